Context: an optimization exercise on an open-source flow, tuned for small area. The choices shown serve that exercise and are no tape-out recipe. The RTL was checked by simulation tests, not by an equivalence proof against the original design. Order is by start time. A run may have started before the one above it ended, and the first run may already hold edits. Some runs may be left out. An edit can pass the tests and still lose a function that they never use. The clock port is modelled as an ideal driver; clocking choices that lean on that would not hold on a real chip.

--- design/flow/run.sh ---
#!/bin/bash
# synth_recipe.tcl (not shown) runs the flow's synth.tcl, then flattens the netlist and writes it again
# the make line also repeats each setting of config.mk as NAME=value (left out here)
make -C /OpenROAD-flow-scripts/flow DESIGN_CONFIG=/design/flow/config.mk WORK_HOME=/design/flow/orfs CLKGATE_MAP_FILE= SYNTH_SCRIPT=/design/flow/synth_recipe.tcl finish
--- design/flow/config.mk ---
export PLATFORM = sky130hd
export DESIGN_NAME = acq_decim
export DESIGN_NICKNAME = acq_decim
export VERILOG_FILES = /design/flow/design.v
export SDC_FILE = /design/flow/constraint.sdc
export NUM_CORES = 4
export LEC_CHECK = 0
export CAP_MARGIN = 20
export CORE_MARGIN = 2
export CORE_UTILIZATION = 40
export SLEW_MARGIN = 20
--- design/flow/constraint.sdc ---
create_clock -name core_clock -period 50.0 [get_ports {clk}]
set_input_delay 10.0000 -clock core_clock [delete_from_list [all_inputs] [get_ports {clk}]]
set_output_delay 10.0000 -clock core_clock [all_outputs]
set_load 0.01 [all_outputs]
--- design/flow/design.v ---
module acq_decim (
    input  wire        clk,
    input  wire        rst,         
    input  wire        md,          
    output reg         out_valid,   
    output reg  [27:0] out_data,    
    output reg         out_ovr      
);
    localparam integer CIC_W  = 37;
    localparam integer SMP_W  = 28;
    localparam integer COEF_W = 24;
    localparam integer ACC_W  = 56;
    localparam integer NTAPS  = 95;
    reg  signed [CIC_W-1:0] integ1, integ2, integ3, integ4, integ5;
    wire signed [CIC_W-1:0] x_in = md ? 37'sd1 : -37'sd1;
    wire signed [CIC_W-1:0] s1 = integ1 + x_in;
    wire signed [CIC_W-1:0] s2 = integ2 + s1;
    wire signed [CIC_W-1:0] s3 = integ3 + s2;
    wire signed [CIC_W-1:0] s4 = integ4 + s3;
    wire signed [CIC_W-1:0] s5 = integ5 + s4;
    reg [6:0] phase;
    wire      cic_tick = (phase == 7'd124);
    reg  signed [CIC_W-1:0] comb_z1, comb_z2, comb_z3, comb_z4, comb_z5;
    wire signed [CIC_W-1:0] d1 = s5 - comb_z1;
    wire signed [CIC_W-1:0] d2 = d1 - comb_z2;
    wire signed [CIC_W-1:0] d3 = d2 - comb_z3;
    wire signed [CIC_W-1:0] d4 = d3 - comb_z4;
    wire signed [CIC_W-1:0] d5 = d4 - comb_z5;
    wire signed [SMP_W-1:0] cic_trunc = d5[CIC_W-1:9];
    wire                    cic_up    = d5[8] & ((|d5[7:0]) | d5[9]);
    wire signed [SMP_W-1:0] cic_smp   = cic_trunc + {{(SMP_W-1){1'b0}}, cic_up};
    reg [SMP_W*NTAPS-1:0] line;
    reg [2:0]             smp_cnt;    
    reg                     busy;
    reg                     fin;
    reg [6:0]               tap;
    reg signed [ACC_W-1:0]  acc;
    reg signed [COEF_W-1:0] coef;
    always @* begin
        case (tap)
      7'd0 : coef = -24'sd1;
      7'd1 : coef = -24'sd4;
      7'd2 : coef = -24'sd14;
      7'd3 : coef = -24'sd36;
      7'd4 : coef = -24'sd69;
      7'd5 : coef = -24'sd96;
      7'd6 : coef = -24'sd67;
      7'd7 : coef =  24'sd96;
      7'd8 : coef =  24'sd464;
      7'd9 : coef =  24'sd1027;
      7'd10: coef =  24'sd1588;
      7'd11: coef =  24'sd1708;
      7'd12: coef =  24'sd778;
      7'd13: coef = -24'sd1704;
      7'd14: coef = -24'sd5665;
      7'd15: coef = -24'sd9997;
      7'd16: coef = -24'sd12405;
      7'd17: coef = -24'sd9929;
      7'd18: coef = -24'sd247;
      7'd19: coef =  24'sd16504;
      7'd20: coef =  24'sd36222;
      7'd21: coef =  24'sd50693;
      7'd22: coef =  24'sd49669;
      7'd23: coef =  24'sd25140;
      7'd24: coef = -24'sd23447;
      7'd25: coef = -24'sd85388;
      7'd26: coef = -24'sd138937;
      7'd27: coef = -24'sd157033;
      7'd28: coef = -24'sd117742;
      7'd29: coef = -24'sd16015;
      7'd30: coef =  24'sd128420;
      7'd31: coef =  24'sd271808;
      7'd32: coef =  24'sd357746;
      7'd33: coef =  24'sd336769;
      7'd34: coef =  24'sd187525;
      7'd35: coef = -24'sd68978;
      7'd36: coef = -24'sd368911;
      7'd37: coef = -24'sd620823;
      7'd38: coef = -24'sd732090;
      7'd39: coef = -24'sd637331;
      7'd40: coef = -24'sd318406;
      7'd41: coef =  24'sd191047;
      7'd42: coef =  24'sd817211;
      7'd43: coef =  24'sd1468057;
      7'd44: coef =  24'sd2056396;
      7'd45: coef =  24'sd2515604;
      7'd46: coef =  24'sd2804349;
      7'd47: coef =  24'sd2902489;
      7'd48: coef =  24'sd2804349;
      7'd49: coef =  24'sd2515604;
      7'd50: coef =  24'sd2056396;
      7'd51: coef =  24'sd1468057;
      7'd52: coef =  24'sd817211;
      7'd53: coef =  24'sd191047;
      7'd54: coef = -24'sd318406;
      7'd55: coef = -24'sd637331;
      7'd56: coef = -24'sd732090;
      7'd57: coef = -24'sd620823;
      7'd58: coef = -24'sd368911;
      7'd59: coef = -24'sd68978;
      7'd60: coef =  24'sd187525;
      7'd61: coef =  24'sd336769;
      7'd62: coef =  24'sd357746;
      7'd63: coef =  24'sd271808;
      7'd64: coef =  24'sd128420;
      7'd65: coef = -24'sd16015;
      7'd66: coef = -24'sd117742;
      7'd67: coef = -24'sd157033;
      7'd68: coef = -24'sd138937;
      7'd69: coef = -24'sd85388;
      7'd70: coef = -24'sd23447;
      7'd71: coef =  24'sd25140;
      7'd72: coef =  24'sd49669;
      7'd73: coef =  24'sd50693;
      7'd74: coef =  24'sd36222;
      7'd75: coef =  24'sd16504;
      7'd76: coef = -24'sd247;
      7'd77: coef = -24'sd9929;
      7'd78: coef = -24'sd12405;
      7'd79: coef = -24'sd9997;
      7'd80: coef = -24'sd5665;
      7'd81: coef = -24'sd1704;
      7'd82: coef =  24'sd778;
      7'd83: coef =  24'sd1708;
      7'd84: coef =  24'sd1588;
      7'd85: coef =  24'sd1027;
      7'd86: coef =  24'sd464;
      7'd87: coef =  24'sd96;
      7'd88: coef = -24'sd67;
      7'd89: coef = -24'sd96;
      7'd90: coef = -24'sd69;
      7'd91: coef = -24'sd36;
      7'd92: coef = -24'sd14;
      7'd93: coef = -24'sd4;
      7'd94: coef = -24'sd1;
      default: coef = 24'sd0;
        endcase
    end
    wire signed [SMP_W-1:0]         tap_smp = line[tap*SMP_W +: SMP_W];
    wire signed [SMP_W+COEF_W-1:0]  prod    = tap_smp * coef;
    wire signed [ACC_W-1:0]         acc_nxt = acc + {{(ACC_W-SMP_W-COEF_W){prod[SMP_W+COEF_W-1]}}, prod};
    wire signed [ACC_W-24:0] fir_trunc = acc[ACC_W-1:23];
    wire                     fir_up    = acc[22] & ((|acc[21:0]) | acc[23]);
    wire signed [ACC_W-23:0] fir_rnd   = {fir_trunc[ACC_W-24], fir_trunc} + {{(ACC_W-23){1'b0}}, fir_up};
    wire signed [ACC_W-23:0] SAT_MAX   = 34'sd134217727;
    wire signed [ACC_W-23:0] SAT_MIN   = -34'sd134217728;
    reg  signed [SMP_W-1:0]  fir_out;
    always @* begin
        if (fir_rnd > SAT_MAX)
            fir_out = 28'sh7ffffff;
        else if (fir_rnd < SAT_MIN)
            fir_out = -28'sh8000000;
        else
            fir_out = fir_rnd[SMP_W-1:0];
    end
    localparam signed [SMP_W-1:0] OVR_THR = 28'sd114085069;
    wire fir_ovr = (fir_out >= OVR_THR) || (fir_out <= -OVR_THR);
    always @(posedge clk) begin
        if (rst) begin
            integ1    <= 0;
            integ2    <= 0;
            integ3    <= 0;
            integ4    <= 0;
            integ5    <= 0;
            comb_z1   <= 0;
            comb_z2   <= 0;
            comb_z3   <= 0;
            comb_z4   <= 0;
            comb_z5   <= 0;
            phase     <= 0;
            smp_cnt   <= 0;
            line      <= 0;
            busy      <= 1'b0;
            fin       <= 1'b0;
            tap       <= 0;
            acc       <= 0;
            out_valid <= 1'b0;
            out_data  <= 0;
            out_ovr   <= 1'b0;
        end else begin
            integ1 <= s1;
            integ2 <= s2;
            integ3 <= s3;
            integ4 <= s4;
            integ5 <= s5;
            out_valid <= 1'b0;
            if (cic_tick) begin
                phase   <= 0;
                comb_z1 <= s5;
                comb_z2 <= d1;
                comb_z3 <= d2;
                comb_z4 <= d3;
                comb_z5 <= d4;
                line    <= {line[SMP_W*(NTAPS-1)-1:0], cic_smp};
                if (smp_cnt == 3'd4) begin
                    smp_cnt <= 0;
                    busy    <= 1'b1;
                    tap     <= 0;
                    acc     <= 0;
                end else begin
                    smp_cnt <= smp_cnt + 3'd1;
                end
            end else begin
                phase <= phase + 7'd1;
            end
            if (busy) begin
                acc <= acc_nxt;
                if (tap == NTAPS - 1) begin
                    busy <= 1'b0;
                    fin  <= 1'b1;
                end else begin
                    tap <= tap + 7'd1;
                end
            end
            if (fin) begin
                fin       <= 1'b0;
                out_valid <= 1'b1;
                out_data  <= fir_out;
                out_ovr   <= fir_ovr;
            end
        end
    end
endmodule
==> results of run 1 <==
==> synthesized netlist by cell type (31+ instances only) <==
| cell | n |
|---|---|
| nand2b_1 | 72 |
| fa_1 | 707 |
| nor3_1 | 98 |
| o22ai_1 | 39 |
| nor2_1 | 482 |
| inv_1 | 1060 |
| xnor2_1 | 305 |
| o21a_1 | 70 |
| buf_1 | 111 |
| nand3_1 | 122 |
| clkbuf_1 | 1230 |
| dfxtp_1 | 3158 |
| and3_1 | 76 |
| a31oi_1 | 81 |
| o211ai_1 | 31 |
| a211oi_1 | 91 |
| and2_1 | 126 |
| o21ai_1 | 34 |
| nor2b_1 | 245 |
| or2_2 | 42 |
| o21bai_1 | 83 |
| ha_1 | 581 |
| nand4_1 | 31 |
| a21oi_1 | 3207 |
| a21o_1 | 239 |
| xor2_1 | 134 |
| buf_2 | 73 |
| mux2i_1 | 67 |
| nand2_1 | 6365 |
| o21ai_0 | 376 |
| mux4_2 | 833 |
==> critical path, delay by kind of cell <==
family	cells	cell delay (ns)
AO/OA/AOI/OAI	31	8.05
AND/OR/NAND/NOR	30	4.53
adder cells (fa/ha/maj)	10	3.28
XOR/XNOR	8	1.58
buffers and inverters	4	1.00
==> worst paths after layout <==
path | end | slack [ns] | startpoint | cells past startpoint
min | line[2597] | 0.39 | line[2569] | 2
min reg2reg | line[2597] | 0.39 | line[2569] | 2
max reg2reg | line[27] | 32.12 | integ1[1] | 80
max | line[27] | 22.34 | md | 83
==> final cells by class <==
type	instances	share of cell area
repair buffers	250	0.0115
flip-flops and latches	3158	0.332
inverters	1065	0.0210
diodes	4	0.0000525
multi-input cells	15000	0.537
well taps	5734	0.0377
clock inverters	93	0.00609
clock buffers	525	0.0545
==> stage by stage <==
| stage | utilization | setup slack [ns] |
|---|---|---|
| after floorplan | - | 24.69 |
| after global placement | 0.412 | 21.63 |
| after detailed placement | 0.412 | 21.52 |
| after CTS | 0.438 | 22.46 |
| after global routing | 0.438 | 20.76 |
| final | 0.438 | 22.34 |
==> cell families after synthesis <==
family,after synthesis,synth area share
XOR/XNOR,444,0.0226
multiplexers,911,0.112
buffers and inverters,2482,0.0539
flip-flops,3158,0.362
adder cells (fa/ha/maj),1288,0.123
AO/OA/AOI/OAI,4586,0.147
AND/OR/NAND/NOR,7782,0.180
==> layer usage <==
metal / part of all wire / GRT usage / wire length (microns) / up-vias
li1: - / - / - / 67700
met4: 0.021 / 0.0429 / 9210 / 2
met3: 0.044 / 0.0239 / 19000 / 611
met1: 0.47 / 0.265 / 201000 / 66300
met2: 0.47 / 0.309 / 200000 / 2752
met5: 0.000030 / 0 / 13 / -
==> run summary, run 1 <==
* Syn_area_per_cell at around 8.5 sq um
* Cell accounting for the most synthesized area: dfxtp_1
* H-tree depth at 5
* Synth-to-Final Area Change at 8.99%
* Worst Hold Class: flip-flop to flip-flop
* Setup violations, final at 0
* FF/Latch Area at 63300 sq um
* Clk pin slew, worst setup/hold paths at 0.06 ns
* Placed Instances at between 20000 and 30000
* Global-route wire length before repair at around 700000 microns
* Post-Route WL at about 430000 microns
* Max FFs per register at ~2700
* Max cap viols at 0
* Gr ovfl total at 0
* Vias in the first global route at 131000
* Initial antenna violation count at 9
* Maximum clock rate at about 0.036 GHz
* Skew final at between 0.09 and 0.1 ns
* #FFs+latches synth at around 3200
* Non-filler cells, final at between 20000 and 30000
* Initial core utilization at 0.402
* Worst-skew pair later-pin latency at just under 1 ns
* Finished Cell Area at approximately 190000 sq um
* Vias per cell at 5.31
* Largest net degree at the start of global routing at 230
* Clock tree buffer depth at 4
* CP endpoint kind: flip-flop
* Die width at 665 microns
* Vias at between 100k and 150k
* 1st-iter DRT viols at about 11000
* Netlist Area Pre-Place at 175000 sq um
* Post-route DRC at 0
* Period minus WS final at roughly 28 ns
* Synth top area share at 0.362
* Top flop regs: line x2660, acc x56
* Cells after Synth at about 21000
* Fin nets at roughly 21000
* Fillcell total at 42300
* Port bufs at 32
* CTS buffer count at around 350
* Drt wl/cell at ~17 microns
* Final GP Congestion at about 0.86
* Die height at between 600 and 700 microns
* Main area contributors after synthesis: dfxtp_1, nand2_1, mux4_2, a21oi_1, fa_1
* Dpl cell area at about 180000 sq um
* Critical Path RT at 50.82 ns
* Post-CTS Hold Fix Bufs at 0
* Clock root buffer: clkbuf_16
* Max incr delay on CP at 0.82 ns
* Status: timing/DRC/antenna clean
* Slew Limit Headroom at 0.223
* TritonCTS clock tree: done
* Hold WS at ~0.39 ns
* Fraction of layout cells with a size suffix above 1 at 0.0872
* Post-synth net total at approximately 22000
* Period Utilization, post-route at 0.553
* CTS Sinks at about 3200
* RSZ-0062 raised after global routing: false
* Most flop-heavy register: line
* Die Area at roughly 440000 sq um
* Post-DRT Antenna Nets at 0
* Cell repeated most along the worst path: ha_1
* Critical path launch point type: input port
* IO Count at 33
* Setup CP Type: input port to flip-flop
* Most frequent cells in the layout: nand2_1, a21oi_1, dfxtp_1
* Gr usage total at 0.188
* Warnings from Yosys at 1
* Rows at around 240
* Netlist cell types at ~110
* Commonest non-fill, non-tap cell in the layout: nand2_1
* Detailed Place HPWL at around 270000 microns
* EDFF count, synth at 0
* Setup TNS at 0 ns
* Worst EP arrival at between 20 and 30 ns
* PostCTS Resize Cnt at 0
* Area of the multi-input gates at a little over 100000 sq um
* Slew @ Worst Pin at about 1.2 ns
* Crit Path Max Fanout at 36
* Max-slew violation count at 0
* Setup Buffers After CTS at 0
* Final Hold Viols at 0
* Async set-reset flop share out of synthesis at 0
* Primary FF master, synth: dfxtp_1
* Drt pass-1 iters at 6
* Core area at between 400000 and 500000 sq um
* Post-synthesis sequential area ratio at 0.362
* Slowest stage cell, crit path: a2111oi_0
Power of run 1 is left out: the tool's default activity adds up to more than one toggle a clock period on the data nets, which glitch-free logic cannot reach.
==> run 2: changes to the inputs <==
==> design/flow/design.v (replaced) <==
module acq_decim (
    input  wire        clk,
    input  wire        rst,         
    input  wire        md,          
    output reg         out_valid,   
    output reg  [27:0] out_data,    
    output reg         out_ovr      
);
    localparam integer CW = 36;     
    localparam integer AW = 52;     
    localparam integer NS = 19;     
    reg  [CW-1:0] integ1, integ2, integ3, integ4, integ5;
    wire [CW-1:0] s1 = integ1 + {{(CW-1){~md}}, 1'b1};
    wire [CW-1:0] s2 = integ2 + s1;
    wire [CW-1:0] s3 = integ3 + s2;
    wire [CW-1:0] s4 = integ4 + s3;
    wire [CW-1:0] s5 = integ5 + s4;
    always @(posedge clk) begin
        if (rst) begin
            integ1 <= 0; integ2 <= 0; integ3 <= 0; integ4 <= 0; integ5 <= 0;
        end else begin
            integ1 <= s1; integ2 <= s2; integ3 <= s3; integ4 <= s4; integ5 <= s5;
        end
    end
    reg [6:0] phase;
    reg       ticked;      
    reg       first;       
    reg [2:0] p;           
    reg [4:0] rel;         
    wire tick    = (phase == 7'd124);
    wire cstep   = tick | (ticked & (phase < 7'd4));
    wire rstep   = ticked & (phase == 7'd4);
    wire win     = ticked & (phase >= 7'd5) & (phase <= 7'd118);
    reg [2:0] vis;         
    always @* begin
        if (phase < 7'd24)       vis = 3'd0;
        else if (phase < 7'd43)  vis = 3'd1;
        else if (phase < 7'd62)  vis = 3'd2;
        else if (phase < 7'd81)  vis = 3'd3;
        else if (phase < 7'd100) vis = 3'd4;
        else                     vis = 3'd5;
    end
    always @(posedge clk) begin
        if (rst) begin
            phase  <= 0;
            ticked <= 1'b0;
            first  <= 1'b1;
            p      <= 0;
            rel    <= 0;
        end else begin
            phase <= tick ? 7'd0 : phase + 7'd1;
            if (tick) begin
                ticked <= 1'b1;
                p      <= (!ticked || p == 3'd4) ? 3'd0 : p + 3'd1;
            end
            if (ticked && phase == 7'd118)
                first <= 1'b0;
            if (!(tick && ticked && p == 3'd4))
                rel <= (rel == NS - 1) ? 5'd0 : rel + 5'd1;
        end
    end
    reg  [CW-1:0] zr0, zr1, zr2, zr3, zr4;    
    reg  [CW-1:0] v;                          
    wire [CW-1:0] ca  = tick ? s5 : v;
    wire [CW-1:0] cb  = rstep ? {{(CW-8){1'b1}}, 7'd0, ~v[9]}
                              : (first ? {CW{1'b0}} : zr4);
    wire [CW-1:0] cd  = ca - cb;
    always @(posedge clk) begin
        zr0 <= cstep ? ca : zr4;
        zr1 <= zr0;
        zr2 <= zr1;
        zr3 <= zr2;
        zr4 <= zr3;
        if (cstep | rstep)
            v <= cd;
    end
    wire signed [26:0] r = v[CW-1:9];
    wire [6:0] ci = {rel, 2'b00} + {2'b00, rel} + 7'd4 - {4'd0, p};
    function [23:0] coef_of;
        input [6:0] idx;
        begin
            case (idx)
            7'd0: coef_of = -24'sd1;
            7'd1: coef_of = -24'sd4;
            7'd2: coef_of = -24'sd14;
            7'd3: coef_of = -24'sd36;
            7'd4: coef_of = -24'sd69;
            7'd5: coef_of = -24'sd96;
            7'd6: coef_of = -24'sd67;
            7'd7: coef_of =  24'sd96;
            7'd8: coef_of =  24'sd464;
            7'd9: coef_of =  24'sd1027;
            7'd10: coef_of =  24'sd1588;
            7'd11: coef_of =  24'sd1708;
            7'd12: coef_of =  24'sd778;
            7'd13: coef_of = -24'sd1704;
            7'd14: coef_of = -24'sd5665;
            7'd15: coef_of = -24'sd9997;
            7'd16: coef_of = -24'sd12405;
            7'd17: coef_of = -24'sd9929;
            7'd18: coef_of = -24'sd247;
            7'd19: coef_of =  24'sd16504;
            7'd20: coef_of =  24'sd36222;
            7'd21: coef_of =  24'sd50693;
            7'd22: coef_of =  24'sd49669;
            7'd23: coef_of =  24'sd25140;
            7'd24: coef_of = -24'sd23447;
            7'd25: coef_of = -24'sd85388;
            7'd26: coef_of = -24'sd138937;
            7'd27: coef_of = -24'sd157033;
            7'd28: coef_of = -24'sd117742;
            7'd29: coef_of = -24'sd16015;
            7'd30: coef_of =  24'sd128420;
            7'd31: coef_of =  24'sd271808;
            7'd32: coef_of =  24'sd357746;
            7'd33: coef_of =  24'sd336769;
            7'd34: coef_of =  24'sd187525;
            7'd35: coef_of = -24'sd68978;
            7'd36: coef_of = -24'sd368911;
            7'd37: coef_of = -24'sd620823;
            7'd38: coef_of = -24'sd732090;
            7'd39: coef_of = -24'sd637331;
            7'd40: coef_of = -24'sd318406;
            7'd41: coef_of =  24'sd191047;
            7'd42: coef_of =  24'sd817211;
            7'd43: coef_of =  24'sd1468057;
            7'd44: coef_of =  24'sd2056396;
            7'd45: coef_of =  24'sd2515604;
            7'd46: coef_of =  24'sd2804349;
            7'd47: coef_of =  24'sd2902489;
            7'd48: coef_of =  24'sd2804349;
            7'd49: coef_of =  24'sd2515604;
            7'd50: coef_of =  24'sd2056396;
            7'd51: coef_of =  24'sd1468057;
            7'd52: coef_of =  24'sd817211;
            7'd53: coef_of =  24'sd191047;
            7'd54: coef_of = -24'sd318406;
            7'd55: coef_of = -24'sd637331;
            7'd56: coef_of = -24'sd732090;
            7'd57: coef_of = -24'sd620823;
            7'd58: coef_of = -24'sd368911;
            7'd59: coef_of = -24'sd68978;
            7'd60: coef_of =  24'sd187525;
            7'd61: coef_of =  24'sd336769;
            7'd62: coef_of =  24'sd357746;
            7'd63: coef_of =  24'sd271808;
            7'd64: coef_of =  24'sd128420;
            7'd65: coef_of = -24'sd16015;
            7'd66: coef_of = -24'sd117742;
            7'd67: coef_of = -24'sd157033;
            7'd68: coef_of = -24'sd138937;
            7'd69: coef_of = -24'sd85388;
            7'd70: coef_of = -24'sd23447;
            7'd71: coef_of =  24'sd25140;
            7'd72: coef_of =  24'sd49669;
            7'd73: coef_of =  24'sd50693;
            7'd74: coef_of =  24'sd36222;
            7'd75: coef_of =  24'sd16504;
            7'd76: coef_of = -24'sd247;
            7'd77: coef_of = -24'sd9929;
            7'd78: coef_of = -24'sd12405;
            7'd79: coef_of = -24'sd9997;
            7'd80: coef_of = -24'sd5665;
            7'd81: coef_of = -24'sd1704;
            7'd82: coef_of =  24'sd778;
            7'd83: coef_of =  24'sd1708;
            7'd84: coef_of =  24'sd1588;
            7'd85: coef_of =  24'sd1027;
            7'd86: coef_of =  24'sd464;
            7'd87: coef_of =  24'sd96;
            7'd88: coef_of = -24'sd67;
            7'd89: coef_of = -24'sd96;
            7'd90: coef_of = -24'sd69;
            7'd91: coef_of = -24'sd36;
            7'd92: coef_of = -24'sd14;
            7'd93: coef_of = -24'sd4;
            7'd94: coef_of = -24'sd1;
            default: coef_of = 24'sd0;
            endcase
        end
    endfunction
    wire [23:0] cf  = coef_of(ci);
    wire [24:0] cfx = {cf, 1'b0};
    wire [4:0]  bw  = cfx[{vis, 2'b00} +: 5];    
    function [27:0] booth;
        input [2:0]  d;
        input [26:0] x;
        begin
            case (d)
                3'b001, 3'b010: booth = {x[26], x};
                3'b011:         booth = {x, 1'b0};
                3'b100:         booth = -{x, 1'b0};
                3'b101, 3'b110: booth = -{x[26], x};
                default:        booth = 28'd0;
            endcase
        end
    endfunction
    wire [27:0] t_lo = win ? booth(bw[2:0], r) : 28'd0;
    wire [27:0] t_hi = win ? booth(bw[4:2], r) : 28'd0;
    wire [AW-1:0] e_lo = {{(AW-28){t_lo[27]}}, t_lo};
    wire [AW-1:0] e_hi = {{(AW-28){t_hi[27]}}, t_hi};
    reg  [AW-1:0] F [0:NS-1];
    wire zero_old = win && vis == 3'd0 && (first || ci == 7'd94);
    wire [AW-1:0] old = zero_old ? {AW{1'b0}} : F[NS-1];
    wire [AW-1:0] acc = old + (e_lo << {vis, 2'b00}) + (e_hi << {vis, 2'b10});
    integer j;
    always @(posedge clk) begin
        F[0] <= acc;
        for (j = 1; j < NS; j = j + 1)
            F[j] <= F[j-1];
    end
    always @(posedge clk) begin
        if (rst)
            out_valid <= 1'b0;
        else
            out_valid <= win && vis == 3'd5 && rel == 5'd0 && p == 3'd4;
    end
    wire [AW-1:0] fa = F[0];
    wire          fup = fa[22] & ((|fa[21:0]) | fa[23]);
    wire signed [28:0] frnd = fa[AW-1:23] + {28'd0, fup};
    localparam signed [27:0] OVR_THR = 28'sd114085069;
    reg signed [27:0] fout;
    always @* begin
        if (frnd > 29'sd134217727)
            fout = 28'sh7ffffff;
        else if (frnd < -29'sd134217728)
            fout = 28'sh8000000;
        else
            fout = frnd[27:0];
        out_data = fout;
        out_ovr  = (fout >= OVR_THR) || (fout <= -OVR_THR);
    end
endmodule
==> run 2 against run 1 <==
Non-clock buffer count down 170. Die area down 69%. Via count down 73%. Cell area down 68%.
==> run summary, run 2 <==
* IO Count at 33 (unchanged)
* Primary FF master, synth: dfxtp_1 (unchanged)
* Netlist Area Pre-Place at 54200 sq um (was 175000 sq um)
* Syn_area_per_cell at 10.2 sq um (was 8.46 sq um)
* H-tree depth at 4 (was 5)
* Max incr delay on CP at 0.73 ns (was 0.82 ns)
* Skew final at 0.0463 ns (was 0.0982 ns)
* Post-synthesis sequential area ratio at 0.525 (was 0.362)
* Setup TNS at 0 ns (unchanged)
* Cell repeated most along the worst path: a21o_1 (was ha_1)
* Reg2reg start: rel[0] (was integ1[1])
* Detailed Place HPWL at 86300 microns (was 272000 microns)
* CP bufs+invs at 3 (was 4)
* Main area contributors after synthesis: dfxtp_1, ha_1, xnor2_1, a21oi_1, nor2_1 (was dfxtp_1, nand2_1, mux4_2, a21oi_1, fa_1)
* Top delay family on crit path: compound AO/OA/AOI/OAI gates (unchanged)
* Most numerous cell in the Yosys netlist: dfxtp_1 (was nand2_1)
* Die Area at 138000 sq um (was 442000 sq um)
* Critical Path RT at 50.50 ns (was 50.82 ns)
* Crit Path Max Fanout at 34 (was 36)
* RSZ-0062 raised after global routing: false (unchanged)
* Final Hold Viols at 0 (unchanged)
* Clock tree buffer depth at 3 (was 4)
* Post-CTS Hold Fix Bufs at 0 (unchanged)
* Largest net degree at the start of global routing at 96 (was 230)
* Fraction of layout cells with a size suffix above 1 at 0.0708 (was 0.0872)
* Status: timing/DRC/antenna clean (unchanged)
* Initial antenna violation count at 1 (was 9)
* Clock root buffer: clkbuf_16 (unchanged)
* Hold depth at 0 (was 2)
* Global-route wire length before repair at 196000 microns (was 702000 microns)
* Synth cell count leaders: dfxtp_1, nor2_1, nand2_1, a21oi_1, ha_1 (was nand2_1, a21oi_1, dfxtp_1, clkbuf_1, inv_1)
* Rows at 135 (was 242)
* Drt pass-1 iters at 7 (was 6)
* EDFF count, synth at 36 (was 0)
* Slowest stage cell, crit path: a2111oi_0 (unchanged)
* Setup Buffers After CTS at 0 (unchanged)
* Post-Route WL at 123000 microns (was 429000 microns)
* Synth-to-Final Area Change at 12.9% (was 8.99%)
* Netlist cell types at 99 (was 111)
* PostCTS Resize Cnt at 0 (unchanged)
* Final GP Congestion at 0.943 (was 0.862)
* Commonest non-fill, non-tap cell in the layout: dfxtp_1 (was nand2_1)
* TritonCTS clock tree: done (unchanged)
* Ant diodes at 0 (was 4)
* Slew @ Worst Pin at 1.05 ns (was 1.16 ns)
* Post-DRT Antenna Nets at 0 (unchanged)
* Async set-reset flop share out of synthesis at 0 (unchanged)
* Worst setup path endpoint: v[35] (was line[27])
* Port bufs at 32 (unchanged)
* Max-slew violation count at 0 (unchanged)
* Vias per cell at 5.20 (was 5.31)
* CTS buffer count at 137 (was 347)
* WP depth at 55 (was 83)
* Post-synth net total at 5660 (was 21900)
* Cell accounting for the most synthesized area: dfxtp_1 (unchanged)
* Maximum clock rate at 0.0469 GHz (was 0.0362 GHz)
* Slew Limit Headroom at 0.302 (was 0.223)
* Most frequent cells in the layout: dfxtp_1, nor2_1, nand2_1 (was nand2_1, a21oi_1, dfxtp_1)
* Fin nets at 5662 (was 21100)
* Post-route DRC at 0 (unchanged)
* CP startpoint: md (unchanged)
* Worst Hold Class: flip-flop to flip-flop (unchanged)
* Max FFs per register at 988 (was 2660)
* Uppermost layer routed: met4 (was met5)
* Cells after Synth at 5297 (was 20700)
* CTS Sinks at 1402 (was 3158)
* R2r endpoint: F[0][50] (was line[27])
* Initial core utilization at 0.401 (was 0.402)
* Period minus WS final at 21.30 ns (was 27.66 ns)
* #FFs+latches synth at 1402 (was 3158)
* Reg2reg setup slack at 37.04 ns (was 32.12 ns)
* Die width at 372 microns (was 665 microns)
* 1st-iter DRT viols at 2273 (was 11000)
* Die height at 372 microns (was 665 microns)
* Critical path launch point type: input port (unchanged)
* Warnings from Yosys at 2 (was 1)
* Clk pin slew, worst setup/hold paths at 0.06 ns (about the same)
* WL met2 at 55300 microns (was 200000 microns)
* Core area at 135000 sq um (was 435000 sq um)
* Period Utilization, post-route at 0.426 (was 0.553)
* Max cap viols at 0 (unchanged)
* Vias in the first global route at 36400 (was 131000)
* Vias at 37400 (was 137000)
* Gr usage total at 0.177 (was 0.188)
* Worst-skew pair later-pin latency at 0.78 ns (was 0.98 ns)
* WL met1 at 56800 microns (was 201000 microns)
* Gr ovfl total at 0 (unchanged)
* Setup violations, final at 0 (unchanged)
* Worst EP arrival at 21.80 ns (was 28.48 ns)
* Setup CP Type: input port to flip-flop (unchanged)
* Met3 wire len at 5770 microns (was 19000 microns)
* Synth top area share at 0.505 (was 0.362)
* Most flop-heavy register: F (was line)
* CP endpoint kind: flip-flop (unchanged)
* Drt wl/cell at 17.0 microns (was 16.6 microns)
* Worst reg2reg path depth at 38 (was 80)
## run 2: changes by cell type after synthesis, moves of 136 or more
cell      before   now
fa_1         707    58
dfxtp_1     3158  1366
ha_1         581   302
inv_1       1060   195
o21ai_0      376   240
clkbuf_1    1230   161
nand2_1     6365   380
a21oi_1     3207   363
mux4_2       833     6
## run 2: logic make-up (layout without fill, tap and decap cells)
family / count (synthesis) / count (layout) / synth area share
and+or+nand+nor: 1414 / 1414 / 0.126
adders and majority gates: 361 / 361 / 0.0914
xor gates and xnor gates: 317 / 317 / 0.0520
DFF: 1402 / 1402 / 0.525
buffers and inverters: 413 / 526 / 0.0296
muxes: 78 / 78 / 0.0165
AOI/OAI and AO/OA: 1312 / 1312 / 0.159
## run 2: per-stage QoR
step                cells  instance area, sq um  hold slack [ns]  setup slack (ns)   util
floorplan            5297                 54200            0.310             29.72      -
global placement     6941                 56300            0.310             28.01  0.417
detailed placement   6941                 56300            0.312             27.93  0.417
CTS                  7191                 61200            0.309             28.74  0.453
global route         7191                 61200            0.320             27.38  0.453
finish               7191                 61200            0.304             28.70  0.453
## run 2: cell type report
| cell class | instances | area, sq um |
|---|---|---|
| tap | 1781 | 2230 |
| sequential | 1402 | 28400 |
| multi-input combinational | 3482 | 24300 |
| inverter | 196 | 736 |
| timing repair buffer | 80 | 682 |
| clock buffer | 190 | 3970 |
| clock inverter | 60 | 866 |
| fill | 12600 | 73800 |
## run 2: worst min path at each step
stage | from | end | slack [ns]
finish | zr2[17] | zr3[17] | 0.30
global route | F[17][34] | F[18][34] | 0.32
CTS | zr2[17] | zr3[17] | 0.31
global placement | F[16][30] | F[17][30] | 0.31
detailed placement | F[9][51] | F[10][51] | 0.31
floorplan | F[9][0] | F[10][0] | 0.31
## run 2: worst reg2reg max path: cells and delay by family, from the launching register on
| family | cells | cell delay [ns] |
|---|---|---|
| compound gates | 21 | 5.60 |
| xor+xnor | 1 | 0.30 |
| fa+ha+maj | 6 | 2.94 |
| buf+inv | 5 | 1.17 |
| flops | 1 | 0.40 |
| mux | 1 | 0.58 |
| simple gates | 4 | 1.85 |
## run 2: metal layers
| metal | GRT usage | up-vias |
|---|---|---|
| met5 | 0 | - |
| met4 | 0.0787 | 0 |
| met3 | 0.0264 | 285 |
| met2 | 0.282 | 972 |
| met1 | 0.237 | 17600 |
| li1 | - | 18600 |
Power of run 2 is left out for the same reason.
==> run 3: changes to the inputs <==
--- a/design/flow/design.v
+++ b/design/flow/design.v
@@ -1 +1,17 @@
+module acq_decim_rca #(parameter integer W = 8) (
+    input  wire [W-1:0] a,
+    input  wire [W-1:0] b,
+    input  wire         ci,
+    output wire [W-1:0] s
+);
+    wire [W:0] c;
+    assign c[0] = ci;
+    genvar k;
+    generate
+        for (k = 0; k < W; k = k + 1) begin : g
+            assign s[k]   = a[k] ^ b[k] ^ c[k];
+            assign c[k+1] = (a[k] & b[k]) | (a[k] & c[k]) | (b[k] & c[k]);
+        end
+    endgenerate
+endmodule
 module acq_decim (
@@ -12,7 +28,8 @@
     reg  [CW-1:0] integ1, integ2, integ3, integ4, integ5;
-    wire [CW-1:0] s1 = integ1 + {{(CW-1){~md}}, 1'b1};
-    wire [CW-1:0] s2 = integ2 + s1;
-    wire [CW-1:0] s3 = integ3 + s2;
-    wire [CW-1:0] s4 = integ4 + s3;
-    wire [CW-1:0] s5 = integ5 + s4;
+    wire [CW-1:0] s1, s2, s3, s4, s5;
+    acq_decim_rca #(CW) u_i1 (.a(integ1), .b({{(CW-1){~md}}, 1'b1}), .ci(1'b0), .s(s1));
+    acq_decim_rca #(CW) u_i2 (.a(integ2), .b(s1), .ci(1'b0), .s(s2));
+    acq_decim_rca #(CW) u_i3 (.a(integ3), .b(s2), .ci(1'b0), .s(s3));
+    acq_decim_rca #(CW) u_i4 (.a(integ4), .b(s3), .ci(1'b0), .s(s4));
+    acq_decim_rca #(CW) u_i5 (.a(integ5), .b(s4), .ci(1'b0), .s(s5));
     always @(posedge clk) begin
@@ -66,3 +83,4 @@
                               : (first ? {CW{1'b0}} : zr4);
-    wire [CW-1:0] cd  = ca - cb;
+    wire [CW-1:0] cd;
+    acq_decim_rca #(CW) u_c (.a(ca), .b(~cb), .ci(1'b1), .s(cd));
     always @(posedge clk) begin
@@ -76,3 +94,3 @@
     end
-    wire signed [26:0] r = v[CW-1:9];
+    wire [26:0] r = v[CW-1:9];
     wire [6:0] ci = {rel, 2'b00} + {2'b00, rel} + 7'd4 - {4'd0, p};
@@ -183,24 +201,26 @@
     wire [24:0] cfx = {cf, 1'b0};
-    wire [4:0]  bw  = cfx[{vis, 2'b00} +: 5];    
-    function [27:0] booth;
-        input [2:0]  d;
-        input [26:0] x;
-        begin
-            case (d)
-                3'b001, 3'b010: booth = {x[26], x};
-                3'b011:         booth = {x, 1'b0};
-                3'b100:         booth = -{x, 1'b0};
-                3'b101, 3'b110: booth = -{x[26], x};
-                default:        booth = 28'd0;
-            endcase
-        end
-    endfunction
-    wire [27:0] t_lo = win ? booth(bw[2:0], r) : 28'd0;
-    wire [27:0] t_hi = win ? booth(bw[4:2], r) : 28'd0;
-    wire [AW-1:0] e_lo = {{(AW-28){t_lo[27]}}, t_lo};
-    wire [AW-1:0] e_hi = {{(AW-28){t_hi[27]}}, t_hi};
+    wire [4:0]  bw  = win ? cfx[{vis, 2'b00} +: 5] : 5'd0;    
+    wire one_lo = bw[0] ^ bw[1];
+    wire two_lo = (bw[2] & ~bw[1] & ~bw[0]) | (~bw[2] & bw[1] & bw[0]);
+    wire neg_lo = bw[2] & ~(bw[1] & bw[0]);
+    wire one_hi = bw[2] ^ bw[3];
+    wire two_hi = (bw[4] & ~bw[3] & ~bw[2]) | (~bw[4] & bw[3] & bw[2]);
+    wire neg_hi = bw[4] & ~(bw[3] & bw[2]);
+    wire [27:0] rx = {r[26], r};
+    wire [27:0] m_lo = ({28{one_lo}} & rx) | ({28{two_lo}} & {rx[26:0], 1'b0});
+    wire [27:0] m_hi = ({28{one_hi}} & rx) | ({28{two_hi}} & {rx[26:0], 1'b0});
+    wire [AW-1:0] e_lo = {{(AW-28){m_lo[27]}}, m_lo};
+    wire [AW-1:0] e_hi = {{(AW-28){m_hi[27]}}, m_hi};
     reg  [AW-1:0] F [0:NS-1];
+    wire [AW-1:0] head = F[NS-1];
     wire zero_old = win && vis == 3'd0 && (first || ci == 7'd94);
-    wire [AW-1:0] old = zero_old ? {AW{1'b0}} : F[NS-1];
-    wire [AW-1:0] acc = old + (e_lo << {vis, 2'b00}) + (e_hi << {vis, 2'b10});
+    wire fin      = win && vis == 3'd5 && rel == 5'd0 && p == 3'd4;
+    wire fin_up   = fin & head[22] & ((|head[21:0]) | head[23]);
+    wire [AW-1:0] op_o = zero_old ? {AW{1'b0}} : head;
+    wire [AW-1:0] op_a = (e_lo << {vis, 2'b00}) ^ {AW{neg_lo}};
+    wire [AW-1:0] op_b = ((e_hi << {vis, 2'b10}) ^ {AW{neg_hi}}) | {{(AW-24){1'b0}}, fin_up, 23'd0};
+    wire [AW-1:0] cs_s = op_o ^ op_a ^ op_b;
+    wire [AW-1:0] cs_c = (op_o & op_a) | (op_o & op_b) | (op_a & op_b);
+    wire [AW-1:0] acc;
+    acq_decim_rca #(AW) u_f (.a(cs_s), .b({cs_c[AW-2:0], neg_lo}), .ci(neg_hi), .s(acc));
     integer j;
@@ -215,18 +235,11 @@
         else
-            out_valid <= win && vis == 3'd5 && rel == 5'd0 && p == 3'd4;
-    end
-    wire [AW-1:0] fa = F[0];
-    wire          fup = fa[22] & ((|fa[21:0]) | fa[23]);
-    wire signed [28:0] frnd = fa[AW-1:23] + {28'd0, fup};
-    localparam signed [27:0] OVR_THR = 28'sd114085069;
-    reg signed [27:0] fout;
+            out_valid <= fin;
+    end
+    wire [28:0] frnd = F[0][AW-1:23];
+    wire        sat  = frnd[28] ^ frnd[27];
+    localparam [27:0] OVR_POS = 28'd114085069;
+    localparam [27:0] OVR_NEG = 28'd154350387;    
     always @* begin
-        if (frnd > 29'sd134217727)
-            fout = 28'sh7ffffff;
-        else if (frnd < -29'sd134217728)
-            fout = 28'sh8000000;
-        else
-            fout = frnd[27:0];
-        out_data = fout;
-        out_ovr  = (fout >= OVR_THR) || (fout <= -OVR_THR);
+        out_data = sat ? {frnd[28], {27{~frnd[28]}}} : frnd[27:0];
+        out_ovr  = sat | (frnd[27] ? (frnd[27:0] <= OVR_NEG) : (frnd[27:0] >= OVR_POS));
     end
==> run 3 against run 2 <==
Sequential share of layout area increased by 8.2 points. Non-clock buffer count fell by 10. Maximum frequency is 26% lower. Still clean on timing, DRC and antenna. Critical path type unchanged. Sequential cell count unchanged. Largest cell class unchanged.
==> run summary, run 3 <==
* Netlist Area Pre-Place at 46200 sq um (was 54200 sq um)
* #FFs+latches synth at 1402 (unchanged)
* Largest net degree at the start of global routing at 105 (was 96)
* Die width at 344 microns (was 372 microns)
* RSZ-0062 raised after global routing: false (unchanged)
* Slew @ Worst Pin at 1.03 ns (was 1.05 ns)
* Clock tree buffer depth at 3 (unchanged)
* Reg2reg start: rel[0] (unchanged)
* Reg2reg setup slack at 26.39 ns (was 37.04 ns)
* Post-synth net total at 3978 (was 5660)
* IO Count at 33 (unchanged)
* Max cap viols at 0 (unchanged)
* Syn_area_per_cell at 12.8 sq um (was 10.2 sq um)
* Commonest non-fill, non-tap cell in the layout: dfxtp_1 (unchanged)
* Primary FF master, synth: dfxtp_1 (unchanged)
* Top delay family on crit path: adder cells (was compound AO/OA/AOI/OAI gates)
* Critical path launch point type: input port (unchanged)
* Main area contributors after synthesis: dfxtp_1, fa_1, edfxtp_1, xnor2_1, a21oi_1 (was dfxtp_1, ha_1, xnor2_1, a21oi_1, nor2_1)
* Synth cell count leaders: dfxtp_1, fa_1, nand2_1, nor2_1, inv_1 (was dfxtp_1, nor2_1, nand2_1, a21oi_1, ha_1)
* Setup Buffers After CTS at 0 (unchanged)
* Post-CTS Hold Fix Bufs at 0 (unchanged)
* Status: timing/DRC/antenna clean (unchanged)
* Hold endpoint: zr2[24] (was zr3[17])
* H-tree depth at 3 (was 4)
* Fraction of layout cells with a size suffix above 1 at 0.0850 (was 0.0708)
* Maximum clock rate at 0.0348 GHz (was 0.0469 GHz)
* 1st-iter DRT viols at 1971 (was 2273)
* Post-route DRC at 0 (unchanged)
* TritonCTS clock tree: done (unchanged)
* Critical hold path startpoint: zr1[24] (was zr2[17])
* Post-synthesis sequential area ratio at 0.615 (was 0.525)
* Setup CP Type: input port to flip-flop (unchanged)
* Critical Path RT at 50.43 ns (was 50.50 ns)
* Port bufs at 32 (unchanged)
* CP bufs+invs at 4 (was 3)
* Cells after Synth at 3621 (was 5297)
* Max FFs per register at 988 (unchanged)
* Fin nets at 3964 (was 5662)
* Clock root buffer: clkbuf_16 (unchanged)
* CTS buffer count at 121 (was 137)
* Setup violations, final at 0 (unchanged)
* Die Area at 118000 sq um (was 138000 sq um)
* Core area at 115000 sq um (was 135000 sq um)
* Clk pin slew, worst setup/hold paths at 0.06 ns (about the same)
* Most frequent cells in the layout: dfxtp_1, fa_1, nand2_1 (was dfxtp_1, nor2_1, nand2_1)
* Global-route wire length before repair at 144000 microns (was 196000 microns)
* Hold depth at 0 (unchanged)
* Most flop-heavy register: F (unchanged)
* Initial antenna violation count at 3 (was 1)
* Gr usage total at 0.154 (was 0.177)
* Warnings from Yosys at 2 (unchanged)
* Detailed Place HPWL at 59800 microns (was 86300 microns)
* Vias in the first global route at 25100 (was 36400)
* Crit Path Max Fanout at 34 (unchanged)
* Cell repeated most along the worst path: fa_1 (was a21o_1)
* Drt pass-1 iters at 6 (was 7)
* Async set-reset flop share out of synthesis at 0 (unchanged)
* Slew Limit Headroom at 0.308 (was 0.302)
* Synth top area share at 0.591 (was 0.505)
* Max incr delay on CP at 0.56 ns (was 0.73 ns)
* Synth-to-Final Area Change at 12.5% (was 12.9%)
* Post-DRT Antenna Nets at 0 (unchanged)
* R2r endpoint: F[0][51] (was F[0][50])
* Final Hold Viols at 0 (unchanged)
* Most numerous cell in the Yosys netlist: dfxtp_1 (unchanged)
* Max-slew violation count at 0 (unchanged)
* CTS Sinks at 1402 (unchanged)
* Post-Route WL at 90300 microns (was 123000 microns)
* Period Utilization, post-route at 0.576 (was 0.426)
* EDFF count, synth at 36 (unchanged)
* Setup TNS at 0 ns (unchanged)
* Gr ovfl total at 0 (unchanged)
* PostCTS Resize Cnt at 0 (unchanged)
* Initial core utilization at 0.404 (was 0.401)
* Worst-skew pair later-pin latency at 0.71 ns (was 0.78 ns)
* Worst reg2reg path depth at 79 (was 38)
* Drt wl/cell at 17.3 microns (was 17.0 microns)
* Worst EP arrival at 29.21 ns (was 21.80 ns)
* Period minus WS final at 28.78 ns (was 21.30 ns)
* Cell accounting for the most synthesized area: dfxtp_1 (unchanged)
* Skew final at 0.0683 ns (was 0.0463 ns)
* Netlist cell types at 87 (was 99)
* CP endpoint kind: flip-flop (unchanged)
* Vias at 25200 (was 37400)
* Vias per cell at 4.82 (was 5.20)
* Final GP Congestion at 0.905 (was 0.943)
* Worst Hold Class: flip-flop to flip-flop (unchanged)
* Die height at 344 microns (was 372 microns)
* Rows at 124 (was 135)
* Slowest stage cell, crit path: fa_1 (was a2111oi_0)
==> run 3: cell types whose count changed in the layout (fill, tap and decap cells not counted), moves of 105 or more <==
| cell | before | now |
|---|---|---|
| ha_1 | 301 | 46 |
| fa_1 | 57 | 306 |
| a21oi_1 | 363 | 144 |
| nor2_1 | 381 | 177 |
| nand2_1 | 379 | 183 |
| o21ai_0 | 240 | 110 |
| a21o_1 | 144 | 39 |
==> run 3: logic make-up after synthesis <==
| group | count (synthesis) | synth area share |
|---|---|---|
| flip-flops | 1402 | 0.615 |
| XOR/XNOR | 129 | 0.0246 |
| adder cells (fa/ha/maj) | 354 | 0.146 |
| multiplexers | 70 | 0.0183 |
| buffers and inverters | 368 | 0.0336 |
| AND/OR/NAND/NOR | 672 | 0.0701 |
| AO/OA/AOI/OAI | 626 | 0.0931 |
==> run 3: area by class of cell <==
cell class / count / area, sq um
Sequential cell: 1402 / 28400
Tap cell: 1512 / 1890
Fill cell: 10300 / 62500
Clock inverter: 47 / 539
Antenna cell: 3 / 7.51
Timing Repair Buffer: 70 / 611
Multi-Input combinational cell: 1851 / 16400
Clock buffer: 175 / 3560
Inverter: 161 / 604
==> run 3: worst max-delay path by stage <==
| stage | slack, ns | from | endpoint | cells after the start |
|---|---|---|---|---|
| 2_1_floorplan | 20.74 | md | v[35] | 43 |
| 3_3_place_gp | 20.44 | md | v[35] | 45 |
| 3_5_place_dp | 20.31 | md | v[35] | 45 |
| 4_1_cts | 21.03 | md | v[35] | 45 |
| 5_1_grt | 20.31 | md | v[35] | 45 |
| 6_report | 21.22 | md | v[35] | 45 |
==> run 3: stage by stage <==
stage	worst slack, ns	hold WS (ns)	util	instance area, sq um	std cells
finish	21.22	0.285	0.454	52000	5221
global route	20.31	0.290	0.454	52000	5218
CTS	21.03	0.281	0.454	52000	5218
detailed placement	20.31	0.312	0.418	47900	4996
global placement	20.44	0.310	0.418	47900	4996
floorplan	20.74	0.310	-	46200	3621
==> run 3: metal layers <==
layer / vias to the layer above / GRT usage / part of all wire
li1: 12100 / - / -
met2: 632 / 0.224 / 0.43
met3: 177 / 0.0252 / 0.049
met1: 12300 / 0.233 / 0.49
met5: - / 0 / 0
met4: 0 / 0.0515 / 0.029
Power of run 3 is not shown: the default activity estimate is doubtful for this run.
==> run 4: changes to the inputs <==
--- a/design/flow/config.mk
+++ b/design/flow/config.mk
@@ -9,3 +9,4 @@
 export CORE_MARGIN = 2
-export CORE_UTILIZATION = 40
+export CORE_UTILIZATION = 65
+export CTS_BUF_LIST = sky130_fd_sc_hd__clkbuf_4 sky130_fd_sc_hd__clkbuf_8
 export SLEW_MARGIN = 20
==> run 4 against run 3 <==
Count of clock-buffer cells in the layout grew 119. Synthesized cell count is the same. Routed wire length grew 26%. Clock skew grew 0.038 ns. Critical path depth grew 1. Cell area shrank 0.44%. Die area shrank 38%. Global-route usage grew 16 points. Non-clock buffer count grew 10. First-iteration DRC count grew 40%. Critical path type unchanged. Highest routed layer unchanged.
==> run summary, run 4 <==
* CTS buffer count at 191 (was 121)
* Slowest stage cell, crit path: fa_1 (unchanged)
* Final GP Congestion at 0.914 (was 0.905)
* Cell repeated most along the worst path: fa_1 (unchanged)
* Main area contributors after synthesis: dfxtp_1, fa_1, edfxtp_1, xnor2_1, a21oi_1 (unchanged)
* Worst setup path endpoint: v[35] (unchanged)
* Slew Limit Headroom at 0.215 (was 0.308)
* Commonest non-fill, non-tap cell in the layout: dfxtp_1 (unchanged)
* EDFF count, synth at 36 (unchanged)
* Period minus WS final at 29.26 ns (was 28.78 ns)
* Port bufs at 32 (unchanged)
* Netlist cell types at 87 (unchanged)
* Gr usage total at 0.318 (was 0.154)
* Most flop-heavy register: F (unchanged)
* Worst EP arrival at 29.84 ns (was 29.21 ns)
* Status: timing/DRC/antenna clean (unchanged)
* Synth-to-Final Area Change at 12.0% (was 12.5%)
* Netlist Area Pre-Place at 46200 sq um (unchanged)
* Die Area at 73300 sq um (was 118000 sq um)
* TritonCTS clock tree: done (unchanged)
* Die height at 271 microns (was 344 microns)
* Critical Path RT at 50.58 ns (was 50.43 ns)
* 1st-iter DRT viols at 2751 (was 1971)
* Most frequent cells in the layout: dfxtp_1, fa_1, clkbuf_8 (was dfxtp_1, fa_1, nand2_1)
* Max-slew violation count at 0 (unchanged)
* Final Hold Viols at 0 (unchanged)
* Cells after Synth at 3621 (unchanged)
* Max incr delay on CP at 0.75 ns (was 0.56 ns)
* Max FFs per register at 988 (unchanged)
* Fraction of layout cells with a size suffix above 1 at 0.126 (was 0.0850)
* Fin nets at 4044 (was 3964)
* Gr ovfl total at 0 (unchanged)
* Post-route DRC at 0 (unchanged)
* Die width at 271 microns (was 344 microns)
* Post-synth net total at 3978 (unchanged)
* Clock root buffer: clkbuf_8 (was clkbuf_16)
* R2r endpoint: F[0][51] (unchanged)
* Clk pin slew, worst setup/hold paths at 0.06 ns (about the same)
* Initial antenna violation count at 1 (was 3)
* Post-Route WL at 114000 microns (was 90300 microns)
* Crit Path Max Fanout at 34 (unchanged)
* Synth cell count leaders: dfxtp_1, fa_1, nand2_1, nor2_1, inv_1 (unchanged)
* Post-synthesis sequential area ratio at 0.615 (unchanged)
* Fillcell total at 3931 (was 10300)
* Worst-skew pair later-pin latency at 0.90 ns (was 0.71 ns)
* Primary FF master, synth: dfxtp_1 (unchanged)
* Post-DRT Antenna Nets at 0 (unchanged)
* RSZ-0062 raised after global routing: false (unchanged)
* CP endpoint kind: flip-flop (unchanged)
* CTS Sinks at 1402 (unchanged)
* Detailed Place HPWL at 69900 microns (was 59800 microns)
* Warnings from Yosys at 2 (unchanged)
* Setup Buffers After CTS at 0 (unchanged)
* Skew final at 0.106 ns (was 0.0683 ns)
* Most numerous cell in the Yosys netlist: dfxtp_1 (unchanged)
* Drt wl/cell at 23.8 microns (was 17.3 microns)
* Setup TNS at 0 ns (unchanged)
* Async set-reset flop share out of synthesis at 0 (unchanged)
* Synth top area share at 0.591 (unchanged)
* Largest net degree at the start of global routing at 112 (was 105)
* Slew @ Worst Pin at 1.17 ns (was 1.03 ns)
* Setup CP Type: input port to flip-flop (unchanged)
* H-tree depth at 4 (was 3)
* Worst reg2reg path depth at 80 (was 79)
* Syn_area_per_cell at 12.8 sq um (unchanged)
* Vias per cell at 5.74 (was 4.82)
* IO Count at 33 (unchanged)
* Reg2reg setup slack at 25.71 ns (was 26.39 ns)
* Drt pass-1 iters at 8 (was 6)
* CP startpoint: md (unchanged)
* Critical path launch point type: input port (unchanged)
* Vias at 27500 (was 25200)
* Setup violations, final at 0 (unchanged)
* Maximum clock rate at 0.0342 GHz (was 0.0348 GHz)
* Reg2reg start: rel[0] (unchanged)
* Post-CTS Hold Fix Bufs at 0 (unchanged)
* Rows at 97 (was 124)
* Initial core utilization at 0.658 (was 0.404)
* Vias in the first global route at 29500 (was 25100)
* Core area at 70300 sq um (was 115000 sq um)
* Worst Hold Class: flip-flop to flip-flop (unchanged)
* Cell accounting for the most synthesized area: dfxtp_1 (unchanged)
* Global-route wire length before repair at 177000 microns (was 144000 microns)
* Max cap viols at 0 (unchanged)
* #FFs+latches synth at 1402 (unchanged)
* Clock tree buffer depth at 3 (unchanged)
* Period Utilization, post-route at 0.585 (was 0.576)
* PostCTS Resize Cnt at 0 (unchanged)
-- run 4: metrics by stage --
step	util	setup slack, ns	instances	hold slack, ns	instance area, sq um
floorplan	-	20.74	3621	0.310	46200
global placement	0.672	20.30	4432	0.309	47300
detailed placement	0.672	20.04	4432	0.312	47300
CTS	0.737	20.79	4779	0.277	51800
global route	0.737	19.97	4782	0.273	51800
finish	0.737	20.74	4782	0.263	51800
-- run 4: worst max-delay path: cells and delay by family --
family / cells / cell delay [ns]
AOI/OAI and AO/OA: 1 / 0.26
xor gates and xnor gates: 2 / 0.28
adders and majority gates: 38 / 17.83
buffers and inverters: 4 / 1.40
and+or+nand+nor: 1 / 0.06
-- run 4: per-layer routing --
layer,wire length [microns],global-route usage,vias up,part of all wire
met5,0,0,-,0
met4,5370,0.152,0,0.047
met3,7740,0.0620,312,0.068
met2,53700,0.506,1174,0.47
met1,46800,0.423,13800,0.41
li1,-,-,12200,-
-- run 4: kinds of logic (layout without fill, tap and decap cells) --
family          Yosys count  count (layout)  synth area share
fa+ha+maj               354             354             0.146
mux                      70              70            0.0183
compound gates          626             626            0.0931
simple gates            672             672            0.0701
other cells               0               1                 0
buf+inv                 368             588            0.0336
flops                  1402            1402             0.615
xor+xnor                129             129            0.0246
-- run 4: cell type report --
class,instances,area [sq um],share of cell area
antenna,1,2.50,0.0000483
clock buffer,294,3700,0.0714
clock inverter,53,811,0.0157
inverter,161,606,0.0117
multi-input combinational,1851,16400,0.316
sequential,1402,28400,0.549
tap,940,1180,0.0227
timing repair buffer,80,702,0.0136
-- run 4: worst min path at each step --
stage | cells past startpoint | slack [ns] | endpoint | startpoint
3_3_place_gp | 0 | 0.31 | F[9][48] | F[8][48]
3_5_place_dp | 0 | 0.31 | F[16][22] | F[15][22]
2_1_floorplan | 0 | 0.31 | F[10][0] | F[9][0]
5_1_grt | 0 | 0.27 | zr3[20] | zr2[20]
4_1_cts | 0 | 0.28 | F[9][51] | F[8][51]
6_report | 0 | 0.26 | F[9][51] | F[8][51]
Power of run 4 is not shown: the default activity estimate is doubtful for this run.
==> run 5: changes to the inputs <==
==> design/flow/design.v (replaced) <==
module acq_decim_rca #(parameter integer W = 8) (
    input  wire [W-1:0] a,
    input  wire [W-1:0] b,
    input  wire         ci,
    output wire [W-1:0] s
);
    wire [W:0] c;
    assign c[0] = ci;
    genvar k;
    generate
        for (k = 0; k < W; k = k + 1) begin : g
            assign s[k]   = a[k] ^ b[k] ^ c[k];
            assign c[k+1] = (a[k] & b[k]) | (a[k] & c[k]) | (b[k] & c[k]);
        end
    endgenerate
endmodule
module acq_decim (
    input  wire        clk,
    input  wire        rst,         
    input  wire        md,          
    output reg         out_valid,   
    output reg  [27:0] out_data,    
    output reg         out_ovr      
);
    localparam integer CW = 36;     
    localparam integer AW = 52;     
    localparam integer NS = 19;     
    reg  [CW-1:0] integ1, integ2, integ3, integ4, integ5;
    wire [CW-1:0] s1, s2, s3, s4, s5;
    acq_decim_rca #(CW) u_i1 (.a(integ1), .b({{(CW-1){~md}}, 1'b1}), .ci(1'b0), .s(s1));
    acq_decim_rca #(CW) u_i2 (.a(integ2), .b(s1), .ci(1'b0), .s(s2));
    acq_decim_rca #(CW) u_i3 (.a(integ3), .b(s2), .ci(1'b0), .s(s3));
    acq_decim_rca #(CW) u_i4 (.a(integ4), .b(s3), .ci(1'b0), .s(s4));
    acq_decim_rca #(CW) u_i5 (.a(integ5), .b(s4), .ci(1'b0), .s(s5));
    always @(posedge clk) begin
        if (rst) begin
            integ1 <= 0; integ2 <= 0; integ3 <= 0; integ4 <= 0; integ5 <= 0;
        end else begin
            integ1 <= s1; integ2 <= s2; integ3 <= s3; integ4 <= s4; integ5 <= s5;
        end
    end
    reg [6:0] phase;
    reg       ticked;      
    reg       first;       
    reg [2:0] p;           
    reg [4:0] rel;         
    wire tick    = (phase == 7'd124);
    wire cstep   = tick | (ticked & (phase < 7'd4));
    wire rstep   = ticked & (phase == 7'd4);
    wire win     = ticked & (phase >= 7'd5) & (phase <= 7'd118);
    reg [2:0] vis;         
    always @* begin
        if (phase < 7'd24)       vis = 3'd0;
        else if (phase < 7'd43)  vis = 3'd1;
        else if (phase < 7'd62)  vis = 3'd2;
        else if (phase < 7'd81)  vis = 3'd3;
        else if (phase < 7'd100) vis = 3'd4;
        else                     vis = 3'd5;
    end
    always @(posedge clk) begin
        if (rst) begin
            phase  <= 0;
            ticked <= 1'b0;
            first  <= 1'b1;
            p      <= 0;
            rel    <= 0;
        end else begin
            phase <= tick ? 7'd0 : phase + 7'd1;
            if (tick) begin
                ticked <= 1'b1;
                p      <= (!ticked || p == 3'd4) ? 3'd0 : p + 3'd1;
            end
            if (ticked && phase == 7'd118)
                first <= 1'b0;
            if (!(tick && ticked && p == 3'd4))
                rel <= (rel == NS - 1) ? 5'd0 : rel + 5'd1;
        end
    end
    reg  [CW-1:0] zr0, zr1, zr2, zr3, zr4;    
    reg  [CW-1:0] v;                          
    wire [CW-1:0] ca  = tick ? s5 : v;
    wire [CW-1:0] cb  = rstep ? {{(CW-8){1'b1}}, 7'd0, ~v[9]}
                              : (first ? {CW{1'b0}} : zr4);
    wire [CW-1:0] cd;
    acq_decim_rca #(CW) u_c (.a(ca), .b(~cb), .ci(1'b1), .s(cd));
    always @(posedge clk) begin
        zr0 <= cstep ? ca : zr4;
        zr1 <= zr0;
        zr2 <= zr1;
        zr3 <= zr2;
        zr4 <= zr3;
        if (cstep | rstep)
            v <= cd;
    end
    wire [26:0] r = v[CW-1:9];
    wire [6:0] ci    = {rel, 2'b00} + {2'b00, rel} + 7'd4 - {4'd0, p};
    wire [6:0] cm    = 7'd94 - ci;
    wire [5:0] cfold = (ci > 7'd47) ? cm[5:0] : ci[5:0];
    reg  [23:0] cf;
    always @* begin
        case (cfold)
            6'd0: cf = -24'sd1;
            6'd1: cf = -24'sd4;
            6'd2: cf = -24'sd14;
            6'd3: cf = -24'sd36;
            6'd4: cf = -24'sd69;
            6'd5: cf = -24'sd96;
            6'd6: cf = -24'sd67;
            6'd7: cf =  24'sd96;
            6'd8: cf =  24'sd464;
            6'd9: cf =  24'sd1027;
            6'd10: cf =  24'sd1588;
            6'd11: cf =  24'sd1708;
            6'd12: cf =  24'sd778;
            6'd13: cf = -24'sd1704;
            6'd14: cf = -24'sd5665;
            6'd15: cf = -24'sd9997;
            6'd16: cf = -24'sd12405;
            6'd17: cf = -24'sd9929;
            6'd18: cf = -24'sd247;
            6'd19: cf =  24'sd16504;
            6'd20: cf =  24'sd36222;
            6'd21: cf =  24'sd50693;
            6'd22: cf =  24'sd49669;
            6'd23: cf =  24'sd25140;
            6'd24: cf = -24'sd23447;
            6'd25: cf = -24'sd85388;
            6'd26: cf = -24'sd138937;
            6'd27: cf = -24'sd157033;
            6'd28: cf = -24'sd117742;
            6'd29: cf = -24'sd16015;
            6'd30: cf =  24'sd128420;
            6'd31: cf =  24'sd271808;
            6'd32: cf =  24'sd357746;
            6'd33: cf =  24'sd336769;
            6'd34: cf =  24'sd187525;
            6'd35: cf = -24'sd68978;
            6'd36: cf = -24'sd368911;
            6'd37: cf = -24'sd620823;
            6'd38: cf = -24'sd732090;
            6'd39: cf = -24'sd637331;
            6'd40: cf = -24'sd318406;
            6'd41: cf =  24'sd191047;
            6'd42: cf =  24'sd817211;
            6'd43: cf =  24'sd1468057;
            6'd44: cf =  24'sd2056396;
            6'd45: cf =  24'sd2515604;
            6'd46: cf =  24'sd2804349;
            6'd47: cf =  24'sd2902489;
            default: cf = 24'sd0;
        endcase
    end
    wire [24:0] cfx = {cf, 1'b0};
    wire [4:0]  bw  = win ? cfx[{vis, 2'b00} +: 5] : 5'd0;    
    wire one_lo = bw[0] ^ bw[1];
    wire two_lo = (bw[2] & ~bw[1] & ~bw[0]) | (~bw[2] & bw[1] & bw[0]);
    wire neg_lo = bw[2] & ~(bw[1] & bw[0]);
    wire one_hi = bw[2] ^ bw[3];
    wire two_hi = (bw[4] & ~bw[3] & ~bw[2]) | (~bw[4] & bw[3] & bw[2]);
    wire neg_hi = bw[4] & ~(bw[3] & bw[2]);
    wire [27:0] rx = {r[26], r};
    wire [27:0] m_lo = (({28{one_lo}} & rx) | ({28{two_lo}} & {rx[26:0], 1'b0})) ^ {28{neg_lo}};
    wire [27:0] m_hi = (({28{one_hi}} & rx) | ({28{two_hi}} & {rx[26:0], 1'b0})) ^ {28{neg_hi}};
    reg  [AW-1:0] F [0:NS-1];
    wire [AW-1:0] head = F[NS-1];
    wire zero_old = win && vis == 3'd0 && (first || ci == 7'd94);
    wire fin      = win && vis == 3'd5 && rel == 5'd0 && p == 3'd4;
    wire [AW-1:0] in_w;
    assign in_w[31:0]  = {32{1'b1}};
    assign in_w[35:32] = {4{vis <= 3'd4}};
    assign in_w[39:36] = {4{vis <= 3'd3}};
    assign in_w[43:40] = {4{vis <= 3'd2}};
    assign in_w[47:44] = {4{vis <= 3'd1}};
    assign in_w[51:48] = {4{vis == 3'd0}};
    wire [AW-1:0] cpass;
    assign cpass[30:0]  = {31{1'b1}};
    assign cpass[31]    = ~(vis == 3'd5);
    assign cpass[34:32] = 3'b111;
    assign cpass[35]    = ~(vis == 3'd4);
    assign cpass[38:36] = 3'b111;
    assign cpass[39]    = ~(vis == 3'd3);
    assign cpass[42:40] = 3'b111;
    assign cpass[43]    = ~(vis == 3'd2);
    assign cpass[46:44] = 3'b111;
    assign cpass[47]    = ~(vis == 3'd1);
    assign cpass[51:48] = 4'b1111;
    wire fin_up   = fin & head[2] & ((|head[1:0]) | (|head[51:32]) | head[3]);
    wire [AW-1:0] op_o = zero_old ? {AW{1'b0}} : head;
    wire [AW-1:0] op_a = {{(AW-28){m_lo[27]}}, m_lo} & in_w;
    wire [AW-1:0] op_b = ({{(AW-30){m_hi[27]}}, m_hi, {2{neg_hi}}} & in_w)
                       | {{(AW-4){1'b0}}, fin_up, 3'd0};
    wire [AW-1:0] cs_s = op_o ^ op_a ^ op_b;
    wire [AW-1:0] cs_c = ((op_o & op_a) | (op_o & op_b) | (op_a & op_b)) & cpass;
    wire [AW-1:0] rb   = {cs_c[AW-2:0], neg_lo};
    wire [AW:0]   rc;
    wire [AW-1:0] acc;
    assign rc[0] = neg_hi;
    genvar q;
    generate
        for (q = 0; q < AW; q = q + 1) begin : g_acc
            assign acc[q]  = cs_s[q] ^ rb[q] ^ rc[q];
            assign rc[q+1] = ((cs_s[q] & rb[q]) | (cs_s[q] & rc[q]) | (rb[q] & rc[q])) & cpass[q];
        end
    endgenerate
    wire [AW-1:0] nxt = !win ? acc
                      : (vis == 3'd5) ? {acc[31:0], acc[51:32]}
                      : {acc[3:0], acc[51:4]};
    integer j;
    always @(posedge clk) begin
        F[0] <= nxt;
        for (j = 1; j < NS; j = j + 1)
            F[j] <= F[j-1];
    end
    always @(posedge clk) begin
        if (rst)
            out_valid <= 1'b0;
        else
            out_valid <= fin;
    end
    wire [28:0] frnd = F[0][AW-1:23];
    wire        sat  = frnd[28] ^ frnd[27];
    localparam [27:0] OVR_POS = 28'd114085069;
    localparam [27:0] OVR_NEG = 28'd154350387;    
    always @* begin
        out_data = sat ? {frnd[28], {27{~frnd[28]}}} : frnd[27:0];
        out_ovr  = sat | (frnd[27] ? (frnd[27:0] <= OVR_NEG) : (frnd[27:0] >= OVR_POS));
    end
endmodule
--- a/design/flow/config.mk
+++ b/design/flow/config.mk
@@ -7,6 +7,6 @@
 export LEC_CHECK = 0
+export ABC_AREA = 1
 export CAP_MARGIN = 20
 export CORE_MARGIN = 2
-export CORE_UTILIZATION = 65
-export CTS_BUF_LIST = sky130_fd_sc_hd__clkbuf_4 sky130_fd_sc_hd__clkbuf_8
+export CORE_UTILIZATION = 40
 export SLEW_MARGIN = 20
==> run 5 against run 4 <==
Critical path type unchanged. Sequential share of layout area rose by 2.4 points. Synthesized cell count fell by 0.30%. Count of clock-buffer cells in the layout fell by 103. Sequential cell count did not move. Cell area fell by 4.2%. Clock skew fell by 0.070 ns. Highest routed layer unchanged. Die area rose by 52%. Non-clock buffer count fell by 35. Critical path depth fell by 1. Setup slack improved by 2.2 ns.
==> run summary, run 5 <==
* Slew @ Worst Pin at 0.898 ns (was 1.17 ns)
* Vias at 22900 (was 27500)
* Vias in the first global route at 22600 (was 29500)
* Synth top area share at 0.628 (was 0.591)
* Drt wl/cell at 14.4 microns (was 23.8 microns)
* Fin nets at 4036 (was 4044)
* Simple-Gate Fraction of Synth Area at 0.0940 (was 0.0701)
* Critical path launch point type: input port (unchanged)
* Period minus WS final at 27.06 ns (was 29.26 ns)
* Setup CP Type: input port to flip-flop (unchanged)
* Post-route DRC at 0 (unchanged)
* Max FFs per register at 988 (unchanged)
* Setup TNS at 0 ns (unchanged)
* Most flop-heavy register: F (unchanged)
* Fraction of layout cells with a size suffix above 1 at 0.0740 (was 0.126)
* Rows at 121 (was 97)
* Worst EP arrival at 27.53 ns (was 29.84 ns)
* Mux cell area share after synthesis at 0 (was 0.0183)
* Hold depth at 0 (unchanged)
* Detailed Place HPWL at 52200 microns (was 69900 microns)
* Syn_area_per_cell at 12.1 sq um (was 12.8 sq um)
* CTS Sinks at 1402 (unchanged)
* Clk pin slew, worst setup/hold paths at 0.06 ns (about the same)
* Cell accounting for the most synthesized area: dfxtp_1 (unchanged)
* Drt pass-1 iters at 5 (was 8)
* Die Area at 111000 sq um (was 73300 sq um)
* PostCTS Resize Cnt at 0 (unchanged)
* Finished Cell Area at 49600 sq um (was 51800 sq um)
* Worst-skew pair later-pin latency at 0.73 ns (was 0.90 ns)
* Netlist cell types at 51 (was 87)
* Largest family of logic cells by synthesized area: adder cells (unchanged)
* Hold WS at 0.291 ns (was 0.263 ns)
* Initial antenna violation count at 6 (was 1)
* #FFs+latches synth at 1402 (unchanged)
* Clock tree buffer depth at 3 (unchanged)
* Cells after Synth at 3610 (was 3621)
* Maximum clock rate at 0.0370 GHz (was 0.0342 GHz)
* Setup Buffers After CTS at 0 (unchanged)
* Clock root buffer: clkbuf_16 (was clkbuf_8)
* Slew Limit Headroom at 0.400 (was 0.215)
* IO Count at 33 (unchanged)
* CP endpoint kind: flip-flop (unchanged)
* Compound-gate portion of the synthesized area at 0.0425 (was 0.0931)
* Max incr delay on CP at 0.56 ns (was 0.75 ns)
* Synth-to-Final Area Change at 14.0% (was 12.0%)
* Largest net degree at the start of global routing at 112 (unchanged)
* Period Utilization, post-route at 0.541 (was 0.585)
* Worst Hold Class: flip-flop to flip-flop (unchanged)
* Final Hold Viols at 0 (unchanged)
* Setup violations, final at 0 (unchanged)
* Critical Path RT at 50.47 ns (was 50.58 ns)
* 1st-iter DRT viols at 1509 (was 2751)
* Main area contributors after synthesis: dfxtp_1, fa_1, nand2_1, inv_1, nor2_1 (was dfxtp_1, fa_1, edfxtp_1, xnor2_1, a21oi_1)
* Post-DRT Antenna Nets at 0 (unchanged)
* EDFF count, synth at 36 (unchanged)
* Crit Path Max Fanout at 33 (was 34)
* Most numerous cell in the Yosys netlist: dfxtp_1 (unchanged)
* Cell repeated most along the worst path: fa_1 (unchanged)
* Async set-reset flop share out of synthesis at 0 (unchanged)
* Dpl cell area at 45300 sq um (was 47300 sq um)
* Port bufs at 32 (unchanged)
* H-tree depth at 4 (unchanged)
* Post-synth net total at 3960 (was 3978)
* CTS buffer count at 133 (was 191)
* Post-Route WL at 75000 microns (was 114000 microns)
* Post-synthesis sequential area ratio at 0.653 (was 0.615)
* Synth cell count leaders: dfxtp_1, nand2_1, inv_1, fa_1, nor2_1 (was dfxtp_1, fa_1, nand2_1, nor2_1, inv_1)
* Vias per cell at 4.40 (was 5.74)
* Max cap viols at 0 (unchanged)
* Slowest stage cell, crit path: fa_1 (unchanged)
* Die width at 334 microns (was 271 microns)
* Adder-cell area share of the yosys netlist at 0.153 (was 0.146)
* Xor and xnor area share after synthesis at 0.0149 (was 0.0246)
* TritonCTS clock tree: done (unchanged)
* Netlist Area Pre-Place at 43500 sq um (was 46200 sq um)
* Die height at 334 microns (was 271 microns)
* Most frequent cells in the layout: dfxtp_1, nand2_1, inv_1 (was dfxtp_1, fa_1, clkbuf_8)
* Fin util at 0.458 (was 0.737)
* Worst reg2reg path depth at 98 (was 80)
* Commonest non-fill, non-tap cell in the layout: dfxtp_1 (unchanged)
* Skew final at 0.0355 ns (was 0.106 ns)
* Initial core utilization at 0.401 (was 0.658)
* Max-slew violation count at 0 (unchanged)
* Warnings from Yosys at 2 (unchanged)
* RSZ-0062 raised after global routing: false (unchanged)
* Primary FF master, synth: dfxtp_1 (unchanged)
* Final GP Congestion at 0.886 (was 0.914)
* Post-CTS Hold Fix Bufs at 0 (unchanged)
* Gr ovfl total at 0 (unchanged)
* Gr usage total at 0.139 (was 0.318)
* Core area at 108000 sq um (was 70300 sq um)
* Global-route wire length before repair at 121000 microns (was 177000 microns)
* Status: timing/DRC/antenna clean (unchanged)
==> run 5: cell types whose count changed in the layout (fill, tap and decap cells not counted), moves of 56 or more <==
cell	previous run	this run
inv_1	160	350
clkbuf_16	0	134
xor2_1	7	67
nor2b_1	113	0
xnor2_1	119	7
clkbuf_8	238	26
nor2_1	177	290
clkbuf_4	56	0
nand2_1	183	498
nand3_1	35	123
==> run 5: critical path: cells and delay by family <==
kind	cells	cell delay, ns
AOI/OAI and AO/OA	1	0.17
xor gates and xnor gates	2	0.34
adders and majority gates	38	15.82
buffers and inverters	4	1.17
==> run 5: final timing paths <==
check / start / slack, ns / endpoint
worst max register to register: rel[0] / 23.12 / F[0][19]
worst min register to register: F[1][11] / 0.29 / F[2][11]
worst max-delay path: md / 22.94 / v[35]
worst min-delay path: F[1][11] / 0.29 / F[2][11]
==> run 5: area by class of cell <==
class | count | area [sq um]
Timing Repair Buffer | 45 | 419
Fill cell | 9733 | 58800
Clock buffer | 191 | 3830
Sequential cell | 1402 | 28400
Multi-Input combinational cell | 1734 | 13300
Tap cell | 1414 | 1770
Clock inverter | 42 | 500
Inverter | 370 | 1390
Antenna cell | 1 | 2.50
==> run 5: cells by family (layout without fill, tap and decap cells) <==
kind of cell    Yosys count  count (layout)
simple gates            978             978
buf+inv                 474             648
flops                  1402            1402
compound gates          335             335
other cells               0               1
fa+ha+maj               347             347
xor+xnor                 74              74
==> run 5: routing by layer <==
metal	share of wire	routed length, microns	global-route usage	vias up
met5	0	0	0	-
met4	0.039	2920	0.0662	0
met3	0.043	3200	0.0289	174
met2	0.43	32600	0.207	430
met1	0.48	36300	0.193	10900
li1	-	-	-	11400
==> run 5: stage by stage <==
step,std cells,worst slack [ns]
after floorplan,3610,22.58
after global placement,4965,22.00
after detailed placement,4965,22.14
after CTS,5198,22.92
after global routing,5198,21.74
final,5199,22.94
Power of run 5 is not shown: the default activity estimate is doubtful for this run.
==> run 6: changes to the inputs <==
--- a/design/flow/design.v
+++ b/design/flow/design.v
@@ -43,3 +43,2 @@
     reg       ticked;      
-    reg       first;       
     reg [2:0] p;           
@@ -63,3 +62,2 @@
             ticked <= 1'b0;
-            first  <= 1'b1;
             p      <= 0;
@@ -72,4 +70,2 @@
             end
-            if (ticked && phase == 7'd118)
-                first <= 1'b0;
             if (!(tick && ticked && p == 3'd4))
@@ -82,3 +78,3 @@
     wire [CW-1:0] cb  = rstep ? {{(CW-8){1'b1}}, 7'd0, ~v[9]}
-                              : (first ? {CW{1'b0}} : zr4);
+                              : (cstep ? zr4 : {CW{1'b0}});
     wire [CW-1:0] cd;
@@ -86,3 +82,3 @@
     always @(posedge clk) begin
-        zr0 <= cstep ? ca : zr4;
+        zr0 <= cstep ? ca : (ticked ? zr4 : {CW{1'b0}});
         zr1 <= zr0;
@@ -91,60 +87,60 @@
         zr4 <= zr3;
-        if (cstep | rstep)
-            v <= cd;
+        v   <= cd;
     end
     wire [26:0] r = v[CW-1:9];
-    wire [6:0] ci    = {rel, 2'b00} + {2'b00, rel} + 7'd4 - {4'd0, p};
-    wire [6:0] cm    = 7'd94 - ci;
-    wire [5:0] cfold = (ci > 7'd47) ? cm[5:0] : ci[5:0];
+    wire       lowh = (rel < 5'd9) | ((rel == 5'd9) & (p >= 3'd2));
+    wire [4:0] rm   = 5'd18 - rel;
+    wire [3:0] rf   = lowh ? rel[3:0] : rm[3:0];
+    wire [2:0] qf   = lowh ? 3'd4 - p : p;
     reg  [23:0] cf;
     always @* begin
-        case (cfold)
-            6'd0: cf = -24'sd1;
-            6'd1: cf = -24'sd4;
-            6'd2: cf = -24'sd14;
-            6'd3: cf = -24'sd36;
-            6'd4: cf = -24'sd69;
-            6'd5: cf = -24'sd96;
-            6'd6: cf = -24'sd67;
-            6'd7: cf =  24'sd96;
-            6'd8: cf =  24'sd464;
-            6'd9: cf =  24'sd1027;
-            6'd10: cf =  24'sd1588;
-            6'd11: cf =  24'sd1708;
-            6'd12: cf =  24'sd778;
-            6'd13: cf = -24'sd1704;
-            6'd14: cf = -24'sd5665;
-            6'd15: cf = -24'sd9997;
-            6'd16: cf = -24'sd12405;
-            6'd17: cf = -24'sd9929;
-            6'd18: cf = -24'sd247;
-            6'd19: cf =  24'sd16504;
-            6'd20: cf =  24'sd36222;
-            6'd21: cf =  24'sd50693;
-            6'd22: cf =  24'sd49669;
-            6'd23: cf =  24'sd25140;
-            6'd24: cf = -24'sd23447;
-            6'd25: cf = -24'sd85388;
-            6'd26: cf = -24'sd138937;
-            6'd27: cf = -24'sd157033;
-            6'd28: cf = -24'sd117742;
-            6'd29: cf = -24'sd16015;
-            6'd30: cf =  24'sd128420;
-            6'd31: cf =  24'sd271808;
-            6'd32: cf =  24'sd357746;
-            6'd33: cf =  24'sd336769;
-            6'd34: cf =  24'sd187525;
-            6'd35: cf = -24'sd68978;
-            6'd36: cf = -24'sd368911;
-            6'd37: cf = -24'sd620823;
-            6'd38: cf = -24'sd732090;
-            6'd39: cf = -24'sd637331;
-            6'd40: cf = -24'sd318406;
-            6'd41: cf =  24'sd191047;
-            6'd42: cf =  24'sd817211;
-            6'd43: cf =  24'sd1468057;
-            6'd44: cf =  24'sd2056396;
-            6'd45: cf =  24'sd2515604;
-            6'd46: cf =  24'sd2804349;
-            6'd47: cf =  24'sd2902489;
+        case ({rf, qf})
+            7'd0: cf = -24'sd1;
+            7'd1: cf = -24'sd4;
+            7'd2: cf = -24'sd14;
+            7'd3: cf = -24'sd36;
+            7'd4: cf = -24'sd69;
+            7'd8: cf = -24'sd96;
+            7'd9: cf = -24'sd67;
+            7'd10: cf =  24'sd96;
+            7'd11: cf =  24'sd464;
+            7'd12: cf =  24'sd1027;
+            7'd16: cf =  24'sd1588;
+            7'd17: cf =  24'sd1708;
+            7'd18: cf =  24'sd778;
+            7'd19: cf = -24'sd1704;
+            7'd20: cf = -24'sd5665;
+            7'd24: cf = -24'sd9997;
+            7'd25: cf = -24'sd12405;
+            7'd26: cf = -24'sd9929;
+            7'd27: cf = -24'sd247;
+            7'd28: cf =  24'sd16504;
+            7'd32: cf =  24'sd36222;
+            7'd33: cf =  24'sd50693;
+            7'd34: cf =  24'sd49669;
+            7'd35: cf =  24'sd25140;
+            7'd36: cf = -24'sd23447;
+            7'd40: cf = -24'sd85388;
+            7'd41: cf = -24'sd138937;
+            7'd42: cf = -24'sd157033;
+            7'd43: cf = -24'sd117742;
+            7'd44: cf = -24'sd16015;
+            7'd48: cf =  24'sd128420;
+            7'd49: cf =  24'sd271808;
+            7'd50: cf =  24'sd357746;
+            7'd51: cf =  24'sd336769;
+            7'd52: cf =  24'sd187525;
+            7'd56: cf = -24'sd68978;
+            7'd57: cf = -24'sd368911;
+            7'd58: cf = -24'sd620823;
+            7'd59: cf = -24'sd732090;
+            7'd60: cf = -24'sd637331;
+            7'd64: cf = -24'sd318406;
+            7'd65: cf =  24'sd191047;
+            7'd66: cf =  24'sd817211;
+            7'd67: cf =  24'sd1468057;
+            7'd68: cf =  24'sd2056396;
+            7'd72: cf =  24'sd2515604;
+            7'd73: cf =  24'sd2804349;
+            7'd74: cf =  24'sd2902489;
             default: cf = 24'sd0;
@@ -165,3 +161,2 @@
     wire [AW-1:0] head = F[NS-1];
-    wire zero_old = win && vis == 3'd0 && (first || ci == 7'd94);
     wire fin      = win && vis == 3'd5 && rel == 5'd0 && p == 3'd4;
@@ -187,3 +182,3 @@
     wire fin_up   = fin & head[2] & ((|head[1:0]) | (|head[51:32]) | head[3]);
-    wire [AW-1:0] op_o = zero_old ? {AW{1'b0}} : head;
+    wire [AW-1:0] op_o = head;
     wire [AW-1:0] op_a = {{(AW-28){m_lo[27]}}, m_lo} & in_w;
@@ -204,3 +199,4 @@
     endgenerate
-    wire [AW-1:0] nxt = !win ? acc
+    wire [AW-1:0] nxt = (fin | ~ticked) ? {AW{1'b0}}
+                      : !win ? acc
                       : (vis == 3'd5) ? {acc[31:0], acc[51:32]}
@@ -213,9 +209,5 @@
     end
-    always @(posedge clk) begin
-        if (rst)
-            out_valid <= 1'b0;
-        else
-            out_valid <= fin;
-    end
-    wire [28:0] frnd = F[0][AW-1:23];
+    wire [AW-1:0] fa_t = {acc[31:0], acc[51:32]};
+    always @* out_valid = fin;
+    wire [28:0] frnd = fa_t[AW-1:23];
     wire        sat  = frnd[28] ^ frnd[27];
--- a/design/flow/config.mk
+++ b/design/flow/config.mk
@@ -11,2 +11,4 @@
 export CORE_UTILIZATION = 40
+export CTS_CLUSTER_DIAMETER = 60
+export CTS_CLUSTER_SIZE = 35
 export SLEW_MARGIN = 20
==> run 6 against run 5 <==
Largest cell class unchanged. Cell area down 2.9%. Global-route usage grew 0.85 points. Count of clock-buffer cells in the layout is 109 lower. Synthesized area down 0.53%. Via count fell by 0.77%. Synthesized cell count increased by 0.61%. Non-clock buffer count is the same. Cell count decreased by 1.6%.
==> run summary, run 6 <==
* Status: timing/DRC/antenna clean (unchanged)
* Max incr delay on CP at 0.84 ns (was 0.56 ns)
* CP endpoint kind: output port (was flip-flop)
* Maximum clock rate at 0.0316 GHz (was 0.0370 GHz)
* Post-CTS Hold Fix Bufs at 0 (unchanged)
* Die width at 333 microns (was 334 microns)
* Primary FF master, synth: dfxtp_1 (unchanged)
* Final GP Congestion at 0.888 (was 0.886)
* Post-synthesis sequential area ratio at 0.647 (was 0.653)
* Clock tree buffer depth at 3 (unchanged)
* Syn_area_per_cell at 11.9 sq um (was 12.1 sq um)
* Synth-to-Final Area Change at 11.3% (was 14.0%)
* Max FFs per register at 988 (unchanged)
* Gr usage total at 0.147 (was 0.139)
* Drt wl/cell at 15.6 microns (was 14.4 microns)
* Max cap viols at 0 (unchanged)
* Core area at 107000 sq um (was 108000 sq um)
* Post-synth net total at 3965 (was 3960)
* Worst Hold Class: flip-flop to flip-flop (unchanged)
* Clk pin slew, worst setup/hold paths at 0.11 ns (was 0.06 ns)
* Setup Buffers After CTS at 0 (unchanged)
* Worst EP arrival at 21.69 ns (was 27.53 ns)
* Synth cell count leaders: dfxtp_1, inv_1, nand2_1, fa_1, nor2_1 (was dfxtp_1, nand2_1, inv_1, fa_1, nor2_1)
* Most frequent cells in the layout: dfxtp_1, inv_1, nand2_1 (was dfxtp_1, nand2_1, inv_1)
* Netlist cell types at 49 (was 51)
* Worst-skew pair later-pin latency at 0.69 ns (was 0.73 ns)
* Critical Path RT at 40.00 ns (was 50.47 ns)
* Post-DRT Antenna Nets at 0 (unchanged)
* Netlist Area Pre-Place at 43300 sq um (was 43500 sq um)
* Rows at 120 (was 121)
* Warnings from Yosys at 2 (unchanged)
* Setup CP Type: flip-flop to output port (was input port to flip-flop)
* Vias per cell at 4.44 (was 4.40)
* Drt pass-1 iters at 5 (unchanged)
* Cell accounting for the most synthesized area: dfxtp_1 (unchanged)
* Global-route wire length before repair at 128000 microns (was 121000 microns)
* #FFs+latches synth at 1400 (was 1402)
* Fraction of layout cells with a size suffix above 1 at 0.0685 (was 0.0740)
* Most numerous cell in the Yosys netlist: dfxtp_1 (unchanged)
* Largest net degree at the start of global routing at 101 (was 112)
* Die height at 333 microns (was 334 microns)
* Commonest non-fill, non-tap cell in the layout: dfxtp_1 (unchanged)
* Max-slew violation count at 0 (unchanged)
* EDFF count, synth at 0 (was 36)
* Post-route DRC at 0 (unchanged)
* Skew final at 0.0520 ns (was 0.0355 ns)
* Slew @ Worst Pin at 1.05 ns (was 0.898 ns)
* Initial antenna violation count at 5 (was 6)
* Synth top area share at 0.647 (was 0.628)
* Crit Path Max Fanout at 36 (was 33)
* Vias in the first global route at 22800 (was 22600)
* Gr ovfl total at 0 (unchanged)
* Cells after Synth at 3632 (was 3610)
* 1st-iter DRT viols at 1504 (was 1509)
* Period minus WS final at 31.69 ns (was 27.06 ns)
* Fin util at 0.449 (was 0.458)
* Slew Limit Headroom at 0.294 (was 0.400)
* Fin nets at 3979 (was 4036)
* Async set-reset flop share out of synthesis at 0 (unchanged)
* Period Utilization, post-route at 0.634 (was 0.541)
* Final Hold Viols at 0 (unchanged)
* PostCTS Resize Cnt at 0 (unchanged)
* Main area contributors after synthesis: dfxtp_1, fa_1, inv_1, nand2_1, a21oi_1 (was dfxtp_1, fa_1, nand2_1, inv_1, nor2_1)
* Post-Route WL at 79800 microns (was 75000 microns)
* Critical path launch point type: flip-flop (was input port)
* Slowest stage cell, crit path: dfxtp_2 (was fa_1)
* RSZ-0062 raised after global routing: false (unchanged)
* H-tree depth at 3 (was 4)
* Die Area at 111000 sq um (about the same)
* Dpl cell area at 45000 sq um (was 45300 sq um)
* Initial core utilization at 0.404 (was 0.401)
* IO Count at 33 (unchanged)
* TritonCTS clock tree: done (unchanged)
* Setup TNS at 0 ns (unchanged)
* Cell repeated most along the worst path: fa_1 (unchanged)
* Setup violations, final at 0 (unchanged)
* CTS Sinks at 1400 (was 1402)
* Finished Cell Area at 48200 sq um (was 49600 sq um)
* Detailed Place HPWL at 56900 microns (was 52200 microns)
* Most flop-heavy register: F (unchanged)
* CTS buffer count at 79 (was 133)
* Vias at 22700 (was 22900)
* Clock root buffer: clkbuf_16 (unchanged)
* Port bufs at 32 (unchanged)
## run 6: path summary, 6_finish.rpt
path | to | start | cells after the start | slack [ns]
setup / recovery | out_data[21] | rel[0] | 62 | 18.31
hold reg to reg | F[7][30] | F[6][30] | 0 | 0.30
setup reg to reg | F[0][18] | rel[0] | 91 | 24.26
hold / removal | F[7][30] | F[6][30] | 0 | 0.30
## run 6: worst max-delay path, delay by kind of cell (launching register included)
kind / cells / cell delay (ns)
adder cells (fa/ha/maj): 34 / 14.91
buffers and inverters: 9 / 2.39
AND/OR/NAND/NOR: 15 / 1.95
flip-flops: 1 / 0.84
AO/OA/AOI/OAI: 3 / 0.66
XOR/XNOR: 1 / 0.20
## run 6: cell type report
cell class              count  area [sq um]
clock buffers              82          2010
repair buffers             45           419
fillers                  9866         59000
clock inverters            63          1170
inverters                 450          1690
well taps                1403          1760
multi-input cells        1670         13100
diodes                      1          2.50
flip-flops and latches   1400         28000
## run 6: cells by family after synthesis
| kind of cell | Yosys count | synth area share |
|---|---|---|
| simple gates | 885 | 0.0906 |
| compound gates | 383 | 0.0484 |
| buf+inv | 562 | 0.0508 |
| xor+xnor | 72 | 0.0146 |
| fa+ha+maj | 330 | 0.148 |
| flops | 1400 | 0.647 |
## run 6: metrics by stage
| step | hold slack (ns) | cells | setup WS, ns |
|---|---|---|---|
| global placement | 0.309 | 4968 | 19.12 |
| detailed placement | 0.312 | 4968 | 19.13 |
| finish | 0.297 | 5114 | 18.31 |
| floorplan | 0.310 | 3632 | 21.58 |
| global route | 0.295 | 5113 | 17.29 |
| CTS | 0.285 | 5113 | 18.34 |
## run 6: per-layer routing
metal | up-vias | GRT usage | wire length, microns
met4 | 2 | 0.0542 | 2630
li1 | 11200 | - | -
met5 | - | 0 | 13
met2 | 462 | 0.219 | 34000
met1 | 10900 | 0.212 | 39000
met3 | 134 | 0.0296 | 4260
Power of run 6 is not shown: the default activity estimate is doubtful for this run.
==> run 7: changes to the inputs <==
==> design/flow/flow/run.sh (new file) <==
#!/bin/bash
# The standard layout (standard synthesis unchanged), except that the clock
# tree is built without dummy loads: clock_tree_synthesis gets
# -dont_use_dummy_load, with the flow's usual options and 35-sink clusters.
# make's full output goes to layout.log in this folder.
set -euo pipefail
bash standard.sh \
  "CTS_ARGS=-sink_clustering_enable -repair_clock_nets -sink_clustering_size 35 -sink_clustering_max_diameter 60 -dont_use_dummy_load" \
  finish > layout.log 2>&1
==> design/flow/standard.sh (new file) <==
#!/bin/bash
# synth_recipe.tcl (not shown) runs the flow's synth.tcl, then flattens the netlist and writes it again
# the make line also repeats each setting of config.mk as NAME=value (left out here)
make -C /OpenROAD-flow-scripts/flow DESIGN_CONFIG=/design/flow/config.mk WORK_HOME=/design/flow/orfs CLKGATE_MAP_FILE= SYNTH_SCRIPT=/design/flow/synth_recipe.tcl "${@:-finish}"
--- a/design/flow/config.mk
+++ b/design/flow/config.mk
@@ -10,5 +10,3 @@
 export CORE_MARGIN = 2
-export CORE_UTILIZATION = 40
-export CTS_CLUSTER_DIAMETER = 60
-export CTS_CLUSTER_SIZE = 35
+export CORE_UTILIZATION = 55
 export SLEW_MARGIN = 20
removed: design/flow/run.sh
==> run 7 against run 6 <==
Non-clock buffer count increased by 1. Routed wire length increased by 3.2%. Sequential share of layout area increased by 2.3 points. Die area decreased by 27%. Worst hold slack got worse by 0.036 ns. Cell area decreased by 3.8%. Synthesized cell count unchanged. Via count increased by 0.21%. Global-route usage increased by 6.3 points. First-iteration DRC count increased by 3.6%. Setup slack got worse by 0.011 ns. Cell count decreased by 8.5%. Critical path type unchanged. Critical endpoint is now out_data[12]. Highest routed layer is now met4.
==> run summary, run 7 <==
* Async set-reset flop share out of synthesis at 0 (unchanged)
* Clk pin slew, worst setup/hold paths at 0.11 ns (about the same)
* Warnings from Yosys at 2 (unchanged)
* Fin util at 0.597 (was 0.449)
* Max incr delay on CP at 0.67 ns (was 0.84 ns)
* Worst EP arrival at 21.70 ns (was 21.69 ns)
* Maximum clock rate at 0.0315 GHz (was 0.0316 GHz)
* Fraction of layout cells with a size suffix above 1 at 0.0498 (was 0.0685)
* Global-route wire length before repair at 132000 microns (was 128000 microns)
* Post-synth net total at 3965 (unchanged)
* Non-filler cells, final at 4678 (was 5114)
* Post-synthesis sequential area ratio at 0.647 (unchanged)
* Setup TNS at 0 ns (unchanged)
* Netlist Area Pre-Place at 43300 sq um (unchanged)
* Port bufs at 32 (unchanged)
* Vias per cell at 4.87 (was 4.44)
* Netlist cell types at 49 (unchanged)
* #FFs+latches synth at 1400 (unchanged)
* RSZ-0062 raised after global routing: false (unchanged)
* Final GP Congestion at 0.901 (was 0.888)
* Crit Path Max Fanout at 36 (unchanged)
* Reg2reg start: rel[0] (unchanged)
* Vias at 22800 (was 22700)
* TritonCTS clock tree: done (unchanged)
* 1st-iter DRT viols at 1558 (was 1504)
* Die height at 285 microns (was 333 microns)
* Syn_area_per_cell at 11.9 sq um (unchanged)
* Finished Cell Area at 46400 sq um (was 48200 sq um)
* R2r endpoint: F[0][18] (unchanged)
* Die width at 285 microns (was 333 microns)
* Fin nets at 3973 (was 3979)
* Setup violations, final at 0 (unchanged)
* Gr ovfl total at 0 (unchanged)
* Gr usage total at 0.210 (was 0.147)
* Placed Instances at 4605 (was 4968)
* Synth top area share at 0.647 (unchanged)
* Worst Hold Class: flip-flop to flip-flop (unchanged)
* Final Hold Viols at 0 (unchanged)
* Setup CP Type: flip-flop to output port (unchanged)
* Hold depth at 0 (unchanged)
* Max-slew violation count at 0 (unchanged)
* Initial antenna violation count at 0 (was 5)
* Post-DRT Antenna Nets at 0 (unchanged)
* Die Area at 81000 sq um (was 111000 sq um)
* Max cap viols at 0 (unchanged)
* Drt wl/cell at 17.6 microns (was 15.6 microns)
* EDFF count, synth at 0 (unchanged)
* Ant diodes at 0 (was 1)
* Drt pass-1 iters at 6 (was 5)
* Post-route DRC at 0 (unchanged)
* Setup Buffers After CTS at 0 (unchanged)
* Most numerous cell in the Yosys netlist: dfxtp_1 (unchanged)
* Period Utilization, post-route at 0.634 (about the same)
* CTS buffer count at 72 (was 79)
* Largest net degree at the start of global routing at 110 (was 101)
* Critical hold path startpoint: F[1][12] (was F[6][30])
* Vias in the first global route at 23500 (was 22800)
* Slowest stage cell, crit path: nand2_1 (was dfxtp_2)
* PostCTS Resize Cnt at 0 (unchanged)
* Worst reg2reg path depth at 87 (was 91)
* Most flop-heavy register: F (unchanged)
* Synth cell count leaders: dfxtp_1, inv_1, nand2_1, fa_1, nor2_1 (unchanged)
* Status: timing/DRC/antenna clean (unchanged)
* Dpl cell area at 44500 sq um (was 45000 sq um)
* Skew final at 0.128 ns (was 0.0520 ns)
* Critical Path RT at 40.00 ns (about the same)
* Detailed Place HPWL at 59900 microns (was 56900 microns)
* Cell accounting for the most synthesized area: dfxtp_1 (unchanged)
* Critical path launch point type: flip-flop (unchanged)
* CP endpoint kind: output port (unchanged)
* Cell repeated most along the worst path: fa_1 (unchanged)
* IO Count at 33 (unchanged)
* CTS Sinks at 1400 (unchanged)
* Primary FF master, synth: dfxtp_1 (unchanged)
* Hold endpoint: F[2][12] (was F[7][30])
* Reg2reg setup slack at 24.43 ns (was 24.26 ns)
* Initial core utilization at 0.557 (was 0.404)
* Post-CTS Hold Fix Bufs at 0 (unchanged)
* Main area contributors after synthesis: dfxtp_1, fa_1, inv_1, nand2_1, a21oi_1 (unchanged)
* CP startpoint: rel[0] (unchanged)
* Max FFs per register at 988 (unchanged)
* Cells after Synth at 3632 (unchanged)
* Period minus WS final at 31.70 ns (was 31.69 ns)
* Slew @ Worst Pin at 1.10 ns (was 1.05 ns)
* Core area at 77700 sq um (was 107000 sq um)
* Rows at 102 (was 120)
* Worst-skew pair later-pin latency at 0.66 ns (was 0.69 ns)
* Synth-to-Final Area Change at 7.12% (was 11.3%)
* Post-Route WL at 82400 microns (was 79800 microns)
* Commonest non-fill, non-tap cell in the layout: dfxtp_1 (unchanged)
* Slew Limit Headroom at 0.262 (was 0.294)
* Most frequent cells in the layout: dfxtp_1, inv_1, nand2_1 (unchanged)
run 7: changes by cell type in the layout (fill, tap and decap cells not counted), sizes merged:
cell / before / now
inv: 482 / 449
clkinvlp: 1 / 0
clkinv: 25 / 1
bufinv: 5 / 0
buf: 14 / 15
clkbuf: 82 / 72
diode: 1 / 0
run 7: layout make-up:
cell class                      count  area, sq um
Fill cell                        6242        31400
Sequential cell                  1400        28000
Multi-Input combinational cell   1670        13100
Inverter                          450         1690
Clock buffer                       72         1800
Tap cell                         1040         1300
Timing Repair Buffer               46          447
run 7: kinds of logic after synthesis:
group           Yosys count  synth area share
fa+ha+maj               330             0.148
flops                  1400             0.647
compound gates          383            0.0484
simple gates            885            0.0906
buf+inv                 562            0.0508
xor+xnor                 72            0.0146
run 7: worst max-delay path, delay by kind of cell, from the launching register on:
kind,cells,cell delay [ns]
xor gates and xnor gates,1,0.21
DFF,1,0.31
and+or+nand+nor,11,2.38
AOI/OAI and AO/OA,2,0.60
buffers and inverters,9,2.36
adders and majority gates,34,15.15
run 7: worst max path at each step:
stage                        end  cells after the start
finish              out_data[12]                     57
global route        out_data[13]                     59
CTS                      out_ovr                     60
detailed placement       out_ovr                     60
global placement         out_ovr                     60
floorplan            out_data[0]                     63
run 7: stage by stage:
stage                     worst slack (ns)  hold WS, ns
after CTS                            18.18        0.262
after global placement               18.90        0.309
final                                18.30        0.261
after floorplan                      21.58        0.310
after global routing                 17.28        0.260
after detailed placement             18.91        0.312
run 7: metal layers:
layer,vias to the layer above,wire [microns],global-route usage
met3,127,3070,0.0249
met5,-,0,0
met1,11100,39000,0.301
li1,11100,-,-
met4,0,2470,0.0680
met2,406,37800,0.334
Power of run 7 is not shown: the default activity estimate is doubtful for this run.
==> run 8: changes to the inputs <==
==> design/flow/flow/run.sh (replaced) <==
#!/bin/bash
# The standard layout (standard synthesis unchanged), with two changes:
#  * the clock tree is built without dummy loads (-dont_use_dummy_load), in
#    sink clusters of at most 30 flip-flops and 100 um;
#  * the port buffers that global placement inserts are buf_1 cells.
# make's full output goes to layout.log in this folder.
set -euo pipefail
bash standard.sh \
  "BUFFER_PORTS_ARGS=-buffer_cell sky130_fd_sc_hd__buf_1" \
  "CTS_ARGS=-sink_clustering_enable -repair_clock_nets -sink_clustering_size 30 -sink_clustering_max_diameter 100 -dont_use_dummy_load" \
  finish > layout.log 2>&1
==> run 8 against run 7 <==
Cell area down 1.4%. Sequential cell count unchanged. Count of clock-buffer cells in the layout down 18. First-iteration DRC count down 16%. Synthesized area unchanged. Global-route usage about the same. Critical path depth unchanged. Sequential share of layout area up 0.89 points. Die area unchanged. Via count up 0.29%.
==> run summary, run 8 <==
* Detailed Place HPWL at 60800 microns (was 59900 microns)
* Setup TNS at 0 ns (unchanged)
* Max-slew violation count at 0 (unchanged)
* CTS Sinks at 1400 (unchanged)
* Port bufs at 32 (unchanged)
* Synth-to-Final Area Change at 5.57% (was 7.12%)
* Clock tree buffer depth at 3
* RSZ-0062 raised after global routing: false (unchanged)
* Post-Route WL at 83100 microns (was 82400 microns)
* Vias per cell at 4.90 (was 4.87)
* Largest net degree at the start of global routing at 110 (unchanged)
* Worst EP arrival at 21.47 ns (was 21.70 ns)
* Fin nets at 3954 (was 3973)
* Primary FF master, synth: dfxtp_1 (unchanged)
* Drt pass-1 iters at 5 (was 6)
* Most flop-heavy register: F (unchanged)
* Initial core utilization at 0.557 (unchanged)
* Netlist Area Pre-Place at 43300 sq um (unchanged)
* Vias at 22800 (about the same)
* Critical path launch point type: flip-flop (unchanged)
* H-tree depth at 2
* Post-CTS Hold Fix Bufs at 0 (unchanged)
* Crit Path Max Fanout at 36 (unchanged)
* Global-route wire length before repair at 133000 microns (was 132000 microns)
* #FFs+latches synth at 1400 (unchanged)
* Cell repeated most along the worst path: fa_1 (unchanged)
* Commonest non-fill, non-tap cell in the layout: dfxtp_1 (unchanged)
* Clk pin slew, worst setup/hold paths at 0.10 ns (was 0.11 ns)
* Skew final at 0.101 ns (was 0.128 ns)
* CTS buffer count at 54 (was 72)
* Max incr delay on CP at 0.68 ns (was 0.67 ns)
* Most frequent cells in the layout: dfxtp_1, inv_1, nand2_1 (unchanged)
* Cell accounting for the most synthesized area: dfxtp_1 (unchanged)
* 1st-iter DRT viols at 1302 (was 1558)
* Slew Limit Headroom at 0.288 (was 0.262)
* Slew @ Worst Pin at 1.06 ns (was 1.10 ns)
* Post-synthesis sequential area ratio at 0.647 (unchanged)
* Rows at 102 (unchanged)
* EDFF count, synth at 0 (unchanged)
* Slowest stage cell, crit path: nand2_1 (unchanged)
* Vias in the first global route at 23600 (was 23500)
* Synth cell count leaders: dfxtp_1, inv_1, nand2_1, fa_1, nor2_1 (unchanged)
* Worst-skew pair later-pin latency at 0.65 ns (was 0.66 ns)
* Period Utilization, post-route at 0.629 (was 0.634)
* Post-route DRC at 0 (unchanged)
* Period minus WS final at 31.47 ns (was 31.70 ns)
* Syn_area_per_cell at 11.9 sq um (unchanged)
* Post-synth net total at 3965 (unchanged)
* Synth top area share at 0.647 (unchanged)
* CP endpoint kind: output port (unchanged)
* Main area contributors after synthesis: dfxtp_1, fa_1, inv_1, nand2_1, a21oi_1 (unchanged)
* Async set-reset flop share out of synthesis at 0 (unchanged)
* Cells after Synth at 3632 (unchanged)
* Die Area at 81000 sq um (unchanged)
* Final Hold Viols at 0 (unchanged)
* Maximum clock rate at 0.0318 GHz (was 0.0315 GHz)
* Die height at 285 microns (unchanged)
* Die width at 285 microns (unchanged)
* Gr ovfl total at 0 (unchanged)
* Drt wl/cell at 17.8 microns (was 17.6 microns)
* Worst Hold Class: flip-flop to flip-flop (unchanged)
* Post-DRT Antenna Nets at 0 (unchanged)
* Max FFs per register at 988 (unchanged)
* Clock root buffer: clkbuf_16
* Status: timing/DRC/antenna clean (unchanged)
* Setup violations, final at 0 (unchanged)
* TritonCTS clock tree: done (unchanged)
* IO Count at 33 (unchanged)
* Final GP Congestion at 0.886 (was 0.901)
* Setup Buffers After CTS at 0 (unchanged)
* Most numerous cell in the Yosys netlist: dfxtp_1 (unchanged)
* Gr usage total at 0.210 (about the same)
* CP bufs+invs at 9 (unchanged)
* Fraction of layout cells with a size suffix above 1 at 0.0448 (was 0.0498)
* Warnings from Yosys at 2 (unchanged)
* Top delay family on crit path: adder cells (unchanged)
* Netlist cell types at 49 (unchanged)
* Max cap viols at 0 (unchanged)
* Core area at 77700 sq um (unchanged)
* Setup CP Type: flip-flop to output port (unchanged)
* Initial antenna violation count at 3 (was 0)
* Critical Path RT at 40.00 ns (about the same)
* PostCTS Resize Cnt at 0 (unchanged)
run 8: cell types whose count changed in the layout (fill, tap and decap cells not counted), sizes merged:
cell           before  now
clkdlybuf4s50      31    0
buf                15   44
clkbuf             72   55
diode               0    1
run 8: through the flow:
step / setup WS (ns) / cell area [sq um] / utilization / hold slack [ns] / instances
2_1_floorplan: 21.58 / 43300 / - / 0.310 / 3632
3_3_place_gp: 19.28 / 44300 / 0.570 / 0.310 / 4605
3_5_place_dp: 19.20 / 44300 / 0.570 / 0.312 / 4605
4_1_cts: 18.47 / 45700 / 0.588 / 0.268 / 4659
5_1_grt: 17.65 / 45700 / 0.588 / 0.267 / 4659
6_report: 18.53 / 45700 / 0.588 / 0.263 / 4660
run 8: cell families after synthesis:
kind of cell	after synthesis	share of synthesized area
DFF	1400	0.647
and+or+nand+nor	885	0.0906
buffers and inverters	562	0.0508
AOI/OAI and AO/OA	383	0.0484
adders and majority gates	330	0.148
xor gates and xnor gates	72	0.0146
run 8: area by class of cell:
type / count / area (sq um)
flip-flops and latches: 1400 / 28000
multi-input cells: 1670 / 13100
fillers: 6296 / 32000
well taps: 1040 / 1300
diodes: 1 / 2.50
repair buffers: 45 / 225
inverters: 450 / 1690
clock buffers: 54 / 1350
run 8: path summary, 6_finish.rpt:
check,startpoint,end,slack (ns),cells past startpoint
setup / recovery,rel[0],out_data[21],18.53,57
hold / removal,zr2[27],zr3[27],0.26,0
setup reg to reg,rel[0],F[0][18],24.27,87
hold reg to reg,zr2[27],zr3[27],0.26,0
run 8: metal layers:
| metal | global-route usage | vias to the layer above | share of wire |
|---|---|---|---|
| li1 | - | 11100 | - |
| met1 | 0.297 | 11200 | 0.47 |
| met2 | 0.339 | 399 | 0.46 |
| met3 | 0.0242 | 138 | 0.036 |
| met4 | 0.0674 | 2 | 0.033 |
| met5 | 0 | - | 0.00016 |
Power of run 8 is not shown: the default activity estimate is doubtful for this run.
==> run 9: changes to the inputs <==
--- a/design/flow/design.v
+++ b/design/flow/design.v
@@ -27,14 +27,14 @@
     localparam integer NS = 19;     
-    reg  [CW-1:0] integ1, integ2, integ3, integ4, integ5;
+    reg  [CW-1:0] in1, in2, in3, in4, in5;
     wire [CW-1:0] s1, s2, s3, s4, s5;
-    acq_decim_rca #(CW) u_i1 (.a(integ1), .b({{(CW-1){~md}}, 1'b1}), .ci(1'b0), .s(s1));
-    acq_decim_rca #(CW) u_i2 (.a(integ2), .b(s1), .ci(1'b0), .s(s2));
-    acq_decim_rca #(CW) u_i3 (.a(integ3), .b(s2), .ci(1'b0), .s(s3));
-    acq_decim_rca #(CW) u_i4 (.a(integ4), .b(s3), .ci(1'b0), .s(s4));
-    acq_decim_rca #(CW) u_i5 (.a(integ5), .b(s4), .ci(1'b0), .s(s5));
+    acq_decim_rca #(CW) u_i1 (.a(~in1), .b({{(CW-1){~md}}, 1'b1}), .ci(1'b0), .s(s1));
+    acq_decim_rca #(CW) u_i2 (.a(~in2), .b(s1), .ci(1'b0), .s(s2));
+    acq_decim_rca #(CW) u_i3 (.a(~in3), .b(s2), .ci(1'b0), .s(s3));
+    acq_decim_rca #(CW) u_i4 (.a(~in4), .b(s3), .ci(1'b0), .s(s4));
+    acq_decim_rca #(CW) u_i5 (.a(~in5), .b(s4), .ci(1'b0), .s(s5));
     always @(posedge clk) begin
         if (rst) begin
-            integ1 <= 0; integ2 <= 0; integ3 <= 0; integ4 <= 0; integ5 <= 0;
+            in1 <= {CW{1'b1}}; in2 <= {CW{1'b1}}; in3 <= {CW{1'b1}}; in4 <= {CW{1'b1}}; in5 <= {CW{1'b1}};
         end else begin
-            integ1 <= s1; integ2 <= s2; integ3 <= s3; integ4 <= s4; integ5 <= s5;
+            in1 <= ~s1; in2 <= ~s2; in3 <= ~s3; in4 <= ~s4; in5 <= ~s5;
         end
@@ -74,15 +74,15 @@
     end
-    reg  [CW-1:0] zr0, zr1, zr2, zr3, zr4;    
+    reg  [CW-1:0] zn0, zn1, zn2, zn3, zn4;    
     reg  [CW-1:0] v;                          
     wire [CW-1:0] ca  = tick ? s5 : v;
-    wire [CW-1:0] cb  = rstep ? {{(CW-8){1'b1}}, 7'd0, ~v[9]}
-                              : (cstep ? zr4 : {CW{1'b0}});
+    wire [CW-1:0] cbn = rstep ? {{(CW-8){1'b0}}, 7'h7f, v[9]}
+                              : (cstep ? zn4 : {CW{1'b1}});
     wire [CW-1:0] cd;
-    acq_decim_rca #(CW) u_c (.a(ca), .b(~cb), .ci(1'b1), .s(cd));
-    always @(posedge clk) begin
-        zr0 <= cstep ? ca : (ticked ? zr4 : {CW{1'b0}});
-        zr1 <= zr0;
-        zr2 <= zr1;
-        zr3 <= zr2;
-        zr4 <= zr3;
+    acq_decim_rca #(CW) u_c (.a(ca), .b(cbn), .ci(1'b1), .s(cd));
+    always @(posedge clk) begin
+        zn0 <= cstep ? ~ca : (ticked ? zn4 : {CW{1'b1}});
+        zn1 <= zn0;
+        zn2 <= zn1;
+        zn3 <= zn2;
+        zn4 <= zn3;
         v   <= cd;
==> run 9 against run 8 <==
Still clean on timing, DRC and antenna. Cell area fell by 0.89%. Utilization fell by 0.23 points. Cell count fell by 4.1%. Sequential share of layout area rose by 0.55 points. First-iteration DRC count rose by 5.1%. Highest routed layer is now met4.
==> run summary, run 9 <==
* Core area at 77300 sq um (was 77700 sq um)
* Gr usage total at 0.211 (was 0.210)
* Setup TNS at 0 ns (unchanged)
* Port bufs at 32 (unchanged)
* Finished Cell Area at 45300 sq um (was 45700 sq um)
* Hold WS at 0.251 ns (was 0.263 ns)
* Rows at 102 (unchanged)
* Period minus WS final at 31.46 ns (was 31.47 ns)
* Slew @ Worst Pin at 1.02 ns (was 1.06 ns)
* 1st-iter DRT viols at 1369 (was 1302)
* Worst Hold Class: flip-flop to flip-flop (unchanged)
* Setup Buffers After CTS at 0 (unchanged)
* CTS buffer count at 54 (unchanged)
* WP depth at 59 (was 57)
* Period Utilization, post-route at 0.629 (about the same)
* Largest net degree at the start of global routing at 97 (was 110)
* Detailed Place HPWL at 60200 microns (was 60800 microns)
* CP startpoint: rel[0] (unchanged)
* Vias in the first global route at 23000 (was 23600)
* Initial antenna violation count at 0 (was 3)
* Final GP Congestion at 0.949 (was 0.886)
* R2r endpoint: F[0][19] (was F[0][18])
* Worst EP arrival at 21.46 ns (was 21.47 ns)
* Drt wl/cell at 18.4 microns (was 17.8 microns)
* Initial core utilization at 0.554 (was 0.557)
* Post-synth net total at 3765 (was 3965)
* Synth top area share at 0.654 (was 0.647)
* Netlist cell types at 48 (was 49)
* Primary FF master, synth: dfxtp_1 (unchanged)
* Cells after Synth at 3432 (was 3632)
* Clk pin slew, worst setup/hold paths at 0.10 ns (about the same)
* Die Area at 80100 sq um (was 81000 sq um)
* H-tree depth at 2 (unchanged)
* Netlist Area Pre-Place at 42800 sq um (was 43300 sq um)
* Placed Instances at 4414 (was 4605)
* Most frequent cells in the layout: dfxtp_1, nand2_1, fa_1 (was dfxtp_1, inv_1, nand2_1)
* Setup CP Type: flip-flop to output port (unchanged)
* Synth-to-Final Area Change at 5.74% (was 5.57%)
* Async set-reset flop share out of synthesis at 0 (unchanged)
* CTS Sinks at 1400 (unchanged)
* Max cap viols at 0 (unchanged)
* Non-filler cells, final at 4468 (was 4660)
* Max incr delay on CP at 0.81 ns (was 0.68 ns)
* Most numerous cell in the Yosys netlist: dfxtp_1 (unchanged)
* Crit Path Max Fanout at 38 (was 36)
* Die width at 283 microns (was 285 microns)
* Setup violations, final at 0 (unchanged)
* Dpl cell area at 43900 sq um (was 44300 sq um)
* Cell repeated most along the worst path: fa_1 (unchanged)
* Post-synthesis sequential area ratio at 0.654 (was 0.647)
* RSZ-0062 raised after global routing: false (unchanged)
* Warnings from Yosys at 2 (unchanged)
* Final Hold Viols at 0 (unchanged)
* Reg2reg start: rel[0] (unchanged)
* Worst reg2reg path depth at 93 (was 87)
* Critical Path RT at 40.00 ns (about the same)
* PostCTS Resize Cnt at 0 (unchanged)
* Post-route DRC at 0 (unchanged)
* Clock root buffer: clkbuf_16 (unchanged)
* FF/Latch Area at 28000 sq um (unchanged)
* Maximum clock rate at 0.0318 GHz (about the same)
* Fin nets at 3763 (was 3954)
* Global-route wire length before repair at 132000 microns (was 133000 microns)
* Max-slew violation count at 0 (unchanged)
* Status: timing/DRC/antenna clean (unchanged)
* Die height at 283 microns (was 285 microns)
* Area of the multi-input gates at 13200 sq um (was 13100 sq um)
* Ant diodes at 0 (was 1)
* Cell accounting for the most synthesized area: dfxtp_1 (unchanged)
* Most flop-heavy register: F (unchanged)
* Syn_area_per_cell at 12.5 sq um (was 11.9 sq um)
* Gr ovfl total at 0 (unchanged)
* Vias at 22100 (was 22800)
* Max FFs per register at 988 (unchanged)
* Skew final at 0.0902 ns (was 0.101 ns)
* Top delay family on crit path: adder cells (unchanged)
* CP endpoint kind: output port (unchanged)
* Slowest stage cell, crit path: nor2_1 (was nand2_1)
* Post-DRT Antenna Nets at 0 (unchanged)
* Commonest non-fill, non-tap cell in the layout: dfxtp_1 (unchanged)
* #FFs+latches synth at 1400 (unchanged)
* Drt pass-1 iters at 5 (unchanged)
* Clock tree buffer depth at 3 (unchanged)
* EDFF count, synth at 0 (unchanged)
* Synth cell count leaders: dfxtp_1, nand2_1, fa_1, inv_1, o21ai_0 (was dfxtp_1, inv_1, nand2_1, fa_1, nor2_1)
* Post-CTS Hold Fix Bufs at 0 (unchanged)
* Slew Limit Headroom at 0.317 (was 0.288)
* CP bufs+invs at 7 (was 9)
* Critical path launch point type: flip-flop (unchanged)
* Post-Route WL at 82300 microns (was 83100 microns)
* Fillcell total at 6349 (was 6296)
* Main area contributors after synthesis: dfxtp_1, fa_1, nand2_1, inv_1, or2_2 (was dfxtp_1, fa_1, inv_1, nand2_1, a21oi_1)
* Worst setup path endpoint: out_data[4] (was out_data[21])
* Fraction of layout cells with a size suffix above 1 at 0.0811 (was 0.0448)
* Vias per cell at 4.94 (was 4.90)
* TritonCTS clock tree: done (unchanged)
* IO Count at 33 (unchanged)
* Reg2reg setup slack at 24.06 ns (was 24.27 ns)
* Worst-skew pair later-pin latency at 0.65 ns (about the same)
-- run 9: cell count changes after synthesis, sizes merged, moves of 7 or more --
cell    delta
a21oi     -65
a22oi      +7
clkbuf     -8
inv      -134
nand3     -51
nor2     -185
o21ai     +49
o22a      +28
or2      +142
-- run 9: layout make-up --
| cell class | count | area share |
|---|---|---|
| repair buffers | 49 | 0.00558 |
| multi-input cells | 1606 | 0.291 |
| flip-flops and latches | 1400 | 0.619 |
| well taps | 1040 | 0.0287 |
| inverters | 319 | 0.0265 |
| clock buffers | 54 | 0.0298 |
-- run 9: worst min-delay path by stage --
stage | startpoint | to | slack (ns) | cells after the start
6_report | F[1][22] | F[2][22] | 0.25 | 0
5_1_grt | F[1][22] | F[2][22] | 0.25 | 0
4_1_cts | F[1][22] | F[2][22] | 0.24 | 0
3_5_place_dp | F[8][2] | F[9][2] | 0.31 | 0
3_3_place_gp | F[4][4] | F[5][4] | 0.31 | 0
2_1_floorplan | F[9][0] | F[10][0] | 0.31 | 0
-- run 9: layer usage --
layer / routed length (microns) / share of wire / track usage
met4: 1980 / 0.024 / 0.0528
met3: 2660 / 0.032 / 0.0242
met2: 38800 / 0.47 / 0.344
met1: 38800 / 0.47 / 0.302
met5: 0 / 0 / 0
-- run 9: through the flow --
| stage | utilization | setup WS, ns |
|---|---|---|
| floorplan | - | 21.77 |
| global placement | 0.568 | 19.47 |
| detailed placement | 0.568 | 19.15 |
| CTS | 0.586 | 18.46 |
| global route | 0.586 | 17.53 |
| finish | 0.586 | 18.54 |
-- run 9: worst register-to-register path: cells and delay by family, from the launching register on --
kind / cells / cell delay (ns)
AOI/OAI and AO/OA: 5 / 1.00
DFF: 1 / 0.32
xor gates and xnor gates: 2 / 0.46
adders and majority gates: 53 / 19.36
buffers and inverters: 12 / 2.07
and+or+nand+nor: 21 / 2.65
-- run 9: logic make-up (layout without fill, tap and decap cells) --
group                    Yosys count  count (layout)  synth area share
AO/OA/AOI/OAI                    405             405            0.0542
AND/OR/NAND/NOR                  797             797            0.0873
flip-flops                      1400            1400             0.654
adder cells (fa/ha/maj)          330             330             0.150
XOR/XNOR                          73              73            0.0149
buffers and inverters            426             422            0.0392
multiplexers                       1               1          0.000234
Power of run 9 is not shown: the default activity estimate is doubtful for this run.

[afterwards: timing with drivers on the ports]
The results above use ideal ports. As a check the final layouts listed here were re-extracted and re-timed, cells and wires unchanged. Step 1: set_driving_cell puts a clkbuf_16 on clk and a buf_2 on each other input, an assumption about the parent block. Step 2, shift: input delay + t, output delay - t, t = (earliest + latest rising clock arrival at the registers) / 2. This alone moves slack from input paths to output paths. Three values: ideal ports, drivers, drivers and shift; two values: the first two.
run | t (ns) | slack for setup (ns) | worst hold slack (ns)
run 1 | 1.042 | 22.341 / 22.317 / 21.276 | 0.393 / 0.393 / 0.393
run 2 | 0.831 | 28.696 / 28.750 / 27.919 | 0.304 / 0.304 / 0.304
run 3 | 0.747 | 21.224 / 21.277 / 20.530 | 0.285 / 0.285 / 0.285
run 4 | 0.910 | 20.737 / 20.767 / 19.857 | 0.263 / 0.263 / 0.263
run 5 | 0.773 | 22.940 / 22.984 / 22.211 | 0.291 / 0.291 / 0.291
run 6 | 0.731 | 18.308 / 18.245 / 18.976 | 0.297 / 0.297 / 0.297
run 7 | 0.659 | 18.297 / 18.231 / 18.890 | 0.261 / 0.261 / 0.261
run 8 | 0.669 | 18.529 / 18.467 / 19.136 | 0.263 / 0.263 / 0.263
run 9 | 0.674 | 18.537 / 18.465 / 19.140 | 0.251 / 0.251 / 0.251
After both steps setup and hold are still met in every run listed. For run 1, which loses most, drivers alone change the setup slack by -0.024 ns; drivers and shift together by -1.065 ns.
